Context: an optimization exercise on an open-source flow, tuned for small area, a short achievable clock period and few clock cycles per item. The choices shown serve that exercise and are no tape-out recipe.
Only simulation tests tie the RTL to the original design; equivalence was not proved.
Runs are listed by start time; runs that overlapped did not see each other's results, and the first one shown may already differ from the original design.
Not every run is shown, and edits may drop behaviour that the tests do not exercise.

--- design.v ---
module eq32 (
    input  wire               clk,
    input  wire               rst,
    input  wire               in_valid,
    output wire               in_ready,
    input  wire signed [9:0]  in_code,
    output reg                out_valid,
    output reg  signed [15:0] out_y,
    output reg                out_sat,
    input  wire               ctrl_we,
    input  wire               ctrl_bank,
    input  wire               ctrl_bypass,
    input  wire               coef_we,
    input  wire               coef_bank,
    input  wire [4:0]         coef_idx,
    input  wire [19:0]        coef_data
);
    localparam integer NTAPS = 32;
    localparam integer ACCW  = 36;
    reg [19:0] coef_a [0:NTAPS-1];
    reg [19:0] coef_b [0:NTAPS-1];
    reg        bank;
    reg        bypass;
    reg signed [9:0] hist [0:NTAPS-1];
    reg              busy;
    reg [4:0]        tap;
    reg signed [ACCW-1:0] acc;
    assign in_ready = !busy;
    wire accept = in_valid && in_ready;
    wire signed [19:0] h_k  = bank ? coef_b[tap] : coef_a[tap];
    wire signed [29:0] prod = h_k * hist[tap];
    wire signed [ACCW-1:0] acc_next = acc + {{(ACCW-30){prod[29]}}, prod};
    wire signed [ACCW-1:0] rnd_bias = acc_next[ACCW-1] ? 36'sd2047 : 36'sd2048;
    wire signed [ACCW-1:0] rnd_sum  = acc_next + rnd_bias;
    wire signed [ACCW-13:0] q       = rnd_sum[ACCW-1:12];
    wire q_hi  = (q > 24'sd32767);
    wire q_lo  = (q < -24'sd32768);
    wire signed [15:0] q_sat = q_hi ? 16'sh7FFF : q_lo ? 16'sh8000 : q[15:0];
    integer i;
    always @(posedge clk) begin
        if (rst) begin
            for (i = 0; i < NTAPS; i = i + 1) begin
                coef_a[i] <= (i == 16) ? 20'h40000 : 20'h00000;
                coef_b[i] <= (i == 16) ? 20'h40000 : 20'h00000;
            end
            bank   <= 1'b0;
            bypass <= 1'b0;
        end else begin
            if (coef_we) begin
                if (coef_bank)
                    coef_b[coef_idx] <= coef_data;
                else
                    coef_a[coef_idx] <= coef_data;
            end
            if (ctrl_we) begin
                bank   <= ctrl_bank;
                bypass <= ctrl_bypass;
            end
        end
    end
    always @(posedge clk) begin
        if (rst) begin
            for (i = 0; i < NTAPS; i = i + 1)
                hist[i] <= 10'sd0;
        end else if (accept) begin
            hist[0] <= in_code;
            for (i = 1; i < NTAPS; i = i + 1)
                hist[i] <= hist[i-1];
        end
    end
    always @(posedge clk) begin
        if (rst) begin
            busy      <= 1'b0;
            tap       <= 5'd0;
            acc       <= {ACCW{1'b0}};
            out_valid <= 1'b0;
            out_y     <= 16'sd0;
            out_sat   <= 1'b0;
        end else begin
            out_valid <= 1'b0;
            if (accept) begin
                busy <= 1'b1;
                tap  <= 5'd0;
                acc  <= {ACCW{1'b0}};
            end else if (busy) begin
                acc <= acc_next;
                tap <= tap + 5'd1;
                if (tap == NTAPS - 1) begin
                    busy      <= 1'b0;
                    out_valid <= 1'b1;
                    if (bypass) begin
                        out_y   <= {hist[16], 6'b000000};
                        out_sat <= 1'b0;
                    end else begin
                        out_y   <= q_sat;
                        out_sat <= q_hi || q_lo;
                    end
                end
            end
        end
    end
endmodule
--- run.sh ---
#!/bin/bash
# synth_recipe.tcl (not shown) runs the flow's synth.tcl, then flattens the netlist and writes it again
# the make line also repeats each setting of config.mk as NAME=value (left out here)
make -C /OpenROAD-flow-scripts/flow DESIGN_CONFIG=/design/flow/config.mk WORK_HOME=/design/flow/orfs CLKGATE_MAP_FILE= SYNTH_SCRIPT=/design/flow/synth_recipe.tcl finish
--- config.mk ---
export PLATFORM = sky130hd
export DESIGN_NAME = eq32
export DESIGN_NICKNAME = eq32
export VERILOG_FILES = /design/flow/design.v
export SDC_FILE = /design/flow/constraint.sdc
export NUM_CORES = 4
export LEC_CHECK = 0
export CAP_MARGIN = 20
export CORE_MARGIN = 2
export CORE_UTILIZATION = 40
export SLEW_MARGIN = 20
--- constraint.sdc ---
create_clock -name core_clock -period 14.0 [get_ports {clk}]
set_input_delay 2.8000 -clock core_clock [delete_from_list [all_inputs] [get_ports {clk}]]
set_output_delay 2.8000 -clock core_clock [all_outputs]
set_load 0.01 [all_outputs]
==> results of run 1 <==
[worst min-delay path, stage by stage (launching register included)]
cell     delay [ps]
dfxtp_1         310
nand2_1          50
o21ai_1          50
[area by class of cell]
cell class	count	area, µm²
multi-input combinational	4252	34500
antenna	3	7.51
fill	18679	114000
clock inverter	89	888
inverter	229	860
tap	2788	3490
timing repair buffer	265	2270
clock buffer	232	4850
sequential	1667	46200
[path summary, 6_finish.rpt]
kind,start,end,cells after the start
worst max register to register,register,out_y[11],41
worst min register to register,out_y[14],out_y[14],2
worst min-delay path,out_y[14],out_y[14],2
worst max-delay path,register,out_y[11],41
[layout by cell type (no fill, tap or decap), types with 24 or more instances in the layout]
cell and instances:
a21oi_1 393, a221oi_1 42, a22o_1 41, a22oi_1 61, and2_1 1369, buf_4 186, clkbuf_1 36, clkbuf_16 180
clkdlybuf4s50_1 40, clkinv_1 30, clkinv_2 27, dfxtp_1 381, edfxtp_1 1280, fa_1 173, ha_1 112, inv_1 227
mux2i_1 28, mux4_2 420, nand2_1 821, nand3_1 41, nand4_1 31, nor2_1 199, nor2_2 24, nor3_1 39
o21ai_0 36, or2_2 68, xnor2_1 46
[timing repair]
| action | CTS | global route |
|---|---|---|
| endpoints found under the hold margin | 0 | 0 |
| setup buffers | 0 | 7 |
| endpoints found under the setup margin | 0 | 16 |
| gates resized for setup | 0 | 19 |
| hold buffers | 0 | 0 |
[state kept, by name, summed over array words and instances, names as in the netlist, named ones only]
register	flops
coef_a	640
coef_b	640
hist	320
acc	36
out_y	16
tap	5
bank	1
busy	1
bypass	1
out_sat	1
out_valid	1
[cells by family (layout without fill, tap and decap cells)]
group | count (synthesis) | count (layout) | synth area share, %
other cells | 0 | 3 | 0
buf+inv | 771 | 815 | 3.49
xor+xnor | 67 | 67 | 0.728
fa+ha+maj | 286 | 286 | 5.84
flops | 1667 | 1667 | 55.3
compound gates | 759 | 759 | 5.90
simple gates | 2691 | 2691 | 17.0
mux | 449 | 449 | 11.7
[through the flow]
stage,cell area (µm²),hold WS [ps],cells,setup slack [ps],util (%)
after floorplan,83500,436,6690,2150,-
after global placement,87200,443,9193,899,42.1
after detailed placement,87200,448,9194,580,42.1
after CTS,92900,450,9515,518,44.8
after global routing,93100,467,9523,23.5,44.9
final,93100,455,9525,766,44.9
[metal layers]
| layer | part of all wire, % | global-route usage (%) | vias up |
|---|---|---|---|
| met4 | 3.1 | 6.78 | 2 |
| met3 | 6.5 | 3.14 | 369 |
| li1 | - | - | 23474 |
| met5 | 0.0054 | 0 | - |
| met2 | 48 | 36.9 | 1931 |
| met1 | 42 | 30.8 | 27060 |
==> impl_metrics.ini, run 1 <==
[cells_and_area]
area_delta_synth_final_pct = 11.5
nNetsFinal = 6920
drive_above_1_share_pct = 15.5

[worst_setup_path]
slowest_stage = fa_1
critical_path_class = register to register
cp-end-kind = register
cp.required_ps = 14680
r2r_slack_ps = 770
path_max_fanout = 16
cp_top_family = compound AO/OA/AOI/OAI gates
cpPeakStageDelay_ps = 760
crit_buf_inv = 7
crit_top_cell = fa_1
crit_arrival_ps = 13910
start_kind = register

[synthesis]
synthArstFlopShare_pct = 0
synthDistinctLibCells = 99
synth_common_cells = and2_1, edfxtp_1, nand2_1
synth_most_common_cell = and2_1
yosys-top-cells-area = edfxtp_1, mux4_2, and2_1
synth_area_leader_cell = edfxtp_1
synthesis.area_mm2 = 0.0835
synth-seq-cells = 1667
synth_top_area_share_pct = 46.0
synth_flop_cell = edfxtp_1
yosys_warnings = 2
synth_nets = 7019
syn_inst = 6690
synth_edf_count = 1280
avgSynthCellArea_um2 = 12.5
yosysSeqAreaShare_pct = 55.3

[floorplan]
die_x_um = 461
ios = 62
core_area_mm2 = 0.207
num_rows = 167
die_h_um = 461
initial_utilization_pct = 40.3
dieArea_mm2 = 0.212

[cts]
clk_path_buf_depth = 3
clkLatencyLatePin_ps = 850
path_clk_slew_ps = 60
cts.sinks = 1667
root_buffer = clkbuf_16
cts_tree = built
cts-buffers-inserted = 176
cts-htree-levels = 4

[sta]
rsz0062_at_grt = no
finalMaxSlewViolations = 0
setup_viol = 0
slew_headroom_pct = 20.2
fmax_ghz = 0.0756
min_period_ps = 13230
finalHoldViolCount = 0
period_share_pct = 94.5
finClkSkew_ps = 80.1
worst_slew_pin_slew_ps = 1200
fin_tns_setup_ps = 0

[route]
avgRoutedWirePerCell_um = 25.1
dr.pass1.iters = 8
vias = 52836
first_iter_violations = 5818
drt-vias-per-instance = 5.55
wirelength_mm = 239
post-route-drc-count = 0
detail-route-antenna-nets = 0

[min_path]
hp-class = register to register

[global_routing]
grt_pass1_wl_mm = 354
grt_pass1_vias = 52939
grt_usage_pct = 22.4
antenna_found_initial = 5
gr-total-overflow = 0
grt_max_degree = 232

[job]
max-cap-violations = 0

[place]
dp_hpwl_mm = 153
io_buffers = 61
gp_congestion = 0.902

[outcome]
status = timing/DRC/antenna clean
Testbench counts, summed over its fixed seeds: cycles 270,344, items 8,192.
Power of run 1 is not shown: the default activity estimate is doubtful for this run.
==> run 2: too many edits to list; what changed since run 1 <==
design.v: 102 -> 4628 lines; modules unchanged: 0
  eq32: edited, 102 -> 4608 lines, shown in part
  eq32_fa: new, 4 lines
  eq32_ha: new, 4 lines
  eq32_ao: new, 3 lines
  eq32_and: new, 3 lines
  eq32_xor: new, 3 lines
  eq32_sgn: new, 3 lines
==> module eq32, changes in run 2, first 52 of 4661 lines <==
@@ -15,88 +15,4594 @@
     input  wire [4:0]         coef_idx,
     input  wire [19:0]        coef_data
 );
-    localparam integer NTAPS = 32;
-    localparam integer ACCW  = 36;
-    reg [19:0] coef_a [0:NTAPS-1];
-    reg [19:0] coef_b [0:NTAPS-1];
-    reg        bank;
-    reg        bypass;
-    reg signed [9:0] hist [0:NTAPS-1];
-    reg              busy;
-    reg [4:0]        tap;
-    reg signed [ACCW-1:0] acc;
-    assign in_ready = !busy;
-    wire accept = in_valid && in_ready;
-    wire signed [19:0] h_k  = bank ? coef_b[tap] : coef_a[tap];
-    wire signed [29:0] prod = h_k * hist[tap];
-    wire signed [ACCW-1:0] acc_next = acc + {{(ACCW-30){prod[29]}}, prod};
-    wire signed [ACCW-1:0] rnd_bias = acc_next[ACCW-1] ? 36'sd2047 : 36'sd2048;
-    wire signed [ACCW-1:0] rnd_sum  = acc_next + rnd_bias;
-    wire signed [ACCW-13:0] q       = rnd_sum[ACCW-1:12];
-    wire q_hi  = (q > 24'sd32767);
-    wire q_lo  = (q < -24'sd32768);
-    wire signed [15:0] q_sat = q_hi ? 16'sh7FFF : q_lo ? 16'sh8000 : q[15:0];
-    integer i;
+    reg        rdy;
+    reg        v_q;
+    reg [9:0]  c_q;
+    reg        cwe_q, cbank_q;
+    reg [4:0]  cidx_q;
+    reg [19:0] cdata_q;
+    assign in_ready = rdy;
+    always @(posedge clk) begin
+        if (rst) begin
+            rdy   <= 1'b0;
+            v_q   <= 1'b0;
+            cwe_q <= 1'b0;
+        end else begin
+            rdy   <= 1'b1;
+            v_q   <= in_valid & rdy;
+            cwe_q <= coef_we;
+        end
+        c_q     <= in_code;
+        cbank_q <= coef_bank;
+        cidx_q  <= coef_idx;
+        cdata_q <= coef_data;
+    end
+    reg         bank, bypass;
+    reg [31:0]  wa, wb;           
+    reg [639:0] ca, cb;           
+    reg [31:0]  sa, sb;           
==> module eq32_fa as of run 2 <==
module eq32_fa (input wire a, input wire b, input wire c, output wire s, output wire co);
    assign s  = a ^ b ^ c;
    assign co = (a & b) | (a & c) | (b & c);
endmodule
==> module eq32_ha as of run 2 <==
module eq32_ha (input wire a, input wire b, output wire s, output wire co);
    assign s  = a ^ b;
    assign co = a & b;
endmodule
==> module eq32_ao as of run 2 <==
module eq32_ao (input wire h1, input wire h0, input wire on, input wire tw, output wire t);
    assign t = (on & h1) | (tw & h0);
endmodule
==> module eq32_and as of run 2 <==
module eq32_and (input wire a, input wire b, output wire y);
    assign y = a & b;
endmodule
==> module eq32_xor as of run 2 <==
module eq32_xor (input wire a, input wire b, output wire y);
    assign y = a ^ b;
endmodule
==> module eq32_sgn as of run 2 <==
module eq32_sgn (input wire h, input wire nz, input wire ng, output wire p);
    assign p = ~((nz & h) ^ ng);
endmodule
--- a/config.mk
+++ b/config.mk
@@ -7,5 +7,8 @@
 export LEC_CHECK = 0
 export CAP_MARGIN = 20
 export CORE_MARGIN = 2
-export CORE_UTILIZATION = 40
+export CORE_UTILIZATION = 50
+export PLACE_DENSITY = 0.62
 export SLEW_MARGIN = 20
+export SYNTH_HIERARCHICAL = 1
+export SYNTH_MINIMUM_KEEP_SIZE = 0
==> impl_metrics.ini, run 2 <==
[outcome]
status = timing/DRC/antenna clean

[worst_setup_path]
worstReg2RegStart = hist[73]
path_depth = 1
cp.required_ps = 11200
cpPeakStageDelay_ps = 1080
r2r_slack_ps = 8540
cp_top_family = buffers and inverters
reg2reg_depth = 8
path_cells = clkdlybuf4s50_1
start_kind = register
path_max_fanout = 1
crit_arrival_ps = 2700
slowest_stage = clkdlybuf4s50_1
critical_path_class = register to primary output
crit_buf_inv = 1
rr_endpoint = r0[541]
cp-end-kind = primary output

[min_path]
holdCritStartpoint = wb[2]
hp-class = register to register
hold_path_end = sb[2]
hold_path_depth = 2

[synthesis]
synth_top_area_share_pct = 32.0
yosys-top-cells-area = fa_1, edfxtp_1, a22o_1
avgSynthCellArea_um2 = 13.3
synth_area_leader_cell = fa_1
synth_common_cells = a22o_1, fa_1, xor2_1
synthesis.area_mm2 = 0.216
synth_nets = 19932
synth_flop_cell = dfxtp_1
synth_edf_count = 1280
syn_inst = 16206
yosysSeqAreaShare_pct = 31.2
yosys_warnings = 7
synthDistinctLibCells = 65
synth_most_common_cell = a22o_1
synth-seq-cells = 2718
synthArstFlopShare_pct = 0

[cts]
cts-buffers-inserted = 306
cts-htree-levels = 5
path_clk_slew_ps = 60
clk_path_buf_depth = 4
cts.sinks = 2718
post-cts-setup-buffers = 0
root_buffer = clkbuf_16
clkLatencyLatePin_ps = 1030
hold_buffers = 0
post_cts_resized = 0
cts_tree = built

[cells_and_area]
mostFrequentLayoutCells = a22o_1, fa_1, xor2_1, dfxtp_1, edfxtp_1
drive_above_1_share_pct = 8.17
largest_register_ff_count = 827
final_common_cell = a22o_1
regMostFlops = r0
area_delta_synth_final_pct = 10.4
reg_top3 = r0: 827 flops, ca: 640 flops, cb: 640 flops
nNetsFinal = 20512

[place]
io_buffers = 61
place_ws_ps = 8760
gp_congestion = 1.13
dp_hpwl_mm = 945

[sta]
slew_headroom_pct = 7.70
worst_slew_pin_slew_ps = 1380
finalHoldViolCount = 0
setup_viol = 0
rsz0062_at_grt = no
period_share_pct = 39.3
timing.final.ws_setup_ps = 8500
finalMaxSlewViolations = 0
fin_tns_setup_ps = 0
whs_ps = 421
finClkSkew_ps = 64.7
min_period_ps = 5500
fmax_ghz = 0.182

[global_routing]
grt_max_degree = 89
grt_pass1_vias = 151538
gr-total-overflow = 0
grt_usage_pct = 53.4
antenna_found_initial = 173
grt_pass1_wl_mm = 1510

[route]
vias = 163785
wirelength_mm = 1180
avgRoutedWirePerCell_um = 51.4
drt-vias-per-instance = 7.12
post-route-drc-count = 0
dr.pass1.iters = 6
first_iter_violations = 31035
detail-route-antenna-nets = 0

[floorplan]
ios = 62
core_area_mm2 = 0.430
dieArea_mm2 = 0.437
die_h_um = 661
initial_utilization_pct = 50.1
die_x_um = 661
num_rows = 241

[job]
max-cap-violations = 0
==> run 2: through the flow <==
step	cells	area [µm²]	utilization [%]
floorplan	16206	216000	-
global placement	22186	227000	52.7
detailed placement	22186	227000	52.7
CTS	22753	237000	55.2
global route	22804	238000	55.2
finish	23005	238000	55.4
==> run 2: worst max-delay path by stage <==
stage | slack (ps) | start | end
after global routing | 8470 | hist[101] | r0[513]
after floorplan | 8660 | hist[41] | r0[264]
after CTS | 8660 | out_y[14] | out_y[14]
after detailed placement | 8760 | rst | hist[100]
final | 8500 | out_y[1] | out_y[1]
after global placement | 8800 | rst | hist[100]
==> run 2: modules after synthesis, one instance, submodules excluded <==
module	flops+latches	times used
eq32_and	0	160
eq32	2718	1
eq32_ao	0	3040
eq32_ha	0	44
eq32_fa	0	3453
eq32_xor	0	3200
eq32_sgn	0	160
==> run 2: area by class of cell <==
| class | instances | area [µm²] |
|---|---|---|
| fill | 35807 | 192000 |
| multi-input combinational | 13182 | 148000 |
| timing repair buffer | 508 | 4000 |
| clock inverter | 155 | 1980 |
| antenna | 250 | 626 |
| tap | 5710 | 7140 |
| clock buffer | 412 | 8780 |
| inverter | 70 | 263 |
| sequential | 2718 | 67300 |
==> run 2: cell families after synthesis <==
kind of cell,after synthesis,share of synthesized area [%]
flops,2718,31.2
simple gates,1746,3.73
fa+ha+maj,3683,33.4
buf+inv,306,0.546
mux,325,1.51
xor+xnor,3400,13.8
compound gates,4028,15.9
==> run 2: per-layer routing <==
metal  part of all wire, %  GRT usage, %  wire (µm)
met1                    37          69.2     432000
met2                    37          66.1     441000
met3                    18          30.5     210000
met4                   8.2          35.8      97300
met5                  0.16          2.83       1900
Testbench counts for the RTL of run 2, summed over its fixed seeds: cycles 8,232, items 8,192.
Power of run 2 is not shown: the default activity estimate is doubtful for this run.
--- run 3: outline of the changes from run 2 ---
design.v: 4628 -> 4260 lines; modules unchanged: 6
  eq32: edited, 4608 -> 4240 lines, shown in part
==> module eq32, changes in run 3, first 52 of 8635 lines <==
@@ -84,30 +84,37 @@
                 assign h[20*k +: 20] = (ca[20*k +: 20] & {20{sa[k]}}) | (cb[20*k +: 20] & {20{sb[k]}});
         end
     endgenerate
-    reg [319:0] hist;             
+    wire [4:0] e_on, e_tw, e_ng;
+    genvar i;
+    generate
+        for (i = 0; i < 5; i = i + 1) begin : g_enc
+            wire b2 = c_q[2*i + 1];
+            wire b1 = c_q[2*i];
+            wire b0;
+            if (i == 0) assign b0 = 1'b0;
+            else        assign b0 = c_q[2*i - 1];
+            assign e_on[i] = b1 ^ b0;
+            assign e_tw[i] = (b2 & ~b1 & ~b0) | (~b2 & b1 & b0);
+            assign e_ng[i] = b2 & ~(b1 & b0);
+        end
+    endgenerate
+    reg [159:0] on, tw, ng;
     reg         hv;               
     always @(posedge clk) begin
         if (rst) begin
-            hist <= 320'd0;
-            hv   <= 1'b0;
+            on <= 160'd0;
+            tw <= 160'd0;
+            ng <= 160'd0;
+            hv <= 1'b0;
         end else begin
             hv <= v_q;
-            if (v_q) hist <= {hist[309:0], c_q};
+            if (v_q) begin
+                on <= {on[154:0], e_on};
+                tw <= {tw[154:0], e_tw};
+                ng <= {ng[154:0], e_ng};
+            end
         end
     end
-    wire [159:0] on, tw, ng;
-    generate
-        for (k = 0; k < 160; k = k + 1) begin : g_enc
-            wire b2 = hist[(k/5)*10 + 2*(k%5) + 1];
-            wire b1 = hist[(k/5)*10 + 2*(k%5)];
-            wire b0;
-            if (k % 5 == 0) assign b0 = 1'b0;
-            else            assign b0 = hist[(k/5)*10 + 2*(k%5) - 1];
-            assign on[k] = b1 ^ b0;
-            assign tw[k] = (b2 & ~b1 & ~b0) | (~b2 & b1 & b0);
-            assign ng[k] = b2 & ~(b1 & b0);
-        end
-    endgenerate
==> impl_metrics.ini, run 3 <==
[route]
vias = 156298
post-route-drc-count = 0
first_iter_violations = 27924
wirelength_mm = 1120
avgRoutedWirePerCell_um = 51.2
topRoutingLayerUsed = met5
wl_met1_mm = 399
dr.pass1.iters = 6
wl_met3_mm = 160
wl_met2_mm = 452
drt-vias-per-instance = 7.11
detail-route-antenna-nets = 0

[global_routing]
gr-total-overflow = 0
antenna_found_initial = 87
grt_max_degree = 136
grt_pass1_wl_mm = 1460
grt_pass1_vias = 149202
grt_usage_pct = 52.5

[cells_and_area]
fillers = 35059
fin_util_pct = 55.0
drive_above_1_share_pct = 7.09
area_delta_synth_final_pct = 9.47
reg_top3 = ca: 640 flops, cb: 640 flops, r0: 493 flops
final_common_cell = a22o_1
nNetsFinal = 19610
mostFrequentLayoutCells = a22o_1, fa_1, xor2_1, edfxtp_1, dfxtp_1

[floorplan]
core_area_mm2 = 0.417
num_rows = 237
ios = 62
die_h_um = 651
initial_utilization_pct = 50.2
die_x_um = 651
dieArea_mm2 = 0.424

[cts]
clkLatencyLatePin_ps = 1020
clk_path_buf_depth = 4
cts-buffers-inserted = 289
root_buffer = clkbuf_16
hold_buffers = 0
cts.sinks = 2521
cts_tree = built
post_cts_resized = 0
post-cts-setup-buffers = 0
cts-htree-levels = 5
path_clk_slew_ps = 60

[worst_setup_path]
reg2reg_depth = 8
path_cells = a22o_1 -> a22o_1 -> xor2_1 -> fa_1 -> fa_1 -> fa_1 -> fa_1 -> fa_1
cpPeakStageDelay_ps = 1150
crit_top_cell = fa_1
startpoint = sa[29]
cp.required_ps = 14880
slowest_stage = fa_1
crit_end = r0[184]
crit_arrival_ps = 6530
rr_endpoint = r0[184]
cp-end-kind = register
critical_path_class = register to register
r2r_slack_ps = 8350
worstReg2RegStart = sa[29]
start_kind = register
path_max_fanout = 20

[synthesis]
syn_inst = 15554
synth_most_common_cell = a22o_1
synthesis.area_mm2 = 0.209
yosys_warnings = 7
synth_flop_cell = edfxtp_1
synthArstFlopShare_pct = 0
synth_area_leader_cell = fa_1
avgSynthCellArea_um2 = 13.5
synth_nets = 19131
synth_edf_count = 1280
synthDistinctLibCells = 88
synth_top_area_share_pct = 33.1
yosys-top-cells-area = fa_1, edfxtp_1, a22o_1
synth_common_cells = a22o_1, fa_1, xor2_1
synth-seq-cells = 2521
yosysSeqAreaShare_pct = 30.2

[sta]
worst_slew_pin_slew_ps = 1310
setup_viol = 0
period_share_pct = 40.4
finalHoldViolCount = 0
finClkSkew_ps = 84.1
timing.final.ws_setup_ps = 8350
finalMaxSlewViolations = 0
slew_headroom_pct = 12.5
min_period_ps = 5650
whs_ps = 345
fin_tns_setup_ps = 0
rsz0062_at_grt = no
fmax_ghz = 0.177

[place]
place_ws_ps = 8520
dp_hpwl_mm = 895
io_buffers = 61
gp_congestion = 1.19

[job]
max-cap-violations = 0

[min_path]
hp-class = register to register

[outcome]
status = timing/DRC/antenna clean
-- run 3: cell count changes after synthesis, moves of 9 or more --
cell | previous run | this run
ha_1 | 229 | 74
nor2b_1 | 173 | 14
o22ai_2 | 0 | 10
nor2_1 | 619 | 632
clkbuf_1 | 185 | 215
inv_1 | 69 | 79
dfxtp_1 | 1438 | 1241
o21ai_2 | 12 | 3
o21ai_0 | 208 | 85
xnor2_1 | 29 | 18
nor3_1 | 12 | 22
mux2i_1 | 324 | 478
nand3b_1 | 1 | 11
nand2_1 | 531 | 282
-- run 3: modules after synthesis (local to each module, per instance) --
module    cells inside  cell area, µm²  flip-flops and latches  times used
eq32_fa              1            20.0                       0        3459
eq32_ha              1            12.5                       0          21
eq32_and             1            6.26                       0         160
eq32_xor             1            8.76                       0        3200
eq32              5354           82300                    2521           1
eq32_ao              1            8.76                       0        3040
eq32_sgn             2            12.5                       0         160
-- run 3: critical path: cells and delay by family (launching register included) --
| kind | cells | cell delay (ps) |
|---|---|---|
| DFF | 1 | 880 |
| AOI/OAI and AO/OA | 2 | 1000 |
| xor gates and xnor gates | 1 | 80 |
| adders and majority gates | 5 | 3580 |
-- run 3: cells by family after synthesis --
kind of cell	count (synthesis)	share of synthesized area [%]
AO/OA/AOI/OAI	3883	16.0
XOR/XNOR	3387	14.2
adder cells (fa/ha/maj)	3534	33.5
buffers and inverters	356	0.673
flip-flops	2521	30.2
multiplexers	478	2.28
AND/OR/NAND/NOR	1395	3.13
-- run 3: worst min-delay path by stage --
stage / start / to / depth (start not counted)
2_1_floorplan: r0[0] / r1[0] / 0
3_3_place_gp: r0[0] / r1[0] / 0
3_5_place_dp: r0[0] / r1[0] / 0
4_1_cts: r0[0] / r1[0] / 0
5_1_grt: r0[0] / r1[0] / 0
6_report: r0[0] / r1[0] / 0
-- run 3: layer usage --
layer,vias to the layer above,GRT usage (%)
li1,57592,-
met1,82354,66.2
met4,34,41.3
met3,2770,20.9
met5,-,0.283
met2,13548,71.7
-- run 3: layout make-up --
cell class	count	area [µm²]	share of cell area, %
multi-input combinational	12677	145000	63.3
sequential	2521	63400	27.6
clock buffer	392	8010	3.49
tap	5497	6880	3.00
timing repair buffer	464	3710	1.62
clock inverter	136	1440	0.627
antenna	210	526	0.229
inverter	80	300	0.131
-- run 3: stage by stage --
stage	area (µm²)	std cells
3_5_place_dp	219000	21234
3_3_place_gp	219000	21234
6_report	229000	21977
2_1_floorplan	209000	15554
5_1_grt	229000	21912
4_1_cts	229000	21762
Testbench counts for the RTL of run 3, summed over its fixed seeds: cycles 8,232, items 8,192.
Power of run 3 is not shown: the default activity estimate is doubtful for this run.
==> inputs of run 4 (changes only) <==
==> flow/run.sh (new file) <==
#!/bin/bash
# The standard layout (standard.sh: ORFS synthesis to final layout),
# with one change: the port buffers that ORFS adds in placement are
# sky130_fd_sc_hd__buf_4 instead of the buffer it picks by itself.
# ORFS keeps each step's full log under orfs/logs/; make's own output goes to
# standard_flow.log here.
set -euo pipefail
bash standard.sh BUFFER_PORTS_ARGS="-buffer_cell sky130_fd_sc_hd__buf_4" finish > standard_flow.log 2>&1
==> standard.sh (new file) <==
#!/bin/bash
# synth_recipe.tcl (not shown) runs the flow's synth.tcl, then flattens the netlist and writes it again
# the make line also repeats each setting of config.mk as NAME=value (left out here)
make -C /OpenROAD-flow-scripts/flow DESIGN_CONFIG=/design/flow/config.mk WORK_HOME=/design/flow/orfs CLKGATE_MAP_FILE= SYNTH_SCRIPT=/design/flow/synth_recipe.tcl "${@:-finish}"
removed: run.sh
==> impl_metrics.ini, run 4 <==
[outcome]
status = timing/DRC/antenna clean

[sta]
finClkSkew_ps = 69.7
worst_slew_pin_slew_ps = 1250
min_period_ps = 5780
setup_viol = 0
whs_ps = 326
fin_tns_setup_ps = 0
slew_headroom_pct = 16.3
finalHoldViolCount = 0
fmax_ghz = 0.173
rsz0062_at_grt = no
finalMaxSlewViolations = 0
period_share_pct = 41.3

[synthesis]
synthDistinctLibCells = 88
synth_nets = 19131
yosys.area_share.simple_pct = 3.13
synth-seq-cells = 2521
synthArstFlopShare_pct = 0
yosys_warnings = 7
synth_flop_cell = edfxtp_1
synth_comb_area_leader = adder cells
synth_common_cells = a22o_1, fa_1, xor2_1
yosys-top-cells-area = fa_1, edfxtp_1, a22o_1
synthesis.area_mm2 = 0.209
syn_inst = 15554
synthMuxAreaShare_pct = 2.28
synth_area_leader_cell = fa_1
synthXorXnorAreaFrac_pct = 14.2
synth_edf_count = 1280
avgSynthCellArea_um2 = 13.5
synthAdderAreaFrac_pct = 33.5
synth_most_common_cell = a22o_1
synth_compound_area_share_pct = 16.0
synth_top_area_share_pct = 33.1
yosysSeqAreaShare_pct = 30.2

[floorplan]
core_area_mm2 = 0.417
dieArea_mm2 = 0.424
initial_utilization_pct = 50.2
die_x_um = 651
ios = 62
num_rows = 237
die_h_um = 651

[global_routing]
grt_pass1_wl_mm = 1460
grt_pass1_vias = 149058
grt_max_degree = 118
grt_usage_pct = 52.5
gr-total-overflow = 0
antenna_found_initial = 75

[cells_and_area]
multi_input_comb_area_mm2 = 0.145
finalInstanceArea_mm2 = 0.229
seq_area_mm2 = 0.0634
final_common_cell = a22o_1
fillers = 35002
mostFrequentLayoutCells = a22o_1, fa_1, xor2_1, edfxtp_1, dfxtp_1
drive_above_1_share_pct = 7.47
area_delta_synth_final_pct = 9.42
nNetsFinal = 19611
reg_top3 = ca: 640 flops, cb: 640 flops, r0: 493 flops

[route]
drt-vias-per-instance = 7.11
wirelength_mm = 1120
first_iter_violations = 27517
post-route-drc-count = 0
detail-route-antenna-nets = 0
avgRoutedWirePerCell_um = 51.3
vias = 155718
dr.pass1.iters = 8

[cts]
cts.sinks = 2521
post-cts-setup-buffers = 0
clk_path_buf_depth = 4
post_cts_resized = 0
cts-htree-levels = 5
root_buffer = clkbuf_16
clkLatencyLatePin_ps = 1050
hold_buffers = 0
cts_tree = built
cts-buffers-inserted = 290
path_clk_slew_ps = 60

[place]
gp_congestion = 1.16
place_area_mm2 = 0.219
io_buffers = 61
dp_hpwl_mm = 889

[min_path]
hp-class = register to register

[worst_setup_path]
crit_top_cell = fa_1
crit_arrival_ps = 6670
path_max_fanout = 20
cp-end-kind = register
slowest_stage = fa_1
critical_path_class = register to register
path_cells = a22o_1 -> a22o_1 -> xor2_1 -> fa_1 -> fa_1 -> fa_1 -> fa_1 -> fa_1
cp.required_ps = 14890
cpPeakStageDelay_ps = 1030
start_kind = register

[job]
max-cap-violations = 0
[run 4: cell counts after synthesis]
Identical to the previous run, type by type.
[run 4: modules after synthesis, one instance, submodules excluded]
module / flip-flops and latches / cells / area, µm²
eq32_ha: 0 / 1 / 12.5
eq32_sgn: 0 / 2 / 12.5
eq32_ao: 0 / 1 / 8.76
eq32_fa: 0 / 1 / 20.0
eq32_xor: 0 / 1 / 8.76
eq32_and: 0 / 1 / 6.26
eq32: 2521 / 5354 / 82300
[run 4: area by class of cell]
cell class,instances,area share [%]
Sequential cell,2521,27.6
Inverter,80,0.131
Multi-Input combinational cell,12677,63.3
Clock buffer,407,3.55
Tap cell,5497,3.00
Antenna cell,125,0.136
Timing Repair Buffer,464,1.55
Clock inverter,124,0.664
[run 4: worst max-delay path, delay by kind of cell, from the launching register on]
family,cells,cell delay (ps)
flops,1,980
compound gates,2,940
xor+xnor,1,90
fa+ha+maj,5,3610
[run 4: path summary, 6_finish.rpt]
path	start	end	slack, ps	depth (start not counted)
hold reg to reg	r0[0]	r1[0]	330	0
setup reg to reg	sb[28]	r0[277]	8220	8
hold / removal	r0[0]	r1[0]	330	0
setup / recovery	sb[28]	r0[277]	8220	8
[run 4: kinds of logic (layout without fill, tap and decap cells)]
group,after synthesis,count (layout)
other cells,0,125
buf+inv,356,1075
flops,2521,2521
mux,478,478
simple gates,1395,1395
compound gates,3883,3883
fa+ha+maj,3534,3534
xor+xnor,3387,3387
[run 4: metrics by stage]
step           setup slack [ps]  std cells  util, %
2_1_floorplan             10110      15554        -
3_3_place_gp               8130      21230     52.5
3_5_place_dp               8100      21231     52.5
4_1_cts                    8570      21762     54.9
5_1_grt                    8380      21849     54.9
6_report                   8220      21895     55.0
[run 4: metal layers]
metal  track usage (%)  routed length [µm]
met1              66.4              398000
met2              71.3              451000
met3              20.8              161000
met4              41.7              113000
met5             0.147                 212
Power of run 4 is not shown: the default activity estimate is doubtful for this run.
==> inputs of run 5 (changes only) <==
--- a/design.v
+++ b/design.v
@@ -21,6 +21,7 @@
     reg        cwe_q, cbank_q;
     reg [4:0]  cidx_q;
     reg [19:0] cdata_q;
+    reg        rst_q;             
     assign in_ready = rdy;
     always @(posedge clk) begin
         if (rst) begin
@@ -32,6 +33,7 @@
             v_q   <= in_valid & rdy;
             cwe_q <= coef_we;
         end
+        rst_q   <= rst;
         c_q     <= in_code;
         cbank_q <= coef_bank;
         cidx_q  <= coef_idx;
@@ -46,24 +48,20 @@
         if (rst) begin
             bank   <= 1'b0;
             bypass <= 1'b0;
-            wa     <= 32'd0;
-            wb     <= 32'd0;
-            sa     <= 32'd0;
-            sb     <= 32'd0;
-            d16    <= 1'b1;
-        end else begin
-            if (ctrl_we) begin
-                bank   <= ctrl_bank;
-                bypass <= ctrl_bypass;
-            end
-            if (cwe_q) begin
-                if (cbank_q) wb[cidx_q] <= 1'b1;
-                else         wa[cidx_q] <= 1'b1;
-            end
-            sa  <= {32{~bank & ~bypass}} & wa;
-            sb  <= {32{ bank & ~bypass}} & wb;
-            d16 <= bypass | (~bank & ~wa[16]) | (bank & ~wb[16]);
+        end else if (ctrl_we) begin
+            bank   <= ctrl_bank;
+            bypass <= ctrl_bypass;
+        end
+        if (rst_q) begin
+            wa <= 32'd0;
+            wb <= 32'd0;
+        end else if (cwe_q) begin
+            if (cbank_q) wb[cidx_q] <= 1'b1;
+            else         wa[cidx_q] <= 1'b1;
         end
+        sa  <= {32{~bank & ~bypass}} & wa;
+        sb  <= {32{ bank & ~bypass}} & wb;
+        d16 <= bypass | (~bank & ~wa[16]) | (bank & ~wb[16]);
     end
     genvar k;
     generate
@@ -101,18 +99,16 @@
     reg [159:0] on, tw, ng;
     reg         hv;               
     always @(posedge clk) begin
-        if (rst) begin
+        if (rst) hv <= 1'b0;
+        else     hv <= v_q;
+        if (rst_q) begin
             on <= 160'd0;
             tw <= 160'd0;
             ng <= 160'd0;
-            hv <= 1'b0;
-        end else begin
-            hv <= v_q;
-            if (v_q) begin
-                on <= {on[154:0], e_on};
-                tw <= {tw[154:0], e_tw};
-                ng <= {ng[154:0], e_ng};
-            end
+        end else if (v_q) begin
+            on <= {on[154:0], e_on};
+            tw <= {tw[154:0], e_tw};
+            ng <= {ng[154:0], e_ng};
         end
     end
     wire [3359:0] pp;             
@@ -4228,14 +4224,13 @@
     wire [34:0] s1 = {1'b0,n[6991],n[6990],n[6989],n[6987],n[6985],n[6983],n[6981],n[6979],n[6977],n[6975],n[6973],n[6971],n[6969],n[6967],n[6965],n[6963],n[6961],n[6959],n[6957],n[6955],n[6953],n[6951],n[6949],n[6947],n[6945],n[6943],n[6942],1'b0,1'b0,1'b0,1'b0,1'b0,1'b0,1'b0};
     wire [34:0] u  = s0 + s1;
     wire [34:0] u1 = s0 + s1 + 35'd1;
-    wire [22:0] q  = u[34] ? u[34:12] : u1[34:12];
-    wire        q_hi = ~q[22] & (|q[21:15]);
-    wire        q_lo =  q[22] & ~(&q[21:15]);
+    wire        lo = ~&u[33:27];
+    wire        hi = |u1[33:27];
     always @(posedge clk) begin
         if (rst) out_valid <= 1'b0;
         else     out_valid <= vs[1];
-        out_y   <= q_hi ? 16'h7FFF : q_lo ? 16'h8000 : q[15:0];
-        out_sat <= q_hi | q_lo;
+        out_y   <= u[34] ? (lo ? 16'h8000 : u[27:12]) : (hi ? 16'h7FFF : u1[27:12]);
+        out_sat <= u[34] ? lo : hi;
     end
 endmodule
 module eq32_fa (input wire a, input wire b, input wire c, output wire s, output wire co);
--- a/config.mk
+++ b/config.mk
@@ -8,6 +8,8 @@
 export CAP_MARGIN = 20
 export CORE_MARGIN = 2
 export CORE_UTILIZATION = 50
+export CTS_CLUSTER_DIAMETER = 80
+export CTS_CLUSTER_SIZE = 25
 export PLACE_DENSITY = 0.62
 export SLEW_MARGIN = 20
 export SYNTH_HIERARCHICAL = 1
==> impl_metrics.ini, run 5 <==
[synthesis]
synth_nets = 19088
synth_flop_cell = edfxtp_1
synth_top_area_share_pct = 33.1
synth-seq-cells = 2522
synth_edf_count = 1280
synth_most_common_cell = a22o_1
synthArstFlopShare_pct = 0
synth_area_leader_cell = fa_1
synth_common_cells = a22o_1, fa_1, xor2_1
synthesis.area_mm2 = 0.209
yosys_warnings = 7
syn_inst = 15510
synthDistinctLibCells = 67
yosysSeqAreaShare_pct = 30.3
avgSynthCellArea_um2 = 13.5
yosys-top-cells-area = fa_1, edfxtp_1, a22o_1

[cts]
cts_tree = built
cts.sinks = 2522
cts-buffers-inserted = 170
post_cts_resized = 0
path_clk_slew_ps = 90
post-cts-setup-buffers = 0
clk_path_buf_depth = 4
clkLatencyLatePin_ps = 1030
cts-htree-levels = 4
root_buffer = clkbuf_16
hold_buffers = 0

[worst_setup_path]
critical_path_class = register to register
cp_top_family = compound AO/OA/AOI/OAI gates
r2r_slack_ps = 8270
path_cells = ha_1 -> fa_1 -> ha_1 -> nand2_1 -> o21ai_0 -> a211oi_1 -> a31oi_1 -> xnor2_1 -> nand4b_1 -> or4_1 -> or3_4 -> a211oi_4 -> o21ai_0
rr_endpoint = out_y[5]
cp.required_ps = 14830
reg2reg_depth = 13
path_max_fanout = 16
cp-end-kind = register
worstReg2RegStart = r1[55]
slowest_stage = a211oi_4
crit_buf_inv = 0
crit_arrival_ps = 6560
path_depth = 13
cpPeakStageDelay_ps = 700
start_kind = register

[sta]
min_period_ps = 5730
period_share_pct = 41.0
fmax_ghz = 0.174
worst_slew_pin_slew_ps = 1290
finClkSkew_ps = 79.0
fin_tns_setup_ps = 0
rsz0062_at_grt = no
slew_headroom_pct = 13.7
finalMaxSlewViolations = 0
finalHoldViolCount = 0
setup_viol = 0

[min_path]
hold_path_depth = 0
holdCritStartpoint = r0[0]
hp-class = register to register
hold_path_end = r1[0]

[route]
wirelength_mm = 1140
avgRoutedWirePerCell_um = 52.2
detail-route-antenna-nets = 1
first_iter_violations = 27842
post-route-drc-count = 0
drt-vias-per-instance = 7.16
dr.pass1.iters = 6
vias = 156797

[cells_and_area]
nNetsFinal = 19529
reg_top3 = ca: 640 flops, cb: 640 flops, r0: 493 flops
mostFrequentLayoutCells = a22o_1, fa_1, xor2_1, edfxtp_1, dfxtp_1
area_delta_synth_final_pct = 8.23
drive_above_1_share_pct = 6.82
final_common_cell = a22o_1

[outcome]
so_faults = antenna rules
status = finished with violations

[global_routing]
antenna_found_initial = 124
grt_max_degree = 133
gr-total-overflow = 0
grt_pass1_vias = 148985
grt_pass1_wl_mm = 1480
grt_usage_pct = 53.3

[floorplan]
die_h_um = 651
num_rows = 237
core_area_mm2 = 0.417
die_x_um = 651
ios = 62
dieArea_mm2 = 0.424
initial_utilization_pct = 50.2

[place]
io_buffers = 61
dp_hpwl_mm = 923
gp_congestion = 1.19

[job]
max-cap-violations = 0
-- run 5: changes by cell type after synthesis, moves of 6 or more --
cell,delta
nor3_1,-9
a31oi_1,-6
a21oi_1,+76
o21ai_0,-50
and2_1,+71
nand3_1,-11
xor2_1,+11
o211ai_1,+9
nand2_1,-74
clkbuf_1,+12
o22ai_2,-10
-- run 5: cell type report --
type / instances / area [µm²]
clock buffers: 223 / 4560
fillers: 34928 / 190000
clock inverters: 90 / 1410
flip-flops and latches: 2522 / 63400
repair buffers: 549 / 4250
inverters: 74 / 278
diodes: 310 / 776
multi-input cells: 12634 / 145000
well taps: 5497 / 6880
-- run 5: logic make-up (layout without fill, tap and decap cells) --
family                     Yosys count  count (layout)  synth area share, %
AOI/OAI and AO/OA                 3880            3880                 16.0
xor gates and xnor gates          3394            3394                 14.2
adders and majority gates         3535            3535                 33.6
buffers and inverters              354             936                0.642
DFF                               2522            2522                 30.3
muxes                              475             475                 2.27
other                                0             310                    0
and+or+nand+nor                   1350            1350                 3.06
-- run 5: worst reg2reg max path, stage by stage, from the launching register on --
cell	delay, ps
dfxtp_1	330
ha_1	320
fa_1	490
ha_1	570
nand2_1	300
o21ai_0	550
a211oi_1	100
a31oi_1	390
xnor2_1	330
nand4b_1	330
or4_1	580
or3_4	360
a211oi_4	700
o21ai_0	230
-- run 5: worst max path at each step --
stage	startpoint	end	slack, ps
3_3_place_gp	r1[55]	out_y[3]	8420
6_report	r1[55]	out_y[5]	8270
5_1_grt	r1[7]	out_y[3]	8150
4_1_cts	r1[55]	out_y[5]	8420
3_5_place_dp	r1[55]	out_y[3]	8430
2_1_floorplan	r1[40]	out_y[2]	9410
-- run 5: per-module statistics from Yosys (local to each module, per instance) --
module	copies in the design	cells inside
eq32	1	5310
eq32_and	160	1
eq32_ao	3040	1
eq32_fa	3459	1
eq32_ha	21	1
eq32_sgn	160	2
eq32_xor	3200	1
-- run 5: stage by stage --
stage                     instance area [µm²]  hold WS [ps]  utilization, %  std cells  setup WS [ps]
after CTS                              226000           346            54.1      21586           8420
after detailed placement               220000           323            52.7      21273           8430
after global routing                   226000           360            54.3      21821           8150
final                                  226000           344            54.3      21899           8270
after floorplan                        209000           310               -      15510           9410
after global placement                 219000           318            52.7      21271           8420
-- run 5: per-layer routing --
metal / global-route usage, % / part of all wire (%) / vias to the layer above
li1: - / - / 57337
met1: 67.2 / 35 / 82001
met2: 72.5 / 40 / 14454
met3: 22.5 / 15 / 2949
met4: 40.3 / 9.7 / 56
met5: 0 / 0.036 / -
Testbench counts for the RTL of run 5, summed over its fixed seeds: cycles 8,232, items 8,192.
Power of run 5 is not shown: the default activity estimate is doubtful for this run.
==> inputs of run 6 (changes only) <==
--- a/design.v
+++ b/design.v
@@ -129,7 +129,8 @@
     wire [6991:0] n;
     reg [492:0] r0;
     reg [76:0] r1;
-    reg [1:0] vs;                 
+    reg [60:0] r2;
+    reg [2:0] vs;                 
     eq32_fa f1(pp[0+0],ng[0],pp[105+0],n[0],n[1]);
     eq32_fa f2(ng[5],pp[210+0],ng[10],n[2],n[3]);
     eq32_fa f3(pp[315+0],ng[15],pp[420+0],n[4],n[5]);
@@ -4217,18 +4218,81 @@
     eq32_ha f3479(r1[70],r1[71],n[6988],n[6989]);
     eq32_ha f3480(r1[73],r1[74],n[6990],n[6991]);
     always @(posedge clk) begin
-        if (rst) vs <= 2'd0;
-        else     vs <= {vs[0:0], hv};
+        r2[0] <= r1[0];
+        r2[1] <= r1[1];
+        r2[2] <= r1[2];
+        r2[3] <= r1[3];
+        r2[4] <= r1[4];
+        r2[5] <= r1[5];
+        r2[6] <= r1[6];
+        r2[7] <= r1[9];
+        r2[8] <= n[6942];
+        r2[9] <= n[6944];
+        r2[10] <= n[6943];
+        r2[11] <= n[6946];
+        r2[12] <= n[6945];
+        r2[13] <= n[6948];
+        r2[14] <= n[6947];
+        r2[15] <= n[6950];
+        r2[16] <= n[6949];
+        r2[17] <= n[6952];
+        r2[18] <= n[6951];
+        r2[19] <= n[6954];
+        r2[20] <= n[6953];
+        r2[21] <= n[6956];
+        r2[22] <= n[6955];
+        r2[23] <= n[6958];
+        r2[24] <= n[6957];
+        r2[25] <= n[6960];
+        r2[26] <= n[6959];
+        r2[27] <= n[6962];
+        r2[28] <= n[6961];
+        r2[29] <= n[6964];
+        r2[30] <= n[6963];
+        r2[31] <= n[6966];
+        r2[32] <= n[6965];
+        r2[33] <= n[6968];
+        r2[34] <= n[6967];
+        r2[35] <= n[6970];
+        r2[36] <= n[6969];
+        r2[37] <= n[6972];
+        r2[38] <= n[6971];
+        r2[39] <= n[6974];
+        r2[40] <= n[6973];
+        r2[41] <= n[6976];
+        r2[42] <= n[6975];
+        r2[43] <= n[6978];
+        r2[44] <= n[6977];
+        r2[45] <= n[6980];
+        r2[46] <= n[6979];
+        r2[47] <= n[6982];
+        r2[48] <= n[6981];
+        r2[49] <= n[6984];
+        r2[50] <= n[6983];
+        r2[51] <= n[6986];
+        r2[52] <= n[6985];
+        r2[53] <= n[6988];
+        r2[54] <= n[6987];
+        r2[55] <= r1[72];
+        r2[56] <= n[6989];
+        r2[57] <= r1[75];
+        r2[58] <= n[6990];
+        r2[59] <= r1[76];
+        r2[60] <= n[6991];
     end
-    wire [34:0] s0 = {1'b1,r1[76],r1[75],r1[72],n[6988],n[6986],n[6984],n[6982],n[6980],n[6978],n[6976],n[6974],n[6972],n[6970],n[6968],n[6966],n[6964],n[6962],n[6960],n[6958],n[6956],n[6954],n[6952],n[6950],n[6948],n[6946],n[6944],r1[9],r1[6],r1[5],r1[4],r1[3],r1[2],r1[1],r1[0]};
-    wire [34:0] s1 = {1'b0,n[6991],n[6990],n[6989],n[6987],n[6985],n[6983],n[6981],n[6979],n[6977],n[6975],n[6973],n[6971],n[6969],n[6967],n[6965],n[6963],n[6961],n[6959],n[6957],n[6955],n[6953],n[6951],n[6949],n[6947],n[6945],n[6943],n[6942],1'b0,1'b0,1'b0,1'b0,1'b0,1'b0,1'b0};
+    always @(posedge clk) begin
+        if (rst) vs <= 3'd0;
+        else     vs <= {vs[1:0], hv};
+    end
+    wire [34:0] s0 = {1'b1,r2[59],r2[57],r2[55],r2[53],r2[51],r2[49],r2[47],r2[45],r2[43],r2[41],r2[39],r2[37],r2[35],r2[33],r2[31],r2[29],r2[27],r2[25],r2[23],r2[21],r2[19],r2[17],r2[15],r2[13],r2[11],r2[9],r2[7],r2[6],r2[5],r2[4],r2[3],r2[2],r2[1],r2[0]};
+    wire [34:0] s1 = {1'b0,r2[60],r2[58],r2[56],r2[54],r2[52],r2[50],r2[48],r2[46],r2[44],r2[42],r2[40],r2[38],r2[36],r2[34],r2[32],r2[30],r2[28],r2[26],r2[24],r2[22],r2[20],r2[18],r2[16],r2[14],r2[12],r2[10],r2[8],1'b0,1'b0,1'b0,1'b0,1'b0,1'b0,1'b0};
     wire [34:0] u  = s0 + s1;
     wire [34:0] u1 = s0 + s1 + 35'd1;
     wire        lo = ~&u[33:27];
     wire        hi = |u1[33:27];
     always @(posedge clk) begin
         if (rst) out_valid <= 1'b0;
-        else     out_valid <= vs[1];
+        else     out_valid <= vs[2];
         out_y   <= u[34] ? (lo ? 16'h8000 : u[27:12]) : (hi ? 16'h7FFF : u1[27:12]);
         out_sat <= u[34] ? lo : hi;
     end
--- a/config.mk
+++ b/config.mk
@@ -11,6 +11,6 @@
 export CTS_CLUSTER_DIAMETER = 80
 export CTS_CLUSTER_SIZE = 25
 export PLACE_DENSITY = 0.62
-export SLEW_MARGIN = 20
+export SLEW_MARGIN = 70
 export SYNTH_HIERARCHICAL = 1
 export SYNTH_MINIMUM_KEEP_SIZE = 0
==> impl_metrics.ini, run 6 <==
[synthesis]
synth_nets = 19191
syn_inst = 15613
synth_edf_count = 1280
avgSynthCellArea_um2 = 13.5
synth_most_common_cell = a22o_1
synthesis.area_mm2 = 0.211
yosys_warnings = 7
synthDistinctLibCells = 80
synth_flop_cell = dfxtp_1
synth-seq-cells = 2584
yosys-top-cells-area = fa_1, edfxtp_1, a22o_1
yosysSeqAreaShare_pct = 30.6
synth_area_leader_cell = fa_1
synth_common_cells = a22o_1, fa_1, xor2_1
synthArstFlopShare_pct = 0
synth_top_area_share_pct = 32.9

[route]
post-route-drc-count = 0
vias = 157012
avgRoutedWirePerCell_um = 51.1
detail-route-antenna-nets = 0
dr.pass1.iters = 9
wirelength_mm = 1130
first_iter_violations = 27326
drt-vias-per-instance = 7.11

[worst_setup_path]
critical_path_class = register to register
crit_arrival_ps = 6100
cp.required_ps = 14980
path_max_fanout = 20
start_kind = register
cp-end-kind = register
r2r_slack_ps = 8880

[cts]
post_cts_resized = 0
root_buffer = clkbuf_16
post-cts-setup-buffers = 0
cts-htree-levels = 4
cts_tree = built
path_clk_slew_ps = 100
cts-buffers-inserted = 165
hold_buffers = 0
clk_path_buf_depth = 4
cts.sinks = 2584
clkLatencyLatePin_ps = 1080

[place]
dp_hpwl_mm = 915
io_buffers = 61
dp.cells = 21529
gp_congestion = 1.19
place_area_mm2 = 0.228

[global_routing]
grt_pass1_wl_mm = 1470
use_met1_pct = 66.3
grt-busiest-layer = met2
antenna_found_initial = 87
grt_max_degree = 60
gr-total-overflow = 0
grt_usage_pct = 52.6
grt_use_met3_pct = 21.7
grt_use_met2_pct = 70.7
grt_pass1_vias = 149878

[floorplan]
ios = 62
num_rows = 238
core_area_mm2 = 0.420
initial_utilization_pct = 50.2
die_x_um = 653
die_h_um = 653
dieArea_mm2 = 0.427

[sta]
finalHoldViolCount = 0
finClkSkew_ps = 126
fmax_ghz = 0.195
min_period_ps = 5120
setup_viol = 0
rsz0062_at_grt = no
slew_headroom_pct = 62.6
fin_tns_setup_ps = 0
worst_slew_pin_slew_ps = 560
period_share_pct = 36.6
finalMaxSlewViolations = 0

[cells_and_area]
reg_top3 = ca: 640 flops, cb: 640 flops, r0: 493 flops
nNetsFinal = 19771
mostFrequentLayoutCells = xor2_1, a22o_1, fa_1, edfxtp_1, dfxtp_1
final_common_cell = xor2_1
finalInstanceArea_mm2 = 0.235
area_delta_synth_final_pct = 11.5
stdcell_count = 22092
drive_above_1_share_pct = 15.3

[outcome]
status = timing/DRC/antenna clean

[min_path]
hp-class = register to register

[job]
max-cap-violations = 0
## run 6: through the flow
| step | hold slack (ps) | setup WS [ps] | utilization (%) |
|---|---|---|---|
| detailed placement | 314 | 9080 | 54.2 |
| CTS | 336 | 9080 | 55.6 |
| finish | 334 | 8880 | 56.0 |
| floorplan | 310 | 10110 | - |
| global route | 344 | 8980 | 56.0 |
| global placement | 311 | 8650 | 52.5 |
## run 6: kinds of logic after synthesis
group,share of synthesized area (%)
DFF,30.6
xor gates and xnor gates,14.1
muxes,2.25
AOI/OAI and AO/OA,16.0
and+or+nand+nor,3.12
buffers and inverters,0.659
adders and majority gates,33.3
## run 6: Yosys stat by module (local to each module, per instance)
module | flip-flops and latches | area, µm²
eq32_sgn | 0 | 12.5
eq32_ha | 0 | 12.5
eq32_and | 0 | 6.26
eq32 | 2584 | 83600
eq32_fa | 0 | 20.0
eq32_xor | 0 | 8.76
eq32_ao | 0 | 8.76
## run 6: worst max-delay path, stage by stage (launching register included)
cell,delay [ps]
dfxtp_2,600
a22o_1,490
a22o_1,230
xor2_1,320
fa_1,550
fa_1,930
fa_2,690
fa_1,630
fa_1,600
## run 6: final cells by class
cell class	count	area, µm²
inverter	82	308
clock buffer	217	4460
sequential	2584	65400
clock inverter	86	1360
multi-input combinational	12666	148000
timing repair buffer	694	8330
tap	5520	6910
fill	34868	185000
antenna	243	608
## run 6: final timing paths
check | cells after the start | endpoint | startpoint
max | 8 | r0[229] | sa[28]
min | 0 | r2[55] | r1[72]
max reg2reg | 8 | r0[229] | sa[28]
min reg2reg | 0 | r2[55] | r1[72]
## run 6: metal layers
metal,routed length [µm],share of wire [%],vias to the layer above
met1,397000,35,83026
met5,214,0.019,-
li1,-,-,57938
met2,451000,40,13321
met3,165000,15,2695
met4,116000,10,32
Testbench counts for the RTL of run 6, summed over its fixed seeds: cycles 8,240, items 8,192.
Power of run 6 is not shown: the default activity estimate is doubtful for this run.
==> run 7: too many edits to list; what changed since run 6 <==
design.v: 4319 -> 4569 lines; modules unchanged: 6
  eq32: edited, 4299 -> 4549 lines, shown in part
==> module eq32, changes in run 7, first 37 of 2556 lines <==
@@ -127,9 +127,9 @@
         end
     endgenerate
     wire [6991:0] n;
-    reg [492:0] r0;
-    reg [76:0] r1;
-    reg [60:0] r2;
+    reg [720:0] r0;
+    reg [97:0] r1;
+    reg [61:0] r2;
     reg [2:0] vs;                 
     eq32_fa f1(pp[0+0],ng[0],pp[105+0],n[0],n[1]);
     eq32_fa f2(ng[5],pp[210+0],ng[10],n[2],n[3]);
@@ -2960,986 +2960,1214 @@
     eq32_fa f2797(n[4922],n[4924],n[4926],n[5622],n[5623]);
     eq32_fa f2798(n[3883],n[4923],n[4925],n[5624],n[5625]);
     eq32_fa f2799(n[4927],n[4929],n[4930],n[5626],n[5627]);
-    eq32_fa f2800(n[3900],n[4933],n[4934],n[5628],n[5629]);
-    eq32_fa f2801(n[3916],n[4935],n[4937],n[5630],n[5631]);
-    eq32_fa f2802(n[4939],n[4940],n[4942],n[5632],n[5633]);
-    eq32_fa f2803(n[4944],n[4946],n[4948],n[5634],n[5635]);
-    eq32_fa f2804(n[3938],n[4941],n[4943],n[5636],n[5637]);
-    eq32_fa f2805(n[4945],n[4947],n[4949],n[5638],n[5639]);
-    eq32_fa f2806(n[4950],n[4952],n[4954],n[5640],n[5641]);
-    eq32_fa f2807(n[4956],n[4958],n[4960],n[5642],n[5643]);
-    eq32_fa f2808(n[3964],n[4951],n[4953],n[5644],n[5645]);
-    eq32_fa f2809(n[4955],n[4957],n[4959],n[5646],n[5647]);
-    eq32_fa f2810(n[4961],n[4962],n[4964],n[5648],n[5649]);
-    eq32_fa f2811(n[4966],n[4968],n[4970],n[5650],n[5651]);
-    eq32_fa f2812(n[4972],n[4974],n[4976],n[5652],n[5653]);
-    eq32_fa f2813(n[4963],n[4965],n[4967],n[5654],n[5655]);
-    eq32_fa f2814(n[4969],n[4971],n[4973],n[5656],n[5657]);
-    eq32_fa f2815(n[4975],n[4977],n[4978],n[5658],n[5659]);
-    eq32_fa f2816(n[4980],n[4982],n[4984],n[5660],n[5661]);
-    eq32_fa f2817(n[4986],n[4988],n[4990],n[5662],n[5663]);
-    eq32_fa f2818(n[4992],n[4994],n[4996],n[5664],n[5665]);
-    eq32_fa f2819(n[4979],n[4981],n[4983],n[5666],n[5667]);
--- a/config.mk
+++ b/config.mk
@@ -7,10 +7,10 @@
 export LEC_CHECK = 0
 export CAP_MARGIN = 20
 export CORE_MARGIN = 2
-export CORE_UTILIZATION = 50
+export CORE_UTILIZATION = 55
 export CTS_CLUSTER_DIAMETER = 80
 export CTS_CLUSTER_SIZE = 25
-export PLACE_DENSITY = 0.62
+export PLACE_DENSITY = 0.66
 export SLEW_MARGIN = 70
 export SYNTH_HIERARCHICAL = 1
 export SYNTH_MINIMUM_KEEP_SIZE = 0
==> impl_metrics.ini, run 7 <==
[worst_setup_path]
worstReg2RegStart = sa[8]
start_kind = register
crit_buf_inv = 0
reg2reg_depth = 7
cpPeakStageDelay_ps = 920
cp-end-kind = register
cp_top_family = adder cells
r2r_slack_ps = 9350
path_max_fanout = 20
critical_path_class = register to register
rr_endpoint = r0[49]
crit_arrival_ps = 5470
startpoint = sa[8]
path_cells = a22o_2 -> a22o_1 -> xor2_1 -> fa_1 -> fa_1 -> fa_4 -> fa_4
slowest_stage = fa_4
cp.required_ps = 14830

[sta]
fmax_ghz = 0.215
finClkSkew_ps = 117
rsz0062_at_grt = no
slew_headroom_pct = 58.8
fin_tns_setup_ps = 0
period_share_pct = 33.2
min_period_ps = 4650
worst_slew_pin_slew_ps = 617
finalMaxSlewViolations = 0
finalHoldViolCount = 0
setup_viol = 0

[global_routing]
antenna_found_initial = 98
grt_max_degree = 63
gr-total-overflow = 0
grt_pass1_wl_mm = 1470
grt_pass1_vias = 153915
grt_usage_pct = 56.0

[floorplan]
num_rows = 230
die_h_um = 630
dieArea_mm2 = 0.397
core_area_mm2 = 0.392
initial_utilization_pct = 55.1
die_x_um = 630
ios = 62

[cts]
cts.sinks = 2834
path_clk_slew_ps = 100
root_buffer = clkbuf_16
clk_path_buf_depth = 4
cts-htree-levels = 4
hold_buffers = 0
cts-buffers-inserted = 179
clkLatencyLatePin_ps = 1060
post_cts_resized = 0
post-cts-setup-buffers = 0
cts_tree = built

[outcome]
status = timing/DRC/antenna clean

[synthesis]
synthMuxAreaShare_pct = 2.21
synth_flop_cell = dfxtp_1
synthesis.area_mm2 = 0.216
yosys-top-cells-area = fa_1, edfxtp_1, a22o_1
synth_common_cells = a22o_1, fa_1, xor2_1
synth_most_common_cell = a22o_1
synth_comb_area_leader = adder cells
yosysSeqAreaShare_pct = 32.2
synth_top_area_share_pct = 32.1
synth_nets = 19421
yosys_warnings = 7
synthDistinctLibCells = 88
synthXorXnorAreaFrac_pct = 13.7
yosys.area_share.simple_pct = 3.02
avgSynthCellArea_um2 = 13.6
synthArstFlopShare_pct = 0
synth_edf_count = 1280
synth_compound_area_share_pct = 15.6
syn_inst = 15843
synth_area_leader_cell = fa_1
synthAdderAreaFrac_pct = 32.5
synth-seq-cells = 2834

[route]
wirelength_mm = 1120
first_iter_violations = 29653
drt-vias-per-instance = 7.26
avgRoutedWirePerCell_um = 50.7
detail-route-antenna-nets = 0
post-route-drc-count = 0
dr.pass1.iters = 8
vias = 160606

[cells_and_area]
final_common_cell = xor2_1
finalInstanceArea_mm2 = 0.240
reg_top3 = r0: 721 flops, ca: 640 flops, cb: 640 flops
regMostFlops = r0
fin_util_pct = 61.3
nNetsFinal = 20027
seq_area_mm2 = 0.0704
largest_register_ff_count = 721
mostFrequentLayoutCells = xor2_1, a22o_1, fa_1, edfxtp_1, dfxtp_1
area_delta_synth_final_pct = 11.2
multi_input_comb_area_mm2 = 0.147
fillers = 30377
drive_above_1_share_pct = 15.0

[min_path]
hold_path_depth = 0
hold_path_end = r2[3]
holdCritStartpoint = r1[3]
hp-class = register to register

[place]
gp_congestion = 1.16
place_area_mm2 = 0.232
io_buffers = 61
dp_hpwl_mm = 904

[job]
max-cap-violations = 0
-- run 7: how the worst max path moves through the flow --
stage,endpoint,depth (start not counted),slack (ps)
2_1_floorplan,r0[520],8,10560
3_3_place_gp,r0[49],7,8680
3_5_place_dp,r0[40],7,9440
4_1_cts,r0[40],7,9440
5_1_grt,r0[40],7,9380
6_report,r0[49],7,9350
-- run 7: worst reg2reg max path, cell delays in order, from the launching register on --
cell,delay [ps]
dfxtp_2,590
a22o_2,450
a22o_1,290
xor2_1,200
fa_1,480
fa_1,780
fa_4,930
fa_4,760
-- run 7: through the flow --
step	instances	setup slack [ps]	hold slack (ps)
after detailed placement	21468	9440	313
final	22123	9350	332
after CTS	21795	9440	332
after global placement	21235	8680	312
after global routing	22053	9380	328
after floorplan	15843	10560	310
-- run 7: cells by family after synthesis --
kind of cell | after synthesis
AO/OA/AOI/OAI | 3884
adder cells (fa/ha/maj) | 3535
XOR/XNOR | 3384
flip-flops | 2834
AND/OR/NAND/NOR | 1370
multiplexers | 477
buffers and inverters | 359
-- run 7: modules after synthesis (local to each module, per instance) --
module	area [µm²]	times used
eq32	88700	1
eq32_xor	8.76	3200
eq32_fa	20.0	3458
eq32_ha	12.5	22
eq32_ao	8.76	3040
eq32_and	6.26	160
eq32_sgn	12.5	160
-- run 7: per-layer routing --
| layer | track usage [%] | vias to the layer above | wire (µm) | part of all wire (%) |
|---|---|---|---|---|
| li1 | - | 58759 | - | - |
| met1 | 68.0 | 82831 | 372000 | 33 |
| met2 | 75.0 | 15460 | 442000 | 39 |
| met3 | 25.9 | 3512 | 181000 | 16 |
| met4 | 47.9 | 44 | 125000 | 11 |
| met5 | 0.0483 | - | 313 | 0.028 |
-- run 7: final cells by class --
cell class	count	area share (%)
clock inverters	92	0.602
diodes	308	0.321
repair buffers	705	3.46
multi-input cells	12650	61.4
inverters	79	0.124
flip-flops and latches	2834	29.3
well taps	5220	2.72
clock buffers	235	2.02
Testbench counts for the RTL of run 7, summed over its fixed seeds: cycles 8,240, items 8,192.
Power of run 7 is not shown: the default activity estimate is doubtful for this run.
==> inputs of run 8 (changes only) <==
==> flow/run.sh (replaced) <==
#!/bin/bash
# The standard layout (standard.sh: ORFS synthesis to final layout),
# with two changes: the port buffers that ORFS adds in placement are
# sky130_fd_sc_hd__buf_4 instead of the buffer it picks by itself, and the
# antenna repair after detailed routing may take up to 10 rounds instead of 5.
# ORFS keeps each step's full log under orfs/logs/; make's own output goes to
# standard_flow.log here.
set -euo pipefail
bash standard.sh BUFFER_PORTS_ARGS="-buffer_cell sky130_fd_sc_hd__buf_4" MAX_REPAIR_ANTENNAS_ITER_DRT=10 finish > standard_flow.log 2>&1
--- a/config.mk
+++ b/config.mk
@@ -7,10 +7,10 @@
 export LEC_CHECK = 0
 export CAP_MARGIN = 20
 export CORE_MARGIN = 2
-export CORE_UTILIZATION = 55
+export CORE_UTILIZATION = 50
 export CTS_CLUSTER_DIAMETER = 80
 export CTS_CLUSTER_SIZE = 25
-export PLACE_DENSITY = 0.66
+export PLACE_DENSITY = 0.62
 export SLEW_MARGIN = 70
 export SYNTH_HIERARCHICAL = 1
 export SYNTH_MINIMUM_KEEP_SIZE = 0
==> impl_metrics.ini, run 8 <==
[outcome]
status = timing/DRC/antenna clean

[route]
detail-route-antenna-nets = 0
post-route-drc-count = 0
dr.pass1.iters = 6
wl_met2_mm = 468
avgRoutedWirePerCell_um = 50.9
topRoutingLayerUsed = met5
wl_met1_mm = 410
first_iter_violations = 28666
drt-vias-per-instance = 7.03
wl_met3_mm = 157
wirelength_mm = 1150
vias = 159594

[floorplan]
die_x_um = 661
num_rows = 241
initial_utilization_pct = 50.2
ios = 62
dieArea_mm2 = 0.437
core_area_mm2 = 0.430
die_h_um = 661

[synthesis]
synth_common_cells = a22o_1, fa_1, xor2_1
synth-seq-cells = 2834
yosys-top-cells-area = fa_1, edfxtp_1, a22o_1
syn_inst = 15843
yosys_warnings = 7
synthDistinctLibCells = 88
synth_top_area_share_pct = 32.1
synth_edf_count = 1280
synth_most_common_cell = a22o_1
synth_area_leader_cell = fa_1
synth_nets = 19421
yosysSeqAreaShare_pct = 32.2
synthesis.area_mm2 = 0.216
avgSynthCellArea_um2 = 13.6
synth_flop_cell = dfxtp_1
synthArstFlopShare_pct = 0

[global_routing]
grt_pass1_vias = 151937
antenna_found_initial = 96
grt_usage_pct = 52.4
grt_pass1_wl_mm = 1500
gr-total-overflow = 0
grt_max_degree = 60

[cells_and_area]
mostFrequentLayoutCells = xor2_1, a22o_1, fa_1, dfxtp_1, edfxtp_1
reg_top3 = r0: 721 flops, ca: 640 flops, cb: 640 flops
drive_above_1_share_pct = 15.6
regMostFlops = r0
finalInstanceArea_mm2 = 0.241
nNetsFinal = 20072
area_delta_synth_final_pct = 11.8
final_common_cell = xor2_1
largest_register_ff_count = 721

[worst_setup_path]
crit_arrival_ps = 5400
worstReg2RegStart = r2[6]
critical_path_class = register to register
path_max_fanout = 6
r2r_slack_ps = 9470
startpoint = r2[6]
start_kind = register
cp-end-kind = register
cp.required_ps = 14870
rr_endpoint = out_y[7]
reg2reg_depth = 16

[sta]
fmax_ghz = 0.221
fin_tns_setup_ps = 0
slew_headroom_pct = 61.1
rsz0062_at_grt = no
min_period_ps = 4530
setup_viol = 0
finalHoldViolCount = 0
period_share_pct = 32.3
worst_slew_pin_slew_ps = 582
finClkSkew_ps = 95.8
finalMaxSlewViolations = 0

[place]
dp_hpwl_mm = 935
io_buffers = 61
place_area_mm2 = 0.233
gp_congestion = 1.12

[job]
max-cap-violations = 0

[cts]
path_clk_slew_ps = 90
post_cts_resized = 0
clk_path_buf_depth = 4
clkLatencyLatePin_ps = 1080
post-cts-setup-buffers = 0
hold_buffers = 0
cts-htree-levels = 4
cts-buffers-inserted = 183
cts_tree = built
cts.sinks = 2834
root_buffer = clkbuf_16

[min_path]
hold_path_end = r2[5]
holdCritStartpoint = r1[5]
hp-class = register to register
hold_path_depth = 0
## run 8: cell counts after synthesis
No cell type changed its count.
## run 8: cells by family (layout without fill, tap and decap cells)
family          count (synthesis)  in the layout  synth area share [%]
simple gates                 1370           1370                  3.02
flops                        2834           2834                  32.2
buf+inv                       359           1158                 0.664
other cells                     0            335                     0
compound gates               3884           3884                  15.6
mux                           477            477                  2.21
fa+ha+maj                    3535           3535                  32.5
xor+xnor                     3384           3384                  13.7
## run 8: worst max-delay path by stage
stage | to | slack (ps) | cells past startpoint
after floorplan | r0[520] | 10560 | 8
after global placement | r0[227] | 9030 | 7
after detailed placement | out_y[5] | 9540 | 16
after CTS | out_y[7] | 9520 | 16
after global routing | out_y[2] | 9260 | 16
final | out_y[7] | 9470 | 16
## run 8: area by class of cell
cell class,count,area (µm²)
clock buffers,232,4920
clock inverters,101,1670
flip-flops and latches,2834,70300
multi-input cells,12650,148000
well taps,5710,7140
diodes,335,838
fillers,35540,189000
repair buffers,746,8540
inverters,79,297
## run 8: critical path, cell delays in order, from the launching register on
cell and delay (ps):
dfxtp_1 330, ha_1 310, inv_1 100, fa_1 480, nand2b_1 220, a21oi_2 300
o211ai_2 240, and2_1 260, xor2_2 200, nor4_2 380, and3b_1 390, nand2_4 110
o311ai_4 250, buf_2 240, buf_2 210, buf_2 210, o2111ai_2 140
## run 8: per-layer routing
metal | vias up | global-route usage, %
met3 | 2852 | 18.4
met4 | 36 | 42.1
met2 | 13648 | 71.8
met5 | - | 0.211
met1 | 84206 | 66.8
li1 | 58852 | -
## run 8: Yosys stat by module, one instance, submodules excluded
module | flops+latches | cells inside | cell area [µm²] | times used
eq32_ha | 0 | 1 | 12.5 | 22
eq32_sgn | 0 | 2 | 12.5 | 160
eq32_fa | 0 | 1 | 20.0 | 3458
eq32_and | 0 | 1 | 6.26 | 160
eq32 | 2834 | 5643 | 88700 | 1
eq32_ao | 0 | 1 | 8.76 | 3040
eq32_xor | 0 | 1 | 8.76 | 3200
## run 8: stage by stage
step           util [%]  instances  hold slack, ps  setup slack [ps]
2_1_floorplan         -      15843             310             10560
3_3_place_gp       52.5      21776             314              9030
3_5_place_dp       54.2      22006             315              9540
4_1_cts            55.7      22339             334              9520
5_1_grt            56.0      22623             339              9260
6_report           56.1      22687             333              9470
Power of run 8 is not shown: the default activity estimate is doubtful for this run.
--- run 9: outline of the changes from run 8 ---
design.v: 4569 -> 4944 lines; modules unchanged: 6
  eq32: edited, 4549 -> 4924 lines, shown in part
==> module eq32, changes in run 9, first 37 of 3646 lines <==
@@ -127,9 +127,9 @@
         end
     endgenerate
     wire [6991:0] n;
-    reg [720:0] r0;
-    reg [97:0] r1;
-    reg [61:0] r2;
+    reg [1068:0] r0;
+    reg [123:0] r1;
+    reg [62:0] r2;
     reg [2:0] vs;                 
     eq32_fa f1(pp[0+0],ng[0],pp[105+0],n[0],n[1]);
     eq32_fa f2(ng[5],pp[210+0],ng[10],n[2],n[3]);
@@ -2612,1306 +2612,1654 @@
     eq32_fa f2451(n[3878],n[3880],n[3882],n[4928],n[4929]);
     assign n[4930]=1'b1^n[3879]^n[3881];
     assign n[4931]=1'b1&n[3879]|1'b1&n[3881]|n[3879]&n[3881];
-    eq32_fa f2452(n[3884],n[3886],n[3888],n[4932],n[4933]);
-    eq32_fa f2453(n[2366],n[3885],n[3887],n[4934],n[4935]);
-    eq32_fa f2454(n[3889],n[3890],n[3892],n[4936],n[4937]);
-    eq32_fa f2455(n[3894],n[3896],n[3898],n[4938],n[4939]);
-    eq32_fa f2456(n[2392],n[2394],n[3891],n[4940],n[4941]);
-    eq32_fa f2457(n[3893],n[3895],n[3897],n[4942],n[4943]);
-    eq32_fa f2458(n[3899],n[3901],n[3902],n[4944],n[4945]);
-    eq32_fa f2459(n[3904],n[3906],n[3908],n[4946],n[4947]);
-    eq32_fa f2460(n[3910],n[3912],n[3914],n[4948],n[4949]);
-    eq32_fa f2461(n[3903],n[3905],n[3907],n[4950],n[4951]);
-    eq32_fa f2462(n[3909],n[3911],n[3913],n[4952],n[4953]);
-    eq32_fa f2463(n[3915],n[3917],n[3918],n[4954],n[4955]);
-    eq32_fa f2464(n[3920],n[3922],n[3924],n[4956],n[4957]);
-    eq32_fa f2465(n[3926],n[3928],n[3930],n[4958],n[4959]);
-    eq32_fa f2466(n[3932],n[3934],n[3936],n[4960],n[4961]);
-    eq32_fa f2467(n[2472],n[3919],n[3921],n[4962],n[4963]);
-    eq32_fa f2468(n[3923],n[3925],n[3927],n[4964],n[4965]);
-    eq32_fa f2469(n[3929],n[3931],n[3933],n[4966],n[4967]);
-    eq32_fa f2470(n[3935],n[3937],n[3939],n[4968],n[4969]);
-    eq32_fa f2471(n[3940],n[3942],n[3944],n[4970],n[4971]);
--- a/config.mk
+++ b/config.mk
@@ -7,10 +7,10 @@
 export LEC_CHECK = 0
 export CAP_MARGIN = 20
 export CORE_MARGIN = 2
-export CORE_UTILIZATION = 50
+export CORE_UTILIZATION = 55
 export CTS_CLUSTER_DIAMETER = 80
 export CTS_CLUSTER_SIZE = 25
-export PLACE_DENSITY = 0.62
+export PLACE_DENSITY = 0.66
 export SLEW_MARGIN = 70
 export SYNTH_HIERARCHICAL = 1
 export SYNTH_MINIMUM_KEEP_SIZE = 0
==> impl_metrics.ini, run 9 <==
[synthesis]
synth_area_leader_cell = fa_1
synthAdderAreaFrac_pct = 31.4
yosysSeqAreaShare_pct = 34.4
synthMuxAreaShare_pct = 2.12
synth_top_area_share_pct = 30.9
synth_edf_count = 1280
synthXorXnorAreaFrac_pct = 13.3
yosys-top-cells-area = fa_1, dfxtp_1, edfxtp_1
synth_flop_cell = dfxtp_1
yosys_warnings = 7
avgSynthCellArea_um2 = 13.7
synth_comb_area_leader = adder cells
synth-seq-cells = 3209
synth_compound_area_share_pct = 15.1
synthArstFlopShare_pct = 0
synthDistinctLibCells = 85
synthesis.area_mm2 = 0.224
syn_inst = 16288
synth_nets = 19867
synth_common_cells = a22o_1, fa_1, xor2_1
yosys.area_share.simple_pct = 3.06
synth_most_common_cell = a22o_1

[floorplan]
dieArea_mm2 = 0.412
num_rows = 234
die_h_um = 642
die_x_um = 642
core_area_mm2 = 0.406
ios = 62
initial_utilization_pct = 55.2

[cts]
root_buffer = clkbuf_16
clkLatencyLatePin_ps = 1050
post_cts_resized = 0
cts_tree = built
cts-buffers-inserted = 201
post-cts-setup-buffers = 0
cts.sinks = 3209
cts-htree-levels = 4
path_clk_slew_ps = 100
clk_path_buf_depth = 4
hold_buffers = 0

[worst_setup_path]
path_cells = buf_4
cp_top_family = flip-flops
critical_path_class = register to primary output
cp-end-kind = primary output
path_depth = 1
crit_buf_inv = 1
cpPeakStageDelay_ps = 490
reg2reg_depth = 6
start_kind = register
crit_arrival_ps = 1700
slowest_stage = dfxtp_1
path_max_fanout = 1
cp.required_ps = 11200

[global_routing]
grt_max_degree = 64
grt_pass1_vias = 156886
use_met1_pct = 68.9
gr-total-overflow = 0
grt_use_met2_pct = 73.8
grt-busiest-layer = met2
grt_usage_pct = 55.0
grt_pass1_wl_mm = 1500
grt_use_met3_pct = 26.8
antenna_found_initial = 206

[job]
max-cap-violations = 0

[cells_and_area]
area_delta_synth_final_pct = 11.1
final_common_cell = xor2_1
drive_above_1_share_pct = 15.3
nNetsFinal = 20483
regMostFlops = r0
mostFrequentLayoutCells = xor2_1, fa_1, a22o_1, dfxtp_1, edfxtp_1
reg_top3 = r0: 1069 flops, ca: 640 flops, cb: 640 flops
largest_register_ff_count = 1069

[route]
post-route-drc-count = 0
detail-route-antenna-nets = 0
avgRoutedWirePerCell_um = 50.6
dr.pass1.iters = 9
wirelength_mm = 1150
first_iter_violations = 30213
drt-vias-per-instance = 7.23
vias = 164095

[sta]
fin_tns_setup_ps = 0
finClkSkew_ps = 77.1
fmax_ghz = 0.222
rsz0062_at_grt = no
period_share_pct = 32.1
finalHoldViolCount = 0
slew_headroom_pct = 62.4
min_period_ps = 4500
finalMaxSlewViolations = 0
setup_viol = 0
worst_slew_pin_slew_ps = 564

[place]
dp_hpwl_mm = 923
io_buffers = 61
gp_congestion = 1.15

[min_path]
hold_path_depth = 0
hp-class = register to register

[outcome]
status = timing/DRC/antenna clean
run 9: cell type report:
| cell class | count | area, µm² |
|---|---|---|
| inverter | 76 | 285 |
| clock inverter | 104 | 1720 |
| sequential | 3209 | 78100 |
| clock buffer | 261 | 5470 |
| tap | 5428 | 6790 |
| fill | 31035 | 157000 |
| antenna | 198 | 495 |
| multi-input combinational | 12716 | 148000 |
| timing repair buffer | 700 | 8090 |
run 9: metrics by stage:
| stage | setup WS (ps) | instance area [µm²] | hold WS (ps) | util, % | std cells |
|---|---|---|---|---|---|
| final | 9500 | 249000 | 335 | 61.3 | 22692 |
| after CTS | 9490 | 247000 | 335 | 60.9 | 22478 |
| after global placement | 9830 | 233000 | 311 | 57.5 | 21891 |
| after floorplan | 10710 | 224000 | 310 | - | 16288 |
| after global routing | 9460 | 248000 | 342 | 61.3 | 22609 |
| after detailed placement | 10100 | 240000 | 313 | 59.2 | 22113 |
run 9: cells by family (layout without fill, tap and decap cells):
family | Yosys count | in the layout
mux | 473 | 473
xor+xnor | 3389 | 3389
buf+inv | 363 | 1141
fa+ha+maj | 3536 | 3536
flops | 3209 | 3209
simple gates | 1413 | 1413
other cells | 0 | 198
compound gates | 3905 | 3905
run 9: metal layers:
metal  up-vias  share of wire (%)  wire length (µm)
li1      60066                  -                 -
met1     85280                 34            395000
met2     15487                 40            456000
met3      3142                 17            189000
met4       120                9.3            106000
met5         -              0.094              1080
run 9: path summary, 6_finish.rpt:
| path | from | endpoint | slack, ps |
|---|---|---|---|
| min | r1[3] | r2[3] | 340 |
| max reg2reg | r0[715] | r1[74] | 10000 |
| min reg2reg | r1[3] | r2[3] | 340 |
| max | out_y[13] | out_y[13] | 9500 |
run 9: modules after synthesis (local to each module, per instance):
module	cell area (µm²)	cells	times used	flip-flops and latches
eq32_and	6.26	1	160	0
eq32_sgn	12.5	2	160	0
eq32_xor	8.76	1	3200	0
eq32_ao	8.76	1	3040	0
eq32_ha	12.5	1	23	0
eq32	96600	6088	1	3209
eq32_fa	20.0	1	3457	0
Testbench counts for the RTL of run 9, summed over its fixed seeds: cycles 8,240, items 8,192.
Power of run 9 is not shown: the default activity estimate is doubtful for this run.
## Run 10: large edit since run 9, in outline
design.v: 4944 -> 4579 lines; modules unchanged: 6
  eq32: edited, 4924 -> 4559 lines, shown in part
==> module eq32, changes in run 10, first 37 of 3669 lines <==
@@ -127,9 +127,9 @@
         end
     endgenerate
     wire [6991:0] n;
-    reg [1068:0] r0;
-    reg [123:0] r1;
-    reg [62:0] r2;
+    reg [720:0] r0;
+    reg [97:0] r1;
+    reg [61:0] r2;
     reg [2:0] vs;                 
     eq32_fa f1(pp[0+0],ng[0],pp[105+0],n[0],n[1]);
     eq32_fa f2(ng[5],pp[210+0],ng[10],n[2],n[3]);
@@ -2612,1654 +2612,1306 @@
     eq32_fa f2451(n[3878],n[3880],n[3882],n[4928],n[4929]);
     assign n[4930]=1'b1^n[3879]^n[3881];
     assign n[4931]=1'b1&n[3879]|1'b1&n[3881]|n[3879]&n[3881];
+    eq32_fa f2452(n[3884],n[3886],n[3888],n[4932],n[4933]);
+    eq32_fa f2453(n[2366],n[3885],n[3887],n[4934],n[4935]);
+    eq32_fa f2454(n[3889],n[3890],n[3892],n[4936],n[4937]);
+    eq32_fa f2455(n[3894],n[3896],n[3898],n[4938],n[4939]);
+    eq32_fa f2456(n[2392],n[2394],n[3891],n[4940],n[4941]);
+    eq32_fa f2457(n[3893],n[3895],n[3897],n[4942],n[4943]);
+    eq32_fa f2458(n[3899],n[3901],n[3902],n[4944],n[4945]);
+    eq32_fa f2459(n[3904],n[3906],n[3908],n[4946],n[4947]);
+    eq32_fa f2460(n[3910],n[3912],n[3914],n[4948],n[4949]);
+    eq32_fa f2461(n[3903],n[3905],n[3907],n[4950],n[4951]);
+    eq32_fa f2462(n[3909],n[3911],n[3913],n[4952],n[4953]);
+    eq32_fa f2463(n[3915],n[3917],n[3918],n[4954],n[4955]);
+    eq32_fa f2464(n[3920],n[3922],n[3924],n[4956],n[4957]);
+    eq32_fa f2465(n[3926],n[3928],n[3930],n[4958],n[4959]);
+    eq32_fa f2466(n[3932],n[3934],n[3936],n[4960],n[4961]);
+    eq32_fa f2467(n[2472],n[3919],n[3921],n[4962],n[4963]);
+    eq32_fa f2468(n[3923],n[3925],n[3927],n[4964],n[4965]);
+    eq32_fa f2469(n[3929],n[3931],n[3933],n[4966],n[4967]);
+    eq32_fa f2470(n[3935],n[3937],n[3939],n[4968],n[4969]);
+    eq32_fa f2471(n[3940],n[3942],n[3944],n[4970],n[4971]);
--- a/config.mk
+++ b/config.mk
@@ -7,10 +7,10 @@
 export LEC_CHECK = 0
 export CAP_MARGIN = 20
 export CORE_MARGIN = 2
-export CORE_UTILIZATION = 55
+export CORE_UTILIZATION = 50
 export CTS_CLUSTER_DIAMETER = 80
 export CTS_CLUSTER_SIZE = 25
-export PLACE_DENSITY = 0.66
+export PLACE_DENSITY = 0.62
 export SLEW_MARGIN = 70
 export SYNTH_HIERARCHICAL = 1
 export SYNTH_MINIMUM_KEEP_SIZE = 0
==> impl_metrics.ini, run 10 <==
[synthesis]
synth_common_cells = a22o_1, fa_1, xor2_1
synthesis.area_mm2 = 0.216
synth_most_common_cell = a22o_1
synth_top_area_share_pct = 32.0
synth_compound_area_share_pct = 15.4
synth_area_leader_cell = fa_1
synthDistinctLibCells = 66
yosys_warnings = 7
synth-seq-cells = 2870
synth_nets = 19456
yosys.area_share.simple_pct = 3.03
yosysSeqAreaShare_pct = 32.5
synth_comb_area_leader = adder cells
avgSynthCellArea_um2 = 13.6
synthArstFlopShare_pct = 0
syn_inst = 15878
synth_edf_count = 1280
synth_flop_cell = dfxtp_1
synthAdderAreaFrac_pct = 32.5
synthMuxAreaShare_pct = 2.21
synthXorXnorAreaFrac_pct = 13.7
yosys-top-cells-area = fa_1, edfxtp_1, a22o_1

[worst_setup_path]
path_cells = a22o_1 -> a22o_1 -> xor2_1 -> fa_1 -> fa_1 -> fa_4 -> fa_1
crit_buf_inv = 0
cpPeakStageDelay_ps = 830
cp-end-kind = register
crit_top_cell = fa_1
start_kind = register
path_depth = 7
reg2reg_depth = 7
r2r_slack_ps = 9400
path_max_fanout = 20
cp_top_family = adder cells
cp.required_ps = 14840
crit_arrival_ps = 5440
critical_path_class = register to register
slowest_stage = fa_4

[route]
first_iter_violations = 27267
dr.pass1.iters = 8
avgRoutedWirePerCell_um = 51.4
detail-route-antenna-nets = 0
vias = 157543
drt-vias-per-instance = 6.97
wirelength_mm = 1160
post-route-drc-count = 0

[min_path]
hp-class = register to register
hold_path_depth = 0

[sta]
finalMaxSlewViolations = 0
worst_slew_pin_slew_ps = 555
rsz0062_at_grt = no
finClkSkew_ps = 110
slew_headroom_pct = 62.9
fmax_ghz = 0.217
period_share_pct = 32.9
min_period_ps = 4600
whs_ps = 334
setup_viol = 0
finalHoldViolCount = 0
fin_tns_setup_ps = 0

[cts]
clk_path_buf_depth = 4
post-cts-setup-buffers = 0
cts-htree-levels = 4
clkLatencyLatePin_ps = 1050
post_cts_resized = 0
root_buffer = clkbuf_16
cts_tree = built
cts-buffers-inserted = 183
path_clk_slew_ps = 100
hold_buffers = 0
cts.sinks = 2870

[cells_and_area]
stdcell_count = 22596
area_delta_synth_final_pct = 11.8
fin_util_pct = 56.1
regMostFlops = r0
nNetsFinal = 20117
largest_register_ff_count = 721
reg_top3 = r0: 721 flops, ca: 640 flops, cb: 640 flops
mostFrequentLayoutCells = xor2_1, a22o_1, fa_1, dfxtp_1, edfxtp_1
final_common_cell = xor2_1
drive_above_1_share_pct = 15.5

[global_routing]
gr-total-overflow = 0
grt_pass1_wl_mm = 1510
grt_max_degree = 62
antenna_found_initial = 106
grt_usage_pct = 52.8
grt_pass1_vias = 151809

[place]
dp_hpwl_mm = 949
gp_congestion = 1.14
io_buffers = 61
dp.cells = 22048

[floorplan]
dieArea_mm2 = 0.438
ios = 62
die_h_um = 662
num_rows = 241
core_area_mm2 = 0.431
initial_utilization_pct = 50.2
die_x_um = 662

[outcome]
status = timing/DRC/antenna clean

[job]
max-cap-violations = 0
[run 10: cell count changes after synthesis, sizes merged, moves of 5 or more]
cell / delta
nand4: -19
clkbuf: +5
dfxtp: -339
nand3: -16
nor2b: +6
a31oi: -9
a211oi: -6
a22oi: -8
a211o: -6
o21ai: +12
buf: -21
a21oi: -8
inv: +14
[run 10: worst paths after layout]
kind / start / endpoint
worst min-delay path: r1[97] / r2[60]
worst max-delay path: sa[2] / r0[248]
worst min register to register: r1[97] / r2[60]
worst max register to register: sa[2] / r0[248]
[run 10: metrics by stage]
| step | setup slack, ps | cell area [µm²] |
|---|---|---|
| 6_report | 9400 | 242000 |
| 5_1_grt | 9440 | 242000 |
| 4_1_cts | 9470 | 240000 |
| 3_5_place_dp | 9490 | 234000 |
| 3_3_place_gp | 8830 | 226000 |
| 2_1_floorplan | 10560 | 216000 |
[run 10: area by class of cell]
cell class	count	area, µm²
fillers	35417	189000
inverters	90	338
multi-input cells	12647	147000
repair buffers	747	8790
clock inverters	97	1610
flip-flops and latches	2870	71100
clock buffers	236	4860
well taps	5710	7140
diodes	199	498
[run 10: routing by layer]
layer	global-route usage [%]	up-vias	wire length, µm
met5	0	-	454
met4	43.2	72	123000
li1	-	58762	-
met3	19.6	2636	157000
met2	72.0	12840	468000
met1	66.8	83233	413000
[run 10: cells by family after synthesis]
kind of cell | Yosys count
AOI/OAI and AO/OA | 3862
adders and majority gates | 3535
xor gates and xnor gates | 3389
DFF | 2870
and+or+nand+nor | 1384
muxes | 477
buffers and inverters | 361
[run 10: worst reg2reg max path: cells and delay by family (launching register included)]
kind            cells  cell delay [ps]
compound gates      2              730
xor+xnor            1              310
fa+ha+maj           4             2800
flops               1              580
[run 10: per-module statistics from Yosys (local to each module, per instance)]
module    area, µm²  times used  cells  flops+latches
eq32          89000           1   5678           2870
eq32_ha        12.5          22      1              0
eq32_fa        20.0        3458      1              0
eq32_xor       8.76        3200      1              0
eq32_ao        8.76        3040      1              0
eq32_and       6.26         160      1              0
eq32_sgn       12.5         160      2              0
Testbench counts for the RTL of run 10, summed over its fixed seeds: cycles 8,248, items 8,192.
Power of run 10 is not shown: the default activity estimate is doubtful for this run.

==> what the ideal ports hide <==
The results above use ideal ports. As a check the final layouts listed here were re-extracted and re-timed, cells and wires unchanged. Step 1 sets driving cells, clkbuf_16 on the clock port and buf_2 on the other inputs (assumed; they add their load-dependent delay and slew). Step 2 also shifts input and output timing later by t, the mid clock arrival at the registers, as if the neighbouring blocks saw the same clock. a / b / c = ideal / step 1 / step 2; a / b = the first two.
run	t, ns	slack for setup (ns)	worst hold slack (ns)	worst setup path after step 2	clock arrival spread, ns
run 1	0.897	0.766 / 0.766 / 0.766	0.455 / 0.455 / 0.455	register to register	0.080 / 0.080
run 2	1.136	8.495 / 8.353 / 8.538	0.421 / 0.421 / 0.421	register to register	0.070 / 0.070
run 3	1.121	8.348 / 8.348 / 8.327	0.345 / 0.345 / 0.345	input to register	0.084 / 0.084
run 4	1.151	8.224 / 8.224 / 7.861	0.326 / 0.326 / 0.326	input to register	0.070 / 0.070
run 5	1.126	8.265 / 8.265 / 8.265	0.344 / 0.344 / 0.344	register to register	0.080 / 0.080
run 6	1.153	8.878 / 8.878 / 8.878	0.334 / 0.334 / 0.334	register to register	0.126 / 0.126
run 7	1.139	9.355 / 9.355 / 9.355	0.332 / 0.332 / 0.332	register to register	0.117 / 0.117
run 8	1.166	9.475 / 9.475 / 9.475	0.333 / 0.333 / 0.333	register to register	0.096 / 0.096
run 9	1.151	9.499 / 9.360 / 10.000	0.335 / 0.335 / 0.335	register to register	0.086 / 0.087
run 10	1.131	9.398 / 9.398 / 9.398	0.334 / 0.334 / 0.334	register to register	0.110 / 0.111
The setup slack of run 4, which loses most, moves by 0.000 ns with the drivers and by -0.363 ns with both steps.
